Source: an optimization exercise on an open RTL-to-GDS flow (aim: small area). Production flows keep margins and buffers that such runs may drop.
RTL that was checked went through simulation tests only; none was proved equivalent to the original.
Runs are listed by start time; runs that overlapped did not see each other's results, and the first one shown may already differ from the original design.
Not every run is shown, and edits may drop behaviour that the tests do not exercise.
Function not checked in run 1: the RTL went through the layout flow alone.
Power is estimated from default activity; no workload was simulated.

===== flow/config.mk =====
export PLATFORM = sky130hd
export DESIGN_NAME = spw_breaker
export DESIGN_NICKNAME = spw_breaker
export VERILOG_FILES = /design/flow/design.v
export SDC_FILE = /design/flow/constraint.sdc
export NUM_CORES = 4
export LEC_CHECK = 0
export CAP_MARGIN = 20
export CORE_MARGIN = 2
export CORE_UTILIZATION = 40
export SLEW_MARGIN = 20

===== flow/constraint.sdc =====
create_clock -name core_clock -period 14.0 [get_ports {clk}]
set_input_delay 2.8000 -clock core_clock [delete_from_list [all_inputs] [get_ports {clk}]]
set_output_delay 2.8000 -clock core_clock [all_outputs]
set_load 0.01 [all_outputs]

===== flow/design.v =====
module spw_breaker (
    input             clk,
    input             rst,           
    input             cfg_we,
    input             cfg_re,
    input      [3:0]  cfg_addr,
    input      [31:0] cfg_wdata,
    output reg [31:0] cfg_rdata,
    input             en,            
    input             smp_valid,
    input      [11:0] smp_i,         
    output reg        trip,
    output reg [1:0]  trip_cause,    
    output reg [7:0]  trip_point,    
    output reg [11:0] trip_i,        
    output            inrush_active
);
    localparam A_CTRL   = 4'd0;
    localparam A_STATUS = 4'd1;
    reg [7:0]  i_inst;
    reg [7:0]  t_inrush;
    reg [7:0]  ramp;
    reg        auto_on;
    reg        action;
    reg        on;
    reg [15:0] main_pt   [0:7];
    reg [15:0] inrush_pt [0:7];
    reg [11:0] hist [0:7];           
    reg [11:0] i_peak;
    reg [14:0] wcnt;                 
    reg [18:0] main_cnt   [0:7];
    reg [18:0] inrush_cnt [0:7];
    reg [1:0]  inst_cnt;
    wire [14:0] win_len   = t_inrush * 15'd125;
    wire        in_window = (wcnt < win_len);
    assign inrush_active = in_window;
    wire eval = smp_valid && en;
    reg [14:0] hist_sum;
    integer h;
    always @(*) begin
        hist_sum = 15'd0;
        for (h = 0; h < 8; h = h + 1)
            hist_sum = hist_sum + {3'd0, hist[h]};
    end
    wire [11:0] i_now = hist_sum[14:3];
    function [18:0] pt_samples(input [7:0] code);
        pt_samples = {14'd0, code[4:0]} << (2 * code[7:5]);
    endfunction
    function pt_used(input [15:0] pt);
        pt_used = (pt[15:8] != 8'd0) && (pt[4:0] != 5'd0);
    endfunction
    function pt_over(input [15:0] pt, input [11:0] s);
        pt_over = ({2'b00, s} > pt[15:8] * 14'd5);
    endfunction
    wire        wr_curve  = cfg_we && (cfg_addr >= 4'd2) && (cfg_addr <= 4'd5);
    wire        wr_inrush = cfg_we && (cfg_addr >= 4'd6) && (cfg_addr <= 4'd9);
    wire [2:0]  wr_lo     = {cfg_addr[1:0] - 2'd2, 1'b0};
    reg  [7:0]  pt_hit;              
    reg  [7:0]  pt_trip;             
    reg  [15:0] pt;
    reg  [18:0] cnt;
    integer k;
    always @(*) begin
        pt_hit  = 8'd0;
        pt_trip = 8'd0;
        for (k = 0; k < 8; k = k + 1) begin
            pt  = in_window ? inrush_pt[k] : main_pt[k];
            cnt = in_window ? inrush_cnt[k] : main_cnt[k];
            if (pt_used(pt) && pt_over(pt, smp_i)) begin
                pt_hit[k] = 1'b1;
                if (cnt + 19'd1 >= pt_samples(pt[7:0]))
                    pt_trip[k] = 1'b1;
            end
        end
        if (wr_curve && !in_window) begin
            pt_hit[wr_lo] = 1'b0;  pt_hit[wr_lo + 3'd1] = 1'b0;
            pt_trip[wr_lo] = 1'b0; pt_trip[wr_lo + 3'd1] = 1'b0;
        end
        if (wr_inrush && in_window) begin
            pt_hit[wr_lo] = 1'b0;  pt_hit[wr_lo + 3'd1] = 1'b0;
            pt_trip[wr_lo] = 1'b0; pt_trip[wr_lo + 3'd1] = 1'b0;
        end
    end
    wire inst_over = ({1'b0, smp_i} > i_inst * 13'd10);
    wire inst_trip = eval && inst_over && (inst_cnt == 2'd1);
    wire any_trip  = inst_trip || (eval && (pt_trip != 8'd0));
    reg [2:0] first_pt;
    integer j;
    always @(*) begin
        first_pt = 3'd0;
        for (j = 7; j >= 0; j = j - 1)
            if (pt_trip[j]) first_pt = j[2:0];
    end
    integer i;
    always @(posedge clk) begin
        if (rst) begin
            i_inst    <= 8'd255;
            t_inrush  <= 8'd20;
            ramp      <= 8'd4;
            auto_on   <= 1'b0;
            action    <= 1'b1;
            on        <= 1'b0;
            for (i = 0; i < 8; i = i + 1) begin
                main_pt[i]    <= 16'd0;
                inrush_pt[i]  <= 16'd0;
                hist[i]       <= 12'd0;
                main_cnt[i]   <= 19'd0;
                inrush_cnt[i] <= 19'd0;
            end
            i_peak     <= 12'd0;
            wcnt       <= 15'd0;
            inst_cnt   <= 2'd0;
            trip       <= 1'b0;
            trip_cause <= 2'd0;
            trip_point <= 8'd0;
            trip_i     <= 12'd0;
            cfg_rdata  <= 32'd0;
        end else begin
            if (cfg_re) begin
                case (cfg_addr)
                    A_CTRL:   cfg_rdata <= {i_inst, t_inrush, ramp, 3'd0, auto_on,
                                            action, 2'd0, on};
                    A_STATUS: cfg_rdata <= {i_now, i_peak, 8'd0};
                    4'd2, 4'd3, 4'd4, 4'd5:
                              cfg_rdata <= {main_pt[{cfg_addr[1:0] - 2'd2, 1'b1}],
                                            main_pt[{cfg_addr[1:0] - 2'd2, 1'b0}]};
                    4'd6, 4'd7, 4'd8, 4'd9:
                              cfg_rdata <= {inrush_pt[{cfg_addr[1:0] - 2'd2, 1'b1}],
                                            inrush_pt[{cfg_addr[1:0] - 2'd2, 1'b0}]};
                    default:  cfg_rdata <= 32'd0;
                endcase
            end
            if (cfg_re && cfg_addr == A_STATUS)
                i_peak <= smp_valid ? smp_i : 12'd0;
            else if (smp_valid && smp_i > i_peak)
                i_peak <= smp_i;
            if (smp_valid) begin
                for (i = 7; i > 0; i = i - 1)
                    hist[i] <= hist[i-1];
                hist[0] <= smp_i;
            end
            if (!en)
                wcnt <= 15'd0;
            else if (smp_valid && wcnt != 15'h7fff)
                wcnt <= wcnt + 15'd1;
            trip <= 1'b0;
            if (!en || any_trip) begin
                for (i = 0; i < 8; i = i + 1) begin
                    main_cnt[i]   <= 19'd0;
                    inrush_cnt[i] <= 19'd0;
                end
                inst_cnt <= 2'd0;
            end else if (smp_valid) begin
                for (i = 0; i < 8; i = i + 1) begin
                    if (in_window) begin
                        main_cnt[i]   <= 19'd0;
                        inrush_cnt[i] <= pt_hit[i] ? inrush_cnt[i] + 19'd1 : 19'd0;
                    end else begin
                        inrush_cnt[i] <= 19'd0;
                        main_cnt[i]   <= pt_hit[i] ? main_cnt[i] + 19'd1 : 19'd0;
                    end
                end
                inst_cnt <= inst_over ? 2'd1 : 2'd0;
            end
            if (any_trip) begin
                trip   <= 1'b1;
                trip_i <= smp_i;
                if (inst_trip) begin
                    trip_cause <= 2'd3;
                    trip_point <= 8'hFF;
                end else begin
                    trip_cause <= in_window ? 2'd2 : 2'd1;
                    trip_point <= {5'd0, first_pt};
                end
            end
            if (cfg_we) begin
                case (cfg_addr)
                    A_CTRL: begin
                        i_inst   <= (cfg_wdata[31:24] == 8'd0) ? 8'd1 : cfg_wdata[31:24];
                        t_inrush <= cfg_wdata[23:16];
                        ramp     <= (cfg_wdata[15:8] == 8'd0) ? 8'd1 :
                                    (cfg_wdata[15:8] > 8'd100) ? 8'd100 : cfg_wdata[15:8];
                        auto_on  <= cfg_wdata[4];
                        action   <= cfg_wdata[3];
                        on       <= cfg_wdata[0];
                    end
                    4'd2, 4'd3, 4'd4, 4'd5: begin
                        main_pt[{cfg_addr[1:0] - 2'd2, 1'b0}] <= cfg_wdata[15:0];
                        main_pt[{cfg_addr[1:0] - 2'd2, 1'b1}] <= cfg_wdata[31:16];
                        main_cnt[{cfg_addr[1:0] - 2'd2, 1'b0}] <= 19'd0;
                        main_cnt[{cfg_addr[1:0] - 2'd2, 1'b1}] <= 19'd0;
                    end
                    4'd6, 4'd7, 4'd8, 4'd9: begin
                        inrush_pt[{cfg_addr[1:0] - 2'd2, 1'b0}] <= cfg_wdata[15:0];
                        inrush_pt[{cfg_addr[1:0] - 2'd2, 1'b1}] <= cfg_wdata[31:16];
                        inrush_cnt[{cfg_addr[1:0] - 2'd2, 1'b0}] <= 19'd0;
                        inrush_cnt[{cfg_addr[1:0] - 2'd2, 1'b1}] <= 19'd0;
                    end
                    default: ;
                endcase
            end
        end
    end
endmodule

===== flow/run.sh =====
#!/bin/bash
# synth_recipe.tcl (not shown) runs the flow's synth.tcl, then flattens the netlist and writes it again
# the make line also repeats each setting of config.mk as NAME=value (left out here)
make -C /OpenROAD-flow-scripts/flow DESIGN_CONFIG=/design/flow/config.mk WORK_HOME=/design/flow/orfs CLKGATE_MAP_FILE= SYNTH_SCRIPT=/design/flow/synth_recipe.tcl finish

==> results of run 1 <==
==> worst max path at each step <==
stage	slack, ns	to	startpoint
floorplan	3.17	inrush_cnt[0][1]	t_inrush[1]
global placement	2.32	inrush_cnt[0][28]	t_inrush[1]
detailed placement	2.10	inrush_cnt[0][28]	t_inrush[1]
CTS	2.06	inrush_cnt[0][28]	t_inrush[1]
global route	1.17	inrush_cnt[0][28]	t_inrush[1]
finish	1.96	inrush_cnt[0][28]	t_inrush[1]
==> flip-flops by register name (all words and copies together) (netlist names), 2 cells and up <==
name	count
main_cnt	152
main_pt	128
inrush_pt	128
i_inst	8
cfg_rdata	32
hist	96
wcnt	15
t_inrush	8
trip_i	12
inrush_cnt	152
i_peak	12
trip_point	4
trip_cause	2
ramp	8
==> kinds of logic (layout without fill, tap and decap cells) <==
family | Yosys count | count (layout) | synth area share
simple gates | 2483 | 2483 | 0.2197
compound gates | 1154 | 1154 | 0.1312
flops | 762 | 762 | 0.3233
buf+inv | 685 | 719 | 0.04877
fa+ha+maj | 506 | 506 | 0.1285
xor+xnor | 429 | 429 | 0.06818
mux | 359 | 359 | 0.08035
other cells | 0 | 4 | 0
==> routing by layer <==
layer / up-vias / part of all wire
li1: 22500 / -
met3: 352 / 0.080
met2: 1561 / 0.44
met4: 22 / 0.039
met1: 22750 / 0.44
met5: - / 0.00079
==> power groups by stage <==
stage	registers, W	clock network, W	logic [W]
3_3_place_gp	0.00249	0	0.000891
6_report	0.00245	0.00238	0.000920
2_1_floorplan	0.00245	0	0.000627
3_5_place_dp	0.00249	0	0.000906
5_1_grt	0.00245	0.00250	0.00101
4_1_cts	0.00245	0.00242	0.000912
==> metrics by stage <==
stage | util | cell area [um2] | hold slack (ns) | std cells | setup WS, ns
4_1_cts | 0.4438 | 60860 | 0.4543 | 8206 | 2.064
3_5_place_dp | 0.4223 | 57910 | 0.4445 | 8040 | 2.101
3_3_place_gp | 0.4223 | 57910 | 0.4386 | 8040 | 2.320
2_1_floorplan | - | 55110 | 0.4315 | 6378 | 3.171
6_report | 0.4439 | 60880 | 0.4570 | 8210 | 1.965
5_1_grt | 0.4438 | 60870 | 0.4918 | 8207 | 1.172
==> layout make-up <==
class,instances,area [um2]
fill,13290,76270
inverter,366,1381
multi-input combinational,4931,34760
clock buffer,126,2615
timing repair buffer,187,1712
clock inverter,40,335.3
tap,1794,2245
antenna,4,10.01
sequential,762,17820
==> cell usage after synthesis, drive strengths merged, types with 14 or more instances <==
| library cell | instances | share of area |
|---|---|---|
| nand3b | 40 | 0.0054 |
| nor2 | 579 | 0.039 |
| edfxtp | 256 | 0.14 |
| a22o | 54 | 0.0086 |
| mux4 | 64 | 0.026 |
| nand2b | 31 | 0.0035 |
| or4 | 21 | 0.0029 |
| nand3 | 379 | 0.035 |
| nor3 | 104 | 0.0095 |
| ha | 406 | 0.092 |
| o21a | 25 | 0.0034 |
| a22oi | 37 | 0.0050 |
| mux2i | 274 | 0.050 |
| o2111ai | 18 | 0.0035 |
| a211oi | 41 | 0.0056 |
| nor3b | 17 | 0.0023 |
| buf | 106 | 0.0093 |
| fa | 100 | 0.036 |
| a222oi | 15 | 0.0027 |
| xnor2 | 213 | 0.034 |
| nand4 | 86 | 0.0099 |
| a221oi | 14 | 0.0023 |
| mux2 | 21 | 0.0044 |
| xor2 | 216 | 0.034 |
| a21oi | 400 | 0.036 |
| a21o | 80 | 0.011 |
| or3 | 18 | 0.0020 |
| nand2 | 692 | 0.047 |
| nor2b | 74 | 0.0084 |
| clkbuf | 213 | 0.015 |
| inv | 364 | 0.025 |
| nor4 | 68 | 0.011 |
| dfxtp | 506 | 0.18 |
| and3 | 155 | 0.018 |
| a31oi | 63 | 0.0074 |
| o21bai | 41 | 0.0057 |
| o21ai | 272 | 0.025 |
| and2 | 185 | 0.021 |
==> critical path: cells and delay by family, from the launching register on <==
| kind | cells | cell delay, ns |
|---|---|---|
| compound gates | 20 | 4.89 |
| fa+ha+maj | 8 | 2.96 |
| simple gates | 8 | 1.85 |
| buf+inv | 5 | 0.96 |
| flops | 1 | 0.53 |
| xor+xnor | 3 | 0.47 |
| mux | 1 | 0.10 |
==> results.txt, run 1 <==
- GRT met3 Usage: 0.05028
- Via count: between 40k and 50k
- Critical Path End Type: register
- Max_cap viols: 0
- HP Start: inrush_cnt[1][37]
- Max stage delay on crit path: between 0.8 and 0.9 ns
- EDFF count, synth: roughly 260
- R2R cell count: 45
- Clock slew at reported path FFs: approximately 0.060 ns
- Initial antenna violation count: 15
- Gpl congestion: about 0.96
- CTS sink cnt: ~760
- Core Region: 137,200 um2
- Routed WL: ~170,000 um
- Startpoint class of the critical path: register
- PwrDens: between 90 and 100 nW/um2
- Clock power frac: 0.414
- Final setup violation count: 0
- Worst R2R End: inrush_cnt[0][28]
- GR Overflow Total: 0
- Power share of the sequential group: 0.426
- Postcts setup bufs: 0
- Worst Skew: approximately 0.036 ns
- R2R Setup Slk: around 2.0 ns
- Max VDD drop: ~90 uV
- CP max-delay cell: nor4_4
- Worst EP arrival: between 10 and 15 ns
- TritonCTS buffer count: 89
- Switching share of total power: 0.2917
- Met2 Use GR: 0.3798
- Die area: 140,800 um2
- Internal Power: ~0.004 W
- Post-synth ARST share: 0
- Boundary Pins: between 100 and 150
- Port buffer count: about 110
- First-pass GRT wire length: between 200,000 and 300,000 um
- Post-detail-place hpwl: between 100,000 and 150,000 um
- Number of remaining DRC errors: 0
- Fin Setup TNS: 0 ns
- CTS tree: built
- DR pass1 iterations: 7
- Clock root cell: clkbuf_16
- Die height: 375.2 um
- Post-synthesis sequential area ratio: 0.3233
- Tcrit/Tclk final: 0.8597
- Status: complete, no violations
- Nets: between 6k and 7k
- Final hold vios: 0
- Max Fclk: around 0.083 GHz
- Overall power: between 0.005 and 0.006 W
- # rows: 136
- Post-CTS sizing: 0
- Sw power: about 0.0017 W
- WP data required: roughly 15 ns
- Combinational group share of total power: 0.160
- FF-to-FF Start: t_inrush[1]
- Synth Warn #: 2
- Minimum clock period after layout: roughly 12 ns
- Cts hold-fix bufs: 0
- Initial drt markers: 4,253
- Syn_nets: approximately 6.9k
- Die width: ~380 um
- Synthesized area: 55,110 um2
- Vias in the first global route: between 40k and 50k
- Met1 GRT Util: 0.3265
- Clock buffer depth: 3
- Hold Crit Depth: 1
- Post-route ant nets: 0
- Final Max Slew Viols: 0
- H-tree Lvls: 3
- Global route hottest layer: met2
- FF+latch count, synth: approximately 760
- Hold/Removal Path Class: register to register
- Initial core utilization: 0.4018
- Pin count of the biggest net entering global routing: between 100 and 150
- Layout area overhead: 10.47%
- Commonest non-fill, non-tap cell in the layout: nand2_1
- Worst relative slew slack: 0.2331
- WL/cell: 21.19 um
- Clk latency of the worst-skew pair: about 0.71 ns
- Worst slew pin tran: 1.146 ns
- Total GRT Usage: 0.2416
- Cell repeated most along the worst path: a21oi_1
- CP Class: register to register
- Most frequent cells in the layout: nand2_1, nor2_1, dfxtp_1
- Leakage power: between 20 and 25 nW
- Syn avg cell area: roughly 8.6 um2
- Hold worst-path end: inrush_cnt[1][37]
- Routed vias/inst: ~5.7
- Unrepaired setup endpoints after global routing: no
- Post-Syn Instances: 6,378
- Cell variety after synth: 94
- Worst Path Max Fanout: 79
- Top FF cell, synth: dfxtp_1
- Share of cells above drive strength 1: 0.05989
==> run 2, diff against run 1 <==
==> flow/design.v (replaced) <==
module spw_breaker (
    input             clk,
    input             rst,           
    input             cfg_we,
    input             cfg_re,
    input      [3:0]  cfg_addr,
    input      [31:0] cfg_wdata,
    output reg [31:0] cfg_rdata,
    input             en,            
    input             smp_valid,
    input      [11:0] smp_i,         
    output reg        trip,
    output     [1:0]  trip_cause,    
    output     [7:0]  trip_point,    
    output     [11:0] trip_i,        
    output            inrush_active
);
    function gt12(input [11:0] a, input [11:0] b);
        integer n;
        begin
            gt12 = 1'b0;
            for (n = 0; n < 12; n = n + 1)
                gt12 = (a[n] & ~b[n]) | ((a[n] | ~b[n]) & gt12);
        end
    endfunction
    function [3:0] dstep(input [2:0] r, input b);
        case ({r, b})
            4'b000_0: dstep = {1'b0, 3'd0};
            4'b000_1: dstep = {1'b0, 3'd1};
            4'b001_0: dstep = {1'b0, 3'd2};
            4'b001_1: dstep = {1'b0, 3'd3};
            4'b010_0: dstep = {1'b0, 3'd4};
            4'b010_1: dstep = {1'b1, 3'd0};
            4'b011_0: dstep = {1'b1, 3'd1};
            4'b011_1: dstep = {1'b1, 3'd2};
            4'b100_0: dstep = {1'b1, 3'd3};
            default:  dstep = {1'b1, 3'd4};
        endcase
    endfunction
    reg [7:0]  i_inst;
    reg [7:0]  t_inrush;
    reg [6:0]  ramp;                 
    reg        auto_on;
    reg        action;
    reg        on;
    reg [15:0] main_pt   [0:7];
    reg [15:0] inrush_pt [0:7];
    reg [11:0] hist [0:7];           
    reg [3:0]  hcnt;                 
    reg [14:0] hsum;                 
    reg [11:0] i_peak;
    reg [7:0]  wq;                   
    reg [6:0]  wr;                   
    reg [13:0] lo [0:7];             
    reg [4:0]  hi [0:7];             
    reg        cs;                   
    reg        inst_prev;
    reg        t_inst, t_win;
    reg [2:0]  t_pt;
    wire in_window = gt12({4'd0, t_inrush}, {4'd0, wq});
    assign inrush_active = in_window;
    wire eval = smp_valid && en;
    reg [11:0] q5;
    reg [2:0]  rem;
    reg [3:0]  dv;
    integer b;
    always @(*) begin
        rem = 3'd0;
        for (b = 11; b >= 0; b = b - 1) begin
            dv    = dstep(rem, smp_i[b]);
            q5[b] = dv[3];
            rem   = dv[2:0];
        end
    end
    wire rnz = (rem != 3'd0);
    wire inst_over = gt12({2'd0, q5[9:1], q5[0] | rnz}, {3'd0, i_inst, 1'b0});
    wire       wr_curve  = cfg_we && (cfg_addr >= 4'd2) && (cfg_addr <= 4'd5);
    wire       wr_inrush = cfg_we && (cfg_addr >= 4'd6) && (cfg_addr <= 4'd9);
    wire [1:0] wr_pair   = cfg_addr[1:0] - 2'd2;
    wire       wr_set_w  = in_window ? wr_inrush : wr_curve;   
    wire       cs_next   = eval ? in_window : cs;
    wire       wr_set_c  = cs_next ? wr_inrush : wr_curve;     
    wire match = (cs == in_window);
    reg [7:0]  pt_trip;
    reg [7:0]  pt_hit;
    reg [7:0]  pt_wrap;
    reg [7:0]  pt_one;
    reg [7:0]  pt_e0;
    reg [15:0] pt;
    reg [14:0] lc [0:7];             
    reg [5:0]  hc [0:7];             
    integer k, n;
    always @(*) begin
        for (k = 0; k < 8; k = k + 1) begin
            pt = in_window ? inrush_pt[k] : main_pt[k];
            pt_hit[k] = (pt[15:8] != 8'd0) && (pt[4:0] != 5'd0) &&
                        gt12({1'b0, q5[9:0], rnz}, {3'd0, pt[15:8], 1'b0});
            pt_e0[k] = (pt[7:5] == 3'd0);
            lc[k][0] = eval && pt_hit[k] && match;
            for (n = 0; n < 14; n = n + 1)
                lc[k][n+1] = lc[k][n] & lo[k][n];
            case (pt[7:5])
                3'd0: pt_wrap[k] = lc[k][0];
                3'd1: pt_wrap[k] = lc[k][2];
                3'd2: pt_wrap[k] = lc[k][4];
                3'd3: pt_wrap[k] = lc[k][6];
                3'd4: pt_wrap[k] = lc[k][8];
                3'd5: pt_wrap[k] = lc[k][10];
                3'd6: pt_wrap[k] = lc[k][12];
                default: pt_wrap[k] = lc[k][14];
            endcase
            hc[k][0] = pt_wrap[k];
            for (n = 0; n < 5; n = n + 1)
                hc[k][n+1] = hc[k][n] & hi[k][n];
            pt_one[k] = eval && pt_hit[k] && !match;
            pt_trip[k] = (pt_wrap[k] && ((hi[k] ^ hc[k][4:0]) == pt[4:0])) ||
                         (pt_one[k] && pt_e0[k] && (pt[4:0] == 5'd1));
            if (wr_set_w && wr_pair == k[2:1])
                pt_trip[k] = 1'b0;
        end
    end
    wire inst_trip = eval && inst_over && inst_prev;
    wire any_trip  = inst_trip || (pt_trip != 8'd0);
    reg [2:0] first_pt;
    integer j;
    always @(*) begin
        first_pt = 3'd0;
        for (j = 7; j >= 0; j = j - 1)
            if (pt_trip[j]) first_pt = j[2:0];
    end
    assign trip_cause = {t_inst | t_win, t_inst | ~t_win};
    assign trip_point = {{5{t_inst}}, t_pt | {3{t_inst}}};
    assign trip_i     = hist[0];
    wire cnt_run = !rst && en && !any_trip;
    reg keep, keep1;
    integer i;
    always @(posedge clk) begin
        for (i = 0; i < 8; i = i + 1) begin
            keep  = cnt_run && !(wr_set_c && wr_pair == i[2:1]) &&
                    !(smp_valid && !pt_hit[i]);
            keep1 = keep && !pt_one[i];
            lo[i] <= (lo[i] ^ lc[i][13:0]) & {{13{keep1}}, keep};
            lo[i][0] <= keep && (pt_one[i] || (lo[i][0] ^ lc[i][0]));
            hi[i] <= (hi[i] ^ hc[i][4:0]) & {{4{keep1}}, keep};
            hi[i][0] <= keep && (pt_one[i] ? pt_e0[i] : (hi[i][0] ^ hc[i][0]));
        end
    end
    wire [11:0] h_old = hcnt[3] ? hist[7] : 12'd0;
    always @(posedge clk) begin
        t_inst <= inst_over && inst_prev;
        t_win  <= in_window;
        t_pt   <= first_pt;
        case (cfg_addr)
            4'd0: cfg_rdata <= {i_inst, t_inrush, 1'b0, ramp, 3'd0, auto_on,
                                action, 2'd0, on};
            4'd1: cfg_rdata <= {hsum[14:3], i_peak, 8'd0};
            4'd2, 4'd3, 4'd4, 4'd5:
                  cfg_rdata <= {main_pt[{cfg_addr[1:0] - 2'd2, 1'b1}],
                                main_pt[{cfg_addr[1:0] - 2'd2, 1'b0}]};
            4'd6, 4'd7, 4'd8, 4'd9:
                  cfg_rdata <= {inrush_pt[{cfg_addr[1:0] - 2'd2, 1'b1}],
                                inrush_pt[{cfg_addr[1:0] - 2'd2, 1'b0}]};
            default: cfg_rdata <= 32'd0;
        endcase
        if (smp_valid) begin
            for (i = 7; i > 0; i = i - 1)
                hist[i] <= hist[i-1];
            hist[0] <= smp_i;
        end
        if (rst) begin
            i_inst    <= 8'd255;
            t_inrush  <= 8'd20;
            ramp      <= 7'd4;
            auto_on   <= 1'b0;
            action    <= 1'b1;
            on        <= 1'b0;
            for (i = 0; i < 8; i = i + 1) begin
                main_pt[i]    <= 16'd0;
                inrush_pt[i]  <= 16'd0;
            end
            hcnt      <= 4'd0;
            hsum      <= 15'd0;
            i_peak    <= 12'd0;
            wq        <= 8'd0;
            wr        <= 7'd0;
            cs        <= 1'b0;
            inst_prev <= 1'b0;
            trip      <= 1'b0;
        end else begin
            if (cfg_re && cfg_addr == 4'd1)
                i_peak <= smp_valid ? smp_i : 12'd0;
            else if (smp_valid && gt12(smp_i, i_peak))
                i_peak <= smp_i;
            if (smp_valid) begin
                hsum <= hsum + {3'd0, smp_i} - {3'd0, h_old};
                if (!hcnt[3]) hcnt <= hcnt + 4'd1;
            end
            if (!en) begin
                wq <= 8'd0;
                wr <= 7'd0;
            end else if (smp_valid && wq != 8'd255) begin
                if (wr == 7'd124) begin
                    wr <= 7'd0;
                    wq <= wq + 8'd1;
                end else
                    wr <= wr + 7'd1;
            end
            if (eval) cs <= in_window;
            if (!en || any_trip)
                inst_prev <= 1'b0;
            else if (smp_valid)
                inst_prev <= inst_over;
            trip <= any_trip;
            if (cfg_we) begin
                case (cfg_addr)
                    4'd0: begin
                        i_inst   <= (cfg_wdata[31:24] == 8'd0) ? 8'd1 : cfg_wdata[31:24];
                        t_inrush <= cfg_wdata[23:16];
                        ramp     <= (cfg_wdata[15:8] == 8'd0) ? 7'd1 :
                                    gt12({4'd0, cfg_wdata[15:8]}, 12'd100) ? 7'd100 :
                                    cfg_wdata[14:8];
                        auto_on  <= cfg_wdata[4];
                        action   <= cfg_wdata[3];
                        on       <= cfg_wdata[0];
                    end
                    4'd2, 4'd3, 4'd4, 4'd5: begin
                        main_pt[{cfg_addr[1:0] - 2'd2, 1'b0}] <= cfg_wdata[15:0];
                        main_pt[{cfg_addr[1:0] - 2'd2, 1'b1}] <= cfg_wdata[31:16];
                    end
                    4'd6, 4'd7, 4'd8, 4'd9: begin
                        inrush_pt[{cfg_addr[1:0] - 2'd2, 1'b0}] <= cfg_wdata[15:0];
                        inrush_pt[{cfg_addr[1:0] - 2'd2, 1'b1}] <= cfg_wdata[31:16];
                    end
                    default: ;
                endcase
            end
        end
    end
endmodule
--- a/flow/config.mk
+++ b/flow/config.mk
@@ -7,2 +7,3 @@
 export LEC_CHECK = 0
+export ABC_AREA = 1
 export CAP_MARGIN = 20
==> run 2 against run 1 <==
Effect of this change:
- synthesized cell count fell by 46%
- highest routed layer unchanged
- die area decreased by 44%
- still clean on timing, DRC and antenna
- flip-flop and latch count shrank 146
- critical path type is now input pin to register
- critical endpoint is now lo[7][1]
- maximum frequency decreased by 7.2%
==> results.txt, run 2 <==
- TritonCTS buffer count: 70
- Pin count of the biggest net entering global routing: between 200 and 250
- Worst Path Max Fanout: 17
- Syn avg cell area: just under 9 um2
- Nets: ~3.8k
- Most frequent cells in the layout: nand2_1, nor2_1, inv_1
- PwrDens: approximately 130 nW/um2
- CTS tree: built
- Largest cells by area after synthesis: edfxtp_1, dfxtp_1, nand2_1, ha_1, nor2_1
- CTS sink cnt: approximately 620
- Dpl ws: 0.3249 ns
- Worst EP arrival: 13.46 ns
- N_diodes: 0
- Max stage delay on crit path: between 0.5 and 0.6 ns
- CP top delay family: simple AND/OR/NAND/NOR gates
- CP Class: input pin to register
- Gpl congestion: a little under 0.9
- Boundary Pins: between 100 and 150
- Final Max Slew Viols: 0
- PnR worst setup slack: a little over 1 ns
- DR pass1 iterations: 6
- Max_cap viols: 0
- Placed insts: roughly 4.5k
- Initial drt markers: ~2.7k
- Via count: 24.47k
- Post-synthesis sequential area ratio: 0.5160
- Initial antenna violation count: 3
- Tcrit/Tclk final: 0.9262
- Leakage power: about 15 nW
- Port buffer count: 109
- Post-synth top cells: nand2_1, nor2_1, inv_1, edfxtp_1, dfxtp_1
- Die height: between 200 and 300 um
- WL/cell: 20.45 um
- EDFF count, synth: about 350
- Commonest non-fill, non-tap cell in the layout: nand2_1
- Max Fclk: 0.07712 GHz
- Worst slew pin tran: 1.181 ns
- Max VDD drop: 114.0 uV
- Total GRT Usage: 0.2389
- Number of remaining DRC errors: 0
- Worst Skew: around 0.033 ns
- Status: complete, no violations
- Share of cells above drive strength 1: 0.08021
- Post-detail-place hpwl: between 60,000 and 70,000 um
- Routed vias/inst: approximately 5.3
- Critical Path End Type: register
- Vias in the first global route: 22.90k
- Clock buffer depth: 3
- Layout area overhead: 14.77%
- Die width: around 280 um
- Cts hold-fix bufs: 0
- Fill count: slightly above 7k
- GR Overflow Total: 0
- Cell repeated most along the worst path: nand2_1
- Post-route ant nets: 0
- Synthesized area: slightly above 30,000 um2
- DP Area: 32,940 um2
- Clock slew at reported path FFs: about 0.06 ns
- Core Region: around 76,000 um2
- Post-Syn Instances: around 3.4k
- Fin area: about 35,000 um2
- Cell variety after synth: 66
- Hold/Removal Path Class: register to register
- Top FF cell, synth: edfxtp_1
- Post-synth ARST share: 0
- Synth top area share: 0.3440
- Final setup violation count: 0
- WP data required: ~14 ns
- Die area: slightly below 80,000 um2
- CP max-delay cell: clkdlybuf4s50_1
- Minimum clock period after layout: ~13 ns
- First-pass GRT wire length: ~140,000 um
- # rows: 101
- Synth Warn #: 6
- Syn_nets: ~3.7k
- H-tree Lvls: 3
- Routed WL: roughly 95,000 um
- Startpoint class of the critical path: input pin
- Fin Setup TNS: 0 ns
- FF+latch count, synth: roughly 620
- Clk latency of the worst-skew pair: slightly above 0.6 ns
- Initial core utilization: 0.4046
- Finished Layout Cells: ~4.6k
- Worst relative slew slack: 0.2111
- Bufs and invs on worst path: 6
- Count leader, synth: nand2_1
- Unrepaired setup endpoints after global routing: no
- Final hold vios: 0
- Top flop regs: inrush_pt (128), main_pt (128), lo (112)
- Largest area contributor in the synthesized netlist: edfxtp_1
- Clock root cell: clkbuf_16
[run 2: path summary, 6_finish.rpt]
kind / startpoint / to / slack [ns] / cells past startpoint
worst max-delay path: smp_i[10] / lo[7][1] / 1.03 / 76
worst min-delay path: hist[6][4] / hist[7][4] / 0.41 / 0
worst max register to register: t_inrush[1] / lo[7][1] / 3.55 / 56
worst min register to register: hist[6][4] / hist[7][4] / 0.41 / 0
[run 2: kinds of logic (layout without fill, tap and decap cells)]
group / after synthesis / after routing / share of synthesized area
AOI/OAI and AO/OA: 523 / 523 / 0.1069
xor gates and xnor gates: 55 / 55 / 0.01568
muxes: 6 / 6 / 0.001955
DFF: 616 / 616 / 0.5160
adders and majority gates: 175 / 175 / 0.07419
and+or+nand+nor: 1406 / 1406 / 0.2018
buffers and inverters: 661 / 822 / 0.08352
[run 2: cell type report]
| class | instances | area, um2 | share of cell area |
|---|---|---|---|
| flip-flops and latches | 616 | 15860 | 0.4496 |
| well taps | 1030 | 1289 | 0.03654 |
| repair buffers | 159 | 1496 | 0.04243 |
| clock buffers | 94 | 2007 | 0.05691 |
| multi-input cells | 2165 | 12400 | 0.3515 |
| clock inverters | 35 | 217.7 | 0.006173 |
| inverters | 534 | 2004 | 0.05684 |
[run 2: metal layers]
layer,global-route usage,wire length [um],vias to the layer above,part of all wire
met5,0,7,-,0.000074
met4,0.09118,3525,2,0.037
met3,0.04348,9995,217,0.11
met2,0.3663,40410,1247,0.43
met1,0.3348,40800,11360,0.43
li1,-,-,11640,-
[run 2: what timing repair did]
item | 4_1_cts | 5_1_grt
resized for setup | 0 | 8
setup buffers | 0 | 3
endpoints found under the setup margin | 0 | 104
[run 2: power by group]
part / internal, W / switching [W]
clock network: 0.00103 / 0.000762
registers: 0.00201 / 0.0000416
logic: 0.000277 / 0.000566
[run 2: stage by stage]
stage,utilization,total power (W),hold slack [ns]
finish,0.4643,0.004687,0.4122
global placement,0.4337,0.002908,0.4003
detailed placement,0.4337,0.002917,0.4045
floorplan,-,0.002636,0.4003
global route,0.4643,0.004883,0.4200
CTS,0.4630,0.004703,0.4128
==> run 3, diff against run 2 <==
--- a/flow/config.mk
+++ b/flow/config.mk
@@ -10,3 +10,4 @@
 export CORE_MARGIN = 2
-export CORE_UTILIZATION = 40
+export CORE_UTILIZATION = 60
+export CTS_BUF_LIST = sky130_fd_sc_hd__clkbuf_4
 export SLEW_MARGIN = 20
==> run 3 against run 2 <==
Effect of this change:
- still clean
- sequential share of layout area increased by 0.80 points
- clock skew increased by 0.039 ns
- hold slack improved by 0.0018 ns
- final area decreased by 1.8%
- worst setup slack got worse by 0.0078 ns
- largest cell class unchanged
==> results.txt, run 3 <==
- Final setup violation count: 0
- Max_cap viols: 0
- Initial drt markers: 3,143
- Boundary Pins: between 100 and 150
- Cts hold-fix bufs: 0
- Final hold vios: 0
- Post-CTS sizing: 0
- TritonCTS buffer count: ~160
- R2R cell count: 54
- Hold worst-path end: hist[3][6]
- Fin Setup TNS: 0 ns
- Layout area overhead: 12.76%
- Routed vias/inst: between 5 and 6
- Initial core utilization: 0.6099
- CP Class: input pin to register
- CTS sink cnt: 616
- Unrepaired setup endpoints after global routing: no
- Top FF cell, synth: edfxtp_1
- Port buffer count: between 100 and 150
- Syn_nets: roughly 3.7k
- Nets: 3,860
- Max Fclk: 0.07707 GHz
- Via count: about 26k
- # rows: ~80
- Vias in the first global route: approximately 25k
- Post-Syn Instances: 3,442
- Max VDD drop: between 80 and 90 uV
- Critical Path End Type: register
- Core Region: between 50,000 and 60,000 um2
- Max stage delay on crit path: a little over 0.6 ns
- Hold WS: 0.4140 ns
- WL/cell: ~21 um
- R2R Setup Slk: 3.06 ns
- Final Max Slew Viols: 0
- Count leader, synth: nand2_1
- Pin count of the biggest net entering global routing: ~220
- CP max-delay cell: clkdlybuf4s50_1
- Startpoint class of the critical path: input pin
- Die height: roughly 230 um
- Hold Crit Depth: 0
- Top flop regs: inrush_pt (128), main_pt (128), lo (112)
- Initial antenna violation count: 6
- Worst relative slew slack: 0.1436
- Post-route ant nets: 0
- Clock root cell: clkbuf_4
- Worst R2R End: lo[0][3]
- Clk latency of the worst-skew pair: approximately 1.0 ns
- Cell repeated most along the worst path: nand2_1
- Syn avg cell area: 8.927 um2
- Die area: 53,040 um2
- Worst Path Max Fanout: 17
- Synthesized area: 30,730 um2
- Post-synthesis sequential area ratio: 0.5160
- Largest cells by area after synthesis: edfxtp_1, dfxtp_1, nand2_1, ha_1, nor2_1
- Worst Skew: ~0.072 ns
- Number of remaining DRC errors: 0
- PwrDens: 132.1 nW/um2
- Total GRT Usage: 0.3643
- H-tree Lvls: 4
- Synth top area share: 0.3440
- Clock buffer depth: 3
- GR Overflow Total: 0
- Tcrit/Tclk final: 0.9268
- Most frequent cells in the layout: nand2_1, nor2_1, inv_1
- Worst slew pin tran: ~1.3 ns
- Hold/Removal Path Class: register to register
- Postcts setup bufs: 0
- Synth Warn #: 6
- FF-to-FF Start: t_inrush[1]
- HP Start: hist[2][6]
- Largest area contributor in the synthesized netlist: edfxtp_1
- DR pass1 iterations: 8
- Share of cells above drive strength 1: 0.1165
- Clock slew at reported path FFs: 0.06 ns
- Gpl congestion: ~0.98
- Minimum clock period after layout: approximately 13 ns
- WP data required: between 10 and 15 ns
- Post-synth top cells: nand2_1, nor2_1, inv_1, edfxtp_1, dfxtp_1
- CTS tree: built
- First-pass GRT wire length: between 100,000 and 150,000 um
- Routed WL: 95,200 um
- EDFF count, synth: ~350
- Die width: between 200 and 250 um
- Post-detail-place hpwl: approximately 66,000 um
- FF+latch count, synth: 616
- Worst EP arrival: between 10 and 15 ns
- Commonest non-fill, non-tap cell in the layout: nand2_1
- Leakage power: 15.37 nW
- Cell variety after synth: 66
- Status: complete, no violations
- Post-synth ARST share: 0
-- run 3: worst max-delay path by stage --
stage	start	endpoint	cells after the start
2_1_floorplan	smp_i[10]	hi[7][1]	79
3_3_place_gp	smp_i[10]	lo[6][13]	78
3_5_place_dp	smp_i[9]	lo[4][9]	77
4_1_cts	smp_i[9]	lo[0][3]	77
5_1_grt	smp_i[9]	lo[1][8]	79
6_report	smp_i[9]	lo[0][3]	77
-- run 3: final cells by class --
type | instances | area [um2]
inverter | 534 | 2004
sequential | 616 | 15860
multi-input combinational | 2165 | 12330
antenna | 6 | 15.01
fill | 4089 | 15730
clock buffer | 256 | 1922
timing repair buffer | 151 | 1416
clock inverter | 39 | 264.0
tap | 672 | 840.8
-- run 3: cells by family after synthesis --
| logic type | Yosys count | synth area share |
|---|---|---|
| AND/OR/NAND/NOR | 1406 | 0.2018 |
| XOR/XNOR | 55 | 0.01568 |
| multiplexers | 6 | 0.001955 |
| adder cells (fa/ha/maj) | 175 | 0.07419 |
| buffers and inverters | 661 | 0.08352 |
| AO/OA/AOI/OAI | 523 | 0.1069 |
| flip-flops | 616 | 0.5160 |
-- run 3: where the power goes --
| group | switching, W | leakage [nW] | internal [W] |
|---|---|---|---|
| clock network | 0.000763 | 1.31 | 0.000901 |
| logic | 0.000582 | 8.53 | 0.000272 |
| registers | 0.0000456 | 5.53 | 0.00201 |
-- run 3: through the flow --
step	setup WS, ns	power, W	instance area [um2]	std cells	utilization
3_5_place_dp	0.2820	0.002919	32440	4138	0.6441
2_1_floorplan	2.655	0.002636	30730	3442	-
6_report	1.025	0.004575	34650	4439	0.6877
3_3_place_gp	0.6741	0.002895	32440	4138	0.6441
4_1_cts	1.349	0.004575	34630	4433	0.6874
5_1_grt	0.1397	0.004788	34640	4438	0.6877
-- run 3: critical path: cells and delay by family --
family | cells | cell delay [ns]
simple gates | 48 | 5.61
buf+inv | 8 | 1.15
compound gates | 4 | 0.85
xor+xnor | 1 | 0.29
fa+ha+maj | 16 | 3.15
-- run 3: per-layer routing --
metal | vias to the layer above | routed length (um) | GRT usage | share of wire
met5 | - | 27 | 0 | 0.00028
met4 | 4 | 3985 | 0.1772 | 0.042
met3 | 309 | 12450 | 0.1230 | 0.13
met2 | 1607 | 41640 | 0.5486 | 0.44
met1 | 12230 | 37090 | 0.4720 | 0.39
li1 | 11940 | - | - | -
==> run 4, diff against run 3 <==
--- a/flow/design.v
+++ b/flow/design.v
@@ -53,2 +53,3 @@
     reg [6:0]  wr;                   
+    reg        win;                  
     reg [13:0] lo [0:7];             
@@ -56,2 +57,3 @@
     reg        cs;                   
+    reg        cz;                   
     reg        inst_prev;
@@ -59,4 +61,3 @@
     reg [2:0]  t_pt;
-    wire in_window = gt12({4'd0, t_inrush}, {4'd0, wq});
-    assign inrush_active = in_window;
+    assign inrush_active = win;
     wire eval = smp_valid && en;
@@ -76,2 +77,3 @@
     wire inst_over = gt12({2'd0, q5[9:1], q5[0] | rnz}, {3'd0, i_inst, 1'b0});
+    wire       wr_ctrl   = cfg_we && (cfg_addr == 4'd0);
     wire       wr_curve  = cfg_we && (cfg_addr >= 4'd2) && (cfg_addr <= 4'd5);
@@ -79,14 +81,11 @@
     wire [1:0] wr_pair   = cfg_addr[1:0] - 2'd2;
-    wire       wr_set_w  = in_window ? wr_inrush : wr_curve;   
-    wire       cs_next   = eval ? in_window : cs;
+    wire       wr_set_w  = win ? wr_inrush : wr_curve;         
+    wire       cs_next   = eval ? win : cs;
     wire       wr_set_c  = cs_next ? wr_inrush : wr_curve;     
-    wire match = (cs == in_window);
+    wire valid = !cz && (cs == win);
     reg [7:0]  pt_trip;
-    reg [7:0]  pt_hit;
-    reg [7:0]  pt_wrap;
-    reg [7:0]  pt_one;
-    reg [7:0]  pt_e0;
+    reg [7:0]  pt_hit, pt_g, pt_one, pt_e0, pt_wm;
     reg [15:0] pt;
-    reg [14:0] lc [0:7];             
-    reg [5:0]  hc [0:7];             
+    reg [14:0] pre [0:7];            
+    reg [5:0]  hpre [0:7];           
     integer k, n;
@@ -94,3 +93,3 @@
         for (k = 0; k < 8; k = k + 1) begin
-            pt = in_window ? inrush_pt[k] : main_pt[k];
+            pt = win ? inrush_pt[k] : main_pt[k];
             pt_hit[k] = (pt[15:8] != 8'd0) && (pt[4:0] != 5'd0) &&
@@ -98,23 +97,24 @@
             pt_e0[k] = (pt[7:5] == 3'd0);
-            lc[k][0] = eval && pt_hit[k] && match;
+            pre[k][0] = 1'b1;
             for (n = 0; n < 14; n = n + 1)
-                lc[k][n+1] = lc[k][n] & lo[k][n];
+                pre[k][n+1] = pre[k][n] & lo[k][n];
+            hpre[k][0] = 1'b1;
+            for (n = 0; n < 5; n = n + 1)
+                hpre[k][n+1] = hpre[k][n] & hi[k][n];
             case (pt[7:5])
-                3'd0: pt_wrap[k] = lc[k][0];
-                3'd1: pt_wrap[k] = lc[k][2];
-                3'd2: pt_wrap[k] = lc[k][4];
-                3'd3: pt_wrap[k] = lc[k][6];
-                3'd4: pt_wrap[k] = lc[k][8];
-                3'd5: pt_wrap[k] = lc[k][10];
-                3'd6: pt_wrap[k] = lc[k][12];
-                default: pt_wrap[k] = lc[k][14];
+                3'd0: pt_wm[k] = 1'b1;
+                3'd1: pt_wm[k] = pre[k][2];
+                3'd2: pt_wm[k] = pre[k][4];
+                3'd3: pt_wm[k] = pre[k][6];
+                3'd4: pt_wm[k] = pre[k][8];
+                3'd5: pt_wm[k] = pre[k][10];
+                3'd6: pt_wm[k] = pre[k][12];
+                default: pt_wm[k] = pre[k][14];
             endcase
-            hc[k][0] = pt_wrap[k];
-            for (n = 0; n < 5; n = n + 1)
-                hc[k][n+1] = hc[k][n] & hi[k][n];
-            pt_one[k] = eval && pt_hit[k] && !match;
-            pt_trip[k] = (pt_wrap[k] && ((hi[k] ^ hc[k][4:0]) == pt[4:0])) ||
-                         (pt_one[k] && pt_e0[k] && (pt[4:0] == 5'd1));
-            if (wr_set_w && wr_pair == k[2:1])
-                pt_trip[k] = 1'b0;
+            pt_g[k]   = eval && pt_hit[k] && valid;
+            pt_one[k] = eval && pt_hit[k] && !valid;
+            pt_trip[k] = eval && pt_hit[k] &&
+                         (valid ? (pt_wm[k] && ((hi[k] ^ hpre[k][4:0]) == pt[4:0]))
+                                : (pt_e0[k] && (pt[4:0] == 5'd1))) &&
+                         !(wr_set_w && wr_pair == k[2:1]);
         end
@@ -133,4 +133,3 @@
     assign trip_i     = hist[0];
-    wire cnt_run = !rst && en && !any_trip;
-    reg keep, keep1;
+    reg keep, keep1, hg;
     integer i;
@@ -138,10 +137,23 @@
         for (i = 0; i < 8; i = i + 1) begin
-            keep  = cnt_run && !(wr_set_c && wr_pair == i[2:1]) &&
-                    !(smp_valid && !pt_hit[i]);
-            keep1 = keep && !pt_one[i];
-            lo[i] <= (lo[i] ^ lc[i][13:0]) & {{13{keep1}}, keep};
-            lo[i][0] <= keep && (pt_one[i] || (lo[i][0] ^ lc[i][0]));
-            hi[i] <= (hi[i] ^ hc[i][4:0]) & {{4{keep1}}, keep};
-            hi[i][0] <= keep && (pt_one[i] ? pt_e0[i] : (hi[i][0] ^ hc[i][0]));
-        end
+            keep  = !(wr_set_c && wr_pair == i[2:1]) && !(eval && !pt_hit[i]);
+            keep1 = keep && !(eval && !valid);
+            hg    = pt_g[i] && pt_wm[i];
+            lo[i] <= (lo[i] ^ ({14{pt_g[i]}} & pre[i][13:0])) & {{13{keep1}}, keep};
+            lo[i][0] <= keep && (pt_one[i] || (lo[i][0] ^ pt_g[i]));
+            hi[i] <= (hi[i] ^ ({5{hg}} & hpre[i][4:0])) & {{4{keep1}}, keep};
+            hi[i][0] <= keep && (pt_one[i] ? pt_e0[i] : (hi[i][0] ^ hg));
+        end
+        cz <= rst || !en || any_trip || (cz && !smp_valid);
+        if (eval) cs <= win;
+    end
+    wire       w_step = smp_valid && (wq != 8'd255);
+    wire       w_wrap = (wr == 7'd124);
+    wire [7:0] wq_n = (rst || !en) ? 8'd0 : (w_step && w_wrap) ? wq + 8'd1 : wq;
+    wire [6:0] wr_n = (rst || !en) ? 7'd0 : w_step ? (w_wrap ? 7'd0 : wr + 7'd1) : wr;
+    wire [7:0] t_n  = rst ? 8'd20 : wr_ctrl ? cfg_wdata[23:16] : t_inrush;
+    always @(posedge clk) begin
+        wq  <= wq_n;
+        wr  <= wr_n;
+        t_inrush <= t_n;
+        win <= gt12({4'd0, t_n}, {4'd0, wq_n});
     end
@@ -150,3 +162,3 @@
         t_inst <= inst_over && inst_prev;
-        t_win  <= in_window;
+        t_win  <= win;
         t_pt   <= first_pt;
@@ -171,3 +183,2 @@
             i_inst    <= 8'd255;
-            t_inrush  <= 8'd20;
             ramp      <= 7'd4;
@@ -183,5 +194,2 @@
             i_peak    <= 12'd0;
-            wq        <= 8'd0;
-            wr        <= 7'd0;
-            cs        <= 1'b0;
             inst_prev <= 1'b0;
@@ -197,13 +205,2 @@
             end
-            if (!en) begin
-                wq <= 8'd0;
-                wr <= 7'd0;
-            end else if (smp_valid && wq != 8'd255) begin
-                if (wr == 7'd124) begin
-                    wr <= 7'd0;
-                    wq <= wq + 8'd1;
-                end else
-                    wr <= wr + 7'd1;
-            end
-            if (eval) cs <= in_window;
             if (!en || any_trip)
@@ -217,3 +214,2 @@
                         i_inst   <= (cfg_wdata[31:24] == 8'd0) ? 8'd1 : cfg_wdata[31:24];
-                        t_inrush <= cfg_wdata[23:16];
                         ramp     <= (cfg_wdata[15:8] == 8'd0) ? 7'd1 :
==> flow/flow/run.sh (new file) <==
#!/bin/bash
# Own layout flow: the standard synthesis with an area-oriented ABC mapping of
# the combinational logic (registers are mapped before ABC and stay as the
# standard synthesis makes them), then the standard layout steps with
# smaller port buffers and a clock tree without dummy loads.
set -euo pipefail
W=$(pwd)
F=$W/flow

# ---- synthesis
cat > $W/own_synth.tcl <<EOF
proc abc {args} {
  set i [lsearch -exact \$args -script]
  if {\$i >= 0} { lset args [expr {\$i+1}] $F/abc_area.script }
  yosys abc {*}\$args
}
source $W/synth_recipe.tcl
EOF
make -C $FLOW_HOME DESIGN_CONFIG=$W/config.mk WORK_HOME=$W/orfs CLKGATE_MAP_FILE= \
  SYNTH_SCRIPT=$W/own_synth.tcl synth > $W/synth.log 2>&1

# ---- layout
export BUFFER_PORTS_ARGS="-buffer_cell sky130_fd_sc_hd__buf_1"
export CTS_ARGS="-sink_clustering_enable -repair_clock_nets -dont_use_dummy_load -buf_list {sky130_fd_sc_hd__clkbuf_4 sky130_fd_sc_hd__clkbuf_8} -sink_clustering_size ${OWN_CLUSTER_SIZE:-20} -sink_clustering_max_diameter ${OWN_CLUSTER_DIAM:-50}"
bash $W/standard.sh > $W/layout.log 2>&1
==> flow/flow/abc_area.script (new file) <==
strash
dc2
dc2
dch -f
amap -m
topo
dnsize -c
==> flow/standard.sh (new file) <==
#!/bin/bash
# synth_recipe.tcl (not shown) runs the flow's synth.tcl, then flattens the netlist and writes it again
# the make line also repeats each setting of config.mk as NAME=value (left out here)
make -C /OpenROAD-flow-scripts/flow DESIGN_CONFIG=/design/flow/config.mk WORK_HOME=/design/flow/orfs CLKGATE_MAP_FILE= SYNTH_SCRIPT=/design/flow/synth_recipe.tcl "${@:-finish}"
--- a/flow/config.mk
+++ b/flow/config.mk
@@ -7,7 +7,6 @@
 export LEC_CHECK = 0
-export ABC_AREA = 1
 export CAP_MARGIN = 20
 export CORE_MARGIN = 2
-export CORE_UTILIZATION = 60
-export CTS_BUF_LIST = sky130_fd_sc_hd__clkbuf_4
+export CORE_UTILIZATION = 65
+export PLACE_DENSITY = 0.72
 export SLEW_MARGIN = 20
removed: flow/run.sh
==> run 4 against run 3 <==
Effect of this change:
- first-iteration DRC count is 14% higher
- sequential share of layout area up 6.8 points
- die area fell by 15%
- global-route usage up 3.4 points
- final area shrank 13%
- non-clock buffer count shrank 1
- synthesized area is 8.5% lower
- combinational power down 24%
- sequential power about the same
- clock skew decreased by 0.0058 ns
- wire length decreased by 5.7%
==> results.txt, run 4 <==
- Status: complete, no violations
- Critical Path End Type: register
- Post-detail-place hpwl: ~60,000 um
- Worst slew pin tran: 1.186 ns
- Synthesized area: about 28,000 um2
- Tcrit/Tclk final: 0.8995
- Post-CTS sizing: 0
- Largest cells by area after synthesis: edfxtp_1, dfxtp_1, nor2_1, o22ai_1, clkinv_1
- FF+latch count, synth: 618
- CTS tree: built
- Routed WL: between 80,000 and 90,000 um
- Adder-cell share of the synthesized area: 0.03479
- Worst Skew: around 0.066 ns
- Post-synth ARST share: 0
- Post-Syn Instances: about 2.9k
- WL/cell: between 20 and 25 um
- Syn avg cell area: 9.828 um2
- Synth Warn #: 6
- Hold/Removal Path Class: register to register
- GR Overflow Total: 0
- Worst Path Max Fanout: 13
- Commonest non-fill, non-tap cell in the layout: nor2_1
- H-tree Lvls: 2
- Layout Utilization: 0.7058
- Register area: about 16,000 um2
- Largest family of logic cells by synthesized area: compound AO/OA/AOI/OAI gates
- CP max-delay cell: a21oi_1
- Multi-input logic area: 11,140 um2
- Top FF cell, synth: edfxtp_1
- Die area: 44,950 um2
- Final hold vios: 0
- Worst EP arrival: 13.17 ns
- CTS sink cnt: roughly 620
- First-pass GRT wire length: around 130,000 um
- Syn_nets: between 2k and 3k
- Multiplexer share of the synthesized area: 0
- Minimum clock period after layout: 12.59 ns
- Clock root cell: clkbuf_8
- Top flop regs: inrush_pt (128), main_pt (128), lo (112)
- Finished Layout Cells: around 3.6k
- Nets: ~3.2k
- Clock buffer depth: 3
- Max_cap viols: 0
- DR pass1 iterations: 9
- Post-synth top cells: nor2_1, edfxtp_1, clkinv_1, dfxtp_1, o22ai_1
- # rows: 76
- Post-synthesis xor/xnor area fraction: 0.001246
- Worst relative slew slack: 0.2076
- Die height: 212.0 um
- Clock slew at reported path FFs: 0.11 ns
- Share of cells above drive strength 1: 0.03338
- Max Fclk: approximately 0.079 GHz
- Layout area overhead: 7.620%
- TritonCTS buffer count: roughly 50
- Die width: roughly 210 um
- Total GRT Usage: 0.3984
- Final setup violation count: 0
- Cell variety after synth: 57
- Post-synthesis simple-gate area fraction: 0.1561
- Vias in the first global route: about 23k
- Cell repeated most along the worst path: nor2_1
- Fill count: approximately 3.3k
- Postcts setup bufs: 0
- DP Area: ~30,000 um2
- Final Max Slew Viols: 0
- PwrDens: approximately 120 nW/um2
- Startpoint class of the critical path: input pin
- Largest area contributor in the synthesized netlist: edfxtp_1
- Clk latency of the worst-skew pair: 0.71 ns
- Max VDD drop: 104.7 uV
- Synth top area share: 0.3758
- Post-route ant nets: 0
- Number of remaining DRC errors: 0
- Unrepaired setup endpoints after global routing: no
- Boundary Pins: 110
- Gpl congestion: approximately 0.95
- Core Region: 42,890 um2
- Initial drt markers: 3,574
- Port buffer count: 109
- Post-synthesis compound-gate area fraction: 0.2027
- Cts hold-fix bufs: 0
- Via count: ~25k
- Initial core utilization: 0.6559
- Max stage delay on crit path: roughly 0.46 ns
- Most frequent cells in the layout: nor2_1, edfxtp_1, clkinv_1
- Fin Setup TNS: 0 ns
- CP Class: input pin to register
- Pin count of the biggest net entering global routing: roughly 130
- Post-synthesis sequential area ratio: 0.5651
- Leakage power: just over 10 nW
- Hold Crit Depth: 0
- R2R cell count: 29
- EDFF count, synth: about 350
- Placed insts: ~3.6k
- Initial antenna violation count: 2
- Fin area: a little over 30,000 um2
- Count leader, synth: nor2_1
- Routed vias/inst: around 6.8
- WP data required: 14.58 ns
## run 4: cell types whose count changed after synthesis, sizes merged, moves of 64 or more
| cell | delta |
|---|---|
| clkinv | +261 |
| nand2 | -459 |
| ha | -104 |
| a21oi | +70 |
| nand3 | -78 |
| inv | -505 |
| o21ai | -69 |
| a211oi | +64 |
| o22ai | +160 |
| nor3 | +64 |
| clkbuf | -101 |
## run 4: where the power goes
group | switching (W) | internal [W]
Combinational | 0.000448 | 0.000200
Clock | 0.000562 | 0.000313
Sequential | 0.0000678 | 0.00202
## run 4: worst paths after layout
check	startpoint	to	slack, ns
worst max-delay path	smp_i[9]	cz	1.41
worst max register to register	win	cz	8.05
worst min register to register	hist[5][5]	hist[6][5]	0.40
worst min-delay path	hist[5][5]	hist[6][5]	0.40
## run 4: per-layer routing
| layer | vias to the layer above | wire length, um | share of wire | GRT usage |
|---|---|---|---|---|
| met4 | 2 | 5308 | 0.059 | 0.2081 |
| met2 | 1838 | 37170 | 0.41 | 0.5731 |
| li1 | 11060 | - | - | - |
| met3 | 362 | 13230 | 0.15 | 0.1100 |
| met1 | 11500 | 34080 | 0.38 | 0.5533 |
| met5 | - | 13 | 0.00014 | 0 |
## run 4: final cells by class
class	count	area share
multi-input cells	1949	0.3680
repair buffers	150	0.02414
clock buffers	49	0.02228
diodes	1	0.00008267
well taps	585	0.02418
flip-flops and latches	618	0.5252
inverters	290	0.03604
## run 4: kinds of logic after synthesis
logic type	count (synthesis)
XOR/XNOR	4
flip-flops	618
adder cells (fa/ha/maj)	71
AND/OR/NAND/NOR	1017
buffers and inverters	295
AO/OA/AOI/OAI	857
## run 4: stage by stage
step	power (W)	hold slack (ns)	worst slack [ns]
3_3_place_gp	0.002721	0.4004	1.622
4_1_cts	0.003584	0.4014	1.527
6_report	0.003615	0.4007	1.407
3_5_place_dp	0.002747	0.4052	0.8787
5_1_grt	0.003728	0.4045	0.1891
2_1_floorplan	0.002515	0.4003	2.982
## run 4: critical path, delay by kind of cell
kind                   cells  cell delay [ns]
AO/OA/AOI/OAI             23             5.06
AND/OR/NAND/NOR           26             3.13
buffers and inverters     16             2.20
==> run 5, diff against run 4 <==
--- a/flow/flow/run.sh
+++ b/flow/flow/run.sh
@@ -23,3 +23,3 @@
 export BUFFER_PORTS_ARGS="-buffer_cell sky130_fd_sc_hd__buf_1"
-export CTS_ARGS="-sink_clustering_enable -repair_clock_nets -dont_use_dummy_load -buf_list {sky130_fd_sc_hd__clkbuf_4 sky130_fd_sc_hd__clkbuf_8} -sink_clustering_size ${OWN_CLUSTER_SIZE:-20} -sink_clustering_max_diameter ${OWN_CLUSTER_DIAM:-50}"
+export CTS_ARGS="-sink_clustering_enable -repair_clock_nets -dont_use_dummy_load -buf_list {sky130_fd_sc_hd__clkbuf_8} -sink_clustering_size ${OWN_CLUSTER_SIZE:-16} -sink_clustering_max_diameter ${OWN_CLUSTER_DIAM:-40}"
 bash $W/standard.sh > $W/layout.log 2>&1
--- a/flow/config.mk
+++ b/flow/config.mk
@@ -9,4 +9,4 @@
 export CORE_MARGIN = 2
-export CORE_UTILIZATION = 65
-export PLACE_DENSITY = 0.72
+export CORE_UTILIZATION = 55
+export PLACE_DENSITY = 0.65
 export SLEW_MARGIN = 20
==> run 5 against run 4 <==
Effect of this change:
- critical path depth is 1 higher
- largest cell class unchanged
- maximum frequency rose by 1.7%
- sequential power about the same
- largest power group unchanged
- highest routed layer is now met4
- still clean
- wire length is 1.6% lower
- global-route usage decreased by 6.5 points
==> results.txt, run 5 <==
- CTS sink cnt: approximately 620
- Minimum clock period after layout: around 12 ns
- CP max-delay cell: a21oi_1
- Via count: around 24k
- Cts hold-fix bufs: 0
- PwrDens: ~130 nW/um2
- Top FF cell, synth: edfxtp_1
- Routed WL: 88,410 um
- Post-Syn Instances: between 2k and 3k
- CTS tree: built
- WP data required: between 10 and 15 ns
- Synth Warn #: 6
- Worst slew pin tran: 1.197 ns
- Pin count of the biggest net entering global routing: 79
- Top flop regs: inrush_pt (128), main_pt (128), lo (112)
- First-pass GRT wire length: 134,800 um
- GR Overflow Total: 0
- Hold WS: approximately 0.39 ns
- Die height: around 230 um
- Post-synth top cells: nor2_1, edfxtp_1, clkinv_1, dfxtp_1, o22ai_1
- Tcrit/Tclk final: 0.8843
- Die width: about 230 um
- Synth top area share: 0.3758
- Startpoint class of the critical path: input pin
- WL/cell: approximately 23 um
- Initial drt markers: roughly 2.9k
- Final Max Slew Viols: 0
- Max VDD drop: ~78 uV
- Postcts setup bufs: 0
- Initial core utilization: 0.5595
- Vias in the first global route: 23.42k
- PnR worst setup slack: 1.620 ns
- Largest area contributor in the synthesized netlist: edfxtp_1
- N_diodes: 0
- Syn_nets: 2,987
- Max Fclk: about 0.081 GHz
- Clk latency of the worst-skew pair: 0.69 ns
- Port buffer count: approximately 110
- FF+latch count, synth: 618
- Worst relative slew slack: 0.1969
- Die area: around 53,000 um2
- Post-route ant nets: 0
- Post-detail-place hpwl: 58,790 um
- H-tree Lvls: 3
- Nets: 3,227
- DR pass1 iterations: 7
- # rows: a little over 80
- Synthesized area: between 20,000 and 30,000 um2
- Gpl congestion: roughly 0.93
- Clock root cell: clkbuf_8
- Share of cells above drive strength 1: 0.04645
- Core Region: between 50,000 and 60,000 um2
- Initial antenna violation count: 1
- Count leader, synth: nor2_1
- Status: complete, no violations
- Routed vias/inst: 6.457
- Final hold vios: 0
- TritonCTS buffer count: between 80 and 90
- Clock slew at reported path FFs: about 0.090 ns
- Boundary Pins: 110
- Fin Setup TNS: 0 ns
- EDFF count, synth: 352
- Layout area overhead: 9.982%
- Post-synthesis sequential area ratio: 0.5651
- Total GRT Usage: 0.3337
- Number of remaining DRC errors: 0
- Cell variety after synth: 57
- CP Class: input pin to register
- Final setup violation count: 0
- Max_cap viols: 0
- CP top delay family: compound AO/OA/AOI/OAI gates
- Post-synth ARST share: 0
- Critical Path End Type: register
- Post-CTS sizing: 0
- Bufs and invs on worst path: 17
- Syn avg cell area: between 9 and 10 um2
- Worst EP arrival: roughly 13 ns
- Unrepaired setup endpoints after global routing: no
- Dpl ws: 1.216 ns
- Worst Skew: roughly 0.06 ns
- Clock buffer depth: 3
- Most frequent cells in the layout: nor2_1, edfxtp_1, clkinv_1
- Worst Path Max Fanout: 13
- Hold/Removal Path Class: register to register
- Max stage delay on crit path: approximately 0.47 ns
- Commonest non-fill, non-tap cell in the layout: nor2_1
- Largest cells by area after synthesis: edfxtp_1, dfxtp_1, nor2_1, o22ai_1, clkinv_1
- Leakage power: 10.52 nW
[run 5: cell counts after synthesis]
No cell type changed its count.
[run 5: area by class of cell]
cell class / count / area, um2
tap: 672 / 840.8
inverter: 290 / 1091
clock buffer: 88 / 1211
sequential: 618 / 15900
multi-input combinational: 1949 / 11130
timing repair buffer: 155 / 758.2
fill: 4274 / 19340
[run 5: cells by family after synthesis]
| family | after synthesis | share of synthesized area |
|---|---|---|
| DFF | 618 | 0.5651 |
| and+or+nand+nor | 1017 | 0.1561 |
| buffers and inverters | 295 | 0.04004 |
| adders and majority gates | 71 | 0.03479 |
| AOI/OAI and AO/OA | 857 | 0.2027 |
| xor gates and xnor gates | 4 | 0.001245 |
[run 5: worst paths after layout]
kind / from / to / slack (ns) / cells past startpoint
max: smp_i[11] / cz / 1.62 / 66
max reg2reg: win / inst_prev / 7.63 / 28
min reg2reg: hist[1][1] / hist[2][1] / 0.39 / 0
min: hist[1][1] / hist[2][1] / 0.39 / 0
[run 5: metrics by stage]
| stage | cell area, um2 | power, W | util | instances |
|---|---|---|---|---|
| floorplan | 28130 | 0.002515 | - | 2862 |
| global placement | 29720 | 0.002723 | 0.5911 | 3684 |
| detailed placement | 29720 | 0.002741 | 0.5912 | 3684 |
| CTS | 30930 | 0.003905 | 0.6153 | 3772 |
| global route | 30930 | 0.004064 | 0.6153 | 3772 |
| finish | 30930 | 0.003903 | 0.6153 | 3772 |
[run 5: power by group]
part / internal, W / leakage (nW) / switching (W)
logic: 0.000201 / 4.33 / 0.000426
clock network: 0.000553 / 0.633 / 0.000627
registers: 0.00203 / 5.55 / 0.0000677
[run 5: worst reg2reg max path, delay by kind of cell, from the launching register on]
kind	cells	cell delay [ns]
DFF	1	0.58
and+or+nand+nor	13	2.31
buffers and inverters	5	1.24
AOI/OAI and AO/OA	10	2.16
[run 5: routing by layer]
metal | vias up | wire length, um | share of wire | GRT usage
met5 | - | 0 | 0 | 0
met4 | 0 | 5035 | 0.057 | 0.1716
met3 | 325 | 9873 | 0.11 | 0.06758
met2 | 1413 | 39390 | 0.45 | 0.5206
met1 | 11480 | 34120 | 0.39 | 0.4427
li1 | 11140 | - | - | -
==> run 6, diff against run 5 <==
--- a/flow/flow/run.sh
+++ b/flow/flow/run.sh
@@ -23,3 +23,3 @@
 export BUFFER_PORTS_ARGS="-buffer_cell sky130_fd_sc_hd__buf_1"
-export CTS_ARGS="-sink_clustering_enable -repair_clock_nets -dont_use_dummy_load -buf_list {sky130_fd_sc_hd__clkbuf_8} -sink_clustering_size ${OWN_CLUSTER_SIZE:-16} -sink_clustering_max_diameter ${OWN_CLUSTER_DIAM:-40}"
+export CTS_ARGS="-sink_clustering_enable -repair_clock_nets -dont_use_dummy_load -buf_list {sky130_fd_sc_hd__clkbuf_16} -sink_clustering_size ${OWN_CLUSTER_SIZE:-30} -sink_clustering_max_diameter ${OWN_CLUSTER_DIAM:-60}"
 bash $W/standard.sh > $W/layout.log 2>&1
--- a/flow/config.mk
+++ b/flow/config.mk
@@ -9,4 +9,5 @@
 export CORE_MARGIN = 2
-export CORE_UTILIZATION = 55
-export PLACE_DENSITY = 0.65
+export CORE_UTILIZATION = 60
+export GPL_TIMING_DRIVEN = 0
+export PLACE_DENSITY = 0.68
 export SLEW_MARGIN = 20
==> run 6 against run 5 <==
Effect of this change:
- via count decreased by 0.58%
- worst setup slack lost 0.38 ns
- first-iteration DRC count up 6.2%
- combinational power up 3.3%
- largest cell class unchanged
- flip-flop and latch count stayed put
- synthesized cell count unchanged
- final cell count is 3.2% lower
- maximum frequency fell by 3.0%
- wire length fell by 2.4%
- synthesized area unchanged
- sequential power about the same
- hold slack got worse by 0.0081 ns
==> results.txt, run 6 <==
- # rows: 79
- Internal Power: between 0.002 and 0.003 W
- CTS sink cnt: 618
- Commonest non-fill, non-tap cell in the layout: nor2_1
- Cell repeated most along the worst path: clkinv_1
- Clock root cell: clkbuf_16
- FF+latch count, synth: 618
- Startpoint class of the critical path: input pin
- Layout area overhead: 10.51%
- Status: complete, no violations
- Cts hold-fix bufs: 0
- Syn avg cell area: about 10 um2
- PwrDens: between 100 and 150 nW/um2
- Post-route ant nets: 0
- Worst slew pin tran: around 1.1 ns
- Synth Warn #: 6
- Port buffer count: around 110
- Number of remaining DRC errors: 0
- Hold WS: about 0.38 ns
- Synthesized area: ~28,000 um2
- CP max-delay cell: a222oi_1
- Clk latency of the worst-skew pair: between 0.6 and 0.7 ns
- Die area: 48,630 um2
- Fill count: around 3.7k
- Final setup violation count: 0
- Via count: 24.22k
- Leakage power: 10.55 nW
- Post-synth ARST share: 0
- Tcrit/Tclk final: 0.9116
- WL/cell: around 24 um
- Fin Setup TNS: 0 ns
- CP Class: input pin to register
- Synth top area share: 0.3758
- TritonCTS buffer count: 44
- Vias in the first global route: ~23k
- Hold/Removal Path Class: register to register
- Power share of the sequential group: 0.537
- Routed WL: between 80,000 and 90,000 um
- Share of cells above drive strength 1: 0.04007
- Count leader, synth: nor2_1
- Initial core utilization: 0.6054
- Post-Syn Instances: approximately 2.9k
- Unrepaired setup endpoints after global routing: no
- First-pass GRT wire length: between 100,000 and 150,000 um
- Nets: around 3.2k
- Combinational group share of total power: 0.167
- Post-synthesis sequential area ratio: 0.5651
- Worst EP arrival: between 10 and 15 ns
- Sw power: between 0.001 and 0.0015 W
- Post-detail-place hpwl: slightly below 60,000 um
- Final hold vios: 0
- CTS tree: built
- Max VDD drop: ~130 uV
- Total GRT Usage: 0.3507
- Routed vias/inst: between 6 and 7
- DR pass1 iterations: 7
- PnR worst setup slack: about 1.2 ns
- Initial drt markers: between 3k and 4k
- Clock slew at reported path FFs: roughly 0.09 ns
- Dpl ws: just over 0.5 ns
- Critical Path End Type: register
- Worst Path Max Fanout: 5
- Post-synth top cells: nor2_1, edfxtp_1, clkinv_1, dfxtp_1, o22ai_1
- Initial antenna violation count: 1
- Clock buffer depth: 3
- EDFF count, synth: 352
- Most frequent cells in the layout: nor2_1, edfxtp_1, clkinv_1
- Max_cap viols: 0
- Cell variety after synth: 57
- Largest area contributor in the synthesized netlist: edfxtp_1
- Minimum clock period after layout: 12.76 ns
- Boundary Pins: 110
- Pin count of the biggest net entering global routing: 76
- GR Overflow Total: 0
- Register area: 15,900 um2
- N_diodes: 0
- Syn_nets: ~3k
- Core Region: 46,460 um2
- Layout Utilization: 0.6691
- Worst relative slew slack: 0.2759
- Max stage delay on crit path: just over 0.8 ns
- WP data required: 14.51 ns
- Die width: roughly 220 um
- Multi-input logic area: about 11,000 um2
- Gpl congestion: between 0.9 and 1
- Worst Skew: between 0.06 and 0.07 ns
- Max Fclk: just under 0.08 GHz
- Switching share of total power: 0.2840
- Top FF cell, synth: edfxtp_1
- H-tree Lvls: 2
- Final Max Slew Viols: 0
- Top flop regs: inrush_pt (128), main_pt (128), lo (112)
- Clock power frac: 0.296
- Die height: around 220 um
- Largest cells by area after synthesis: edfxtp_1, dfxtp_1, nor2_1, o22ai_1, clkinv_1
==> run 6: cell counts after synthesis <==
No cell type changed its count.
==> run 6: routing by layer <==
metal  routed length, um  up-vias  part of all wire  global-route usage
met1               33310    11520              0.39              0.4589
li1                    -    11060                 -                   -
met2               39480     1391              0.46              0.5644
met3                9947      252              0.12             0.08577
met4                3551        0             0.041              0.1393
met5                   0        -                 0                   0
==> run 6: cell type report <==
type | instances | share of cell area
buffer | 5 | 0.001208
multi-input combinational | 1949 | 0.3623
inverter | 290 | 0.03538
tap | 607 | 0.02443
timing repair buffer | 139 | 0.02975
clock buffer | 44 | 0.03542
sequential | 618 | 0.5115
==> run 6: path summary, 6_finish.rpt <==
kind | from | endpoint | slack [ns] | cells past startpoint
setup / recovery | smp_i[10] | cz | 1.24 | 65
hold / removal | hist[4][0] | hist[5][0] | 0.38 | 0
setup reg to reg | win | trip | 6.98 | 32
hold reg to reg | hist[4][0] | hist[5][0] | 0.38 | 0
==> run 6: stage by stage <==
step	instance area (um2)	cells	power, W
2_1_floorplan	28130	2862	0.002515
3_3_place_gp	29300	3578	0.002715
3_5_place_dp	29960	3607	0.002750
4_1_cts	31060	3651	0.003872
5_1_grt	31080	3652	0.004028
6_report	31080	3652	0.003894
==> run 6: power by group through the flow <==
stage               Clock (W)  Sequential [W]  Combinational, W
finish                0.00115         0.00209          0.000648
global route          0.00122         0.00210          0.000706
CTS                   0.00116         0.00209          0.000624
detailed placement          0         0.00213          0.000620
global placement            0         0.00213          0.000584
floorplan                   0         0.00211          0.000401
==> run 6: cells by family (layout without fill, tap and decap cells) <==
logic type / Yosys count / after routing / synth area share
buffers and inverters: 295 / 478 / 0.04004
AOI/OAI and AO/OA: 857 / 857 / 0.2027
and+or+nand+nor: 1017 / 1017 / 0.1561
xor gates and xnor gates: 4 / 4 / 0.001245
adders and majority gates: 71 / 71 / 0.03479
DFF: 618 / 618 / 0.5651
==> run 6: what timing repair did <==
action / in CTS / in global routing
hold endpoints to repair: 0 / 0
endpoints found under the setup margin: 0 / 3
setup buffers: 0 / 1
resized for setup: 0 / 8
==> run 6: critical path: cells and delay by family <==
kind | cells | cell delay [ns]
AO/OA/AOI/OAI | 23 | 5.28
buffers and inverters | 17 | 2.13
AND/OR/NAND/NOR | 25 | 3.00
==> run 7, diff against run 6 <==
--- a/flow/flow/run.sh
+++ b/flow/flow/run.sh
@@ -23,3 +23,3 @@
 export BUFFER_PORTS_ARGS="-buffer_cell sky130_fd_sc_hd__buf_1"
-export CTS_ARGS="-sink_clustering_enable -repair_clock_nets -dont_use_dummy_load -buf_list {sky130_fd_sc_hd__clkbuf_16} -sink_clustering_size ${OWN_CLUSTER_SIZE:-30} -sink_clustering_max_diameter ${OWN_CLUSTER_DIAM:-60}"
+export CTS_ARGS="-sink_clustering_enable -repair_clock_nets -dont_use_dummy_load -buf_list {sky130_fd_sc_hd__clkbuf_4 sky130_fd_sc_hd__clkbuf_8} -sink_clustering_size ${OWN_CLUSTER_SIZE:-14} -sink_clustering_max_diameter ${OWN_CLUSTER_DIAM:-45}"
 bash $W/standard.sh > $W/layout.log 2>&1
--- a/flow/config.mk
+++ b/flow/config.mk
@@ -10,3 +10,2 @@
 export CORE_UTILIZATION = 60
-export GPL_TIMING_DRIVEN = 0
 export PLACE_DENSITY = 0.68
==> run 7 against run 6 <==
Effect of this change:
- still clean on timing, DRC and antenna
- critical path type unchanged
- sequential power is essentially flat
- sequential share of layout area up 0.79 points
- global-route usage is 0.57 points higher
==> results.txt, run 7 <==
- Total GRT Usage: 0.3564
- Unrepaired setup endpoints after global routing: no
- Largest cells by area after synthesis: edfxtp_1, dfxtp_1, nor2_1, o22ai_1, clkinv_1
- Routed vias/inst: about 6.6
- Post-synth top cells: nor2_1, edfxtp_1, clkinv_1, dfxtp_1, o22ai_1
- Worst R2R End: cz
- Largest area contributor in the synthesized netlist: edfxtp_1
- Number of remaining DRC errors: 0
- Top flop regs: inrush_pt (128), main_pt (128), lo (112)
- Nets: approximately 3.2k
- Routed WL: roughly 87,000 um
- Post-Syn Instances: roughly 2.9k
- Clock slew at reported path FFs: 0.08 ns
- Max Fclk: 0.08003 GHz
- Count leader, synth: nor2_1
- Clk latency of the worst-skew pair: between 0.6 and 0.7 ns
- # rows: a little under 80
- Hold worst-path end: hist[6][3]
- EDFF count, synth: 352
- Internal Power: approximately 0.0027 W
- Pin count of the biggest net entering global routing: 68
- Syn avg cell area: between 9 and 10 um2
- Final setup violation count: 0
- Post-route ant nets: 0
- Final hold vios: 0
- Die height: around 220 um
- CP Class: input pin to register
- Post-detail-place hpwl: about 58,000 um
- Postcts setup bufs: 0
- GR Overflow Total: 0
- Synth top area share: 0.3758
- Port buffer count: 109
- Initial core utilization: 0.6054
- Worst slew pin tran: approximately 1.2 ns
- Fin Setup TNS: 0 ns
- WL/cell: approximately 24 um
- Final Max Slew Viols: 0
- Cell repeated most along the worst path: clkinv_1
- Power share of the sequential group: 0.551
- R2R cell count: 33
- Post-CTS sizing: 0
- Vias in the first global route: roughly 23k
- Startpoint class of the critical path: input pin
- Synthesized area: ~28,000 um2
- Clock power frac: 0.283
- First-pass GRT wire length: about 130,000 um
- Max_cap viols: 0
- Gpl congestion: between 0.9 and 1
- HP Start: hist[5][3]
- Worst Skew: ~0.042 ns
- Post-synth ARST share: 0
- Boundary Pins: 110
- Share of cells above drive strength 1: 0.04125
- H-tree Lvls: 3
- Die width: roughly 220 um
- Max stage delay on crit path: 0.51 ns
- Synth Warn #: 6
- Hold/Removal Path Class: register to register
- Layout Utilization: 0.6589
- CTS tree: built
- Cts hold-fix bufs: 0
- Worst relative slew slack: 0.1781
- Most frequent cells in the layout: nor2_1, edfxtp_1, clkinv_1
- Tcrit/Tclk final: 0.8925
- Post-synthesis sequential area ratio: 0.5651
- Leakage power: ~10 nW
- Cell variety after synth: 57
- Worst EP arrival: approximately 13 ns
- Switching share of total power: 0.2907
- PwrDens: ~120 nW/um2
- Critical Path End Type: register
- CTS sink cnt: approximately 620
- Core Region: approximately 46,000 um2
- Combinational group share of total power: 0.165
- Clock root cell: clkbuf_8
- FF+latch count, synth: between 600 and 700
- Syn_nets: between 2k and 3k
- Clock buffer depth: 3
- WP data required: around 15 ns
- Hold Crit Depth: 0
- Minimum clock period after layout: around 12 ns
- Initial drt markers: around 2.7k
- Die area: 48,630 um2
- FF-to-FF Start: win
- Layout area overhead: 8.826%
- Worst Path Max Fanout: 13
- Sw power: 0.001104 W
- Top FF cell, synth: edfxtp_1
- Max VDD drop: between 90 and 100 uV
- Commonest non-fill, non-tap cell in the layout: nor2_1
- TritonCTS buffer count: between 70 and 80
- CP max-delay cell: a21oi_1
- DR pass1 iterations: 9
- Initial antenna violation count: 4
- R2R Setup Slk: about 7.4 ns
- Status: complete, no violations
- Via count: 24.22k
run 7: cell counts after synthesis:
Identical to the previous run, type by type.
run 7: cell type report:
class | count | area, um2
flip-flops and latches | 618 | 15900
repair buffers | 148 | 703.2
multi-input cells | 1949 | 11130
clock buffers | 74 | 1018
well taps | 607 | 759.5
inverters | 290 | 1091
diodes | 2 | 5.005
fillers | 3798 | 15850
run 7: cell families after synthesis:
group	after synthesis	share of synthesized area
buffers and inverters	295	0.04004
flip-flops	618	0.5651
XOR/XNOR	4	0.001245
AO/OA/AOI/OAI	857	0.2027
adder cells (fa/ha/maj)	71	0.03479
AND/OR/NAND/NOR	1017	0.1561
run 7: worst max path at each step:
stage	slack, ns	startpoint	depth (start not counted)	endpoint
after floorplan	2.98	smp_i[11]	64	cz
after global placement	1.38	smp_i[10]	64	cz
after detailed placement	0.91	smp_i[10]	64	cz
after CTS	1.58	smp_i[10]	64	cz
after global routing	0.08	smp_i[10]	65	cz
final	1.51	smp_i[10]	65	cz
run 7: per-stage QoR:
step	hold slack [ns]	setup WS (ns)	area (um2)	power, W	cells
3_3_place_gp	0.4043	1.383	29580	0.002716	3611
6_report	0.3790	1.505	30610	0.003798	3688
4_1_cts	0.3764	1.582	30600	0.003789	3685
3_5_place_dp	0.4045	0.9081	29580	0.002735	3611
5_1_grt	0.3784	0.07643	30610	0.003946	3687
2_1_floorplan	0.4003	2.982	28130	0.002515	2862
run 7: routing by layer:
layer  share of wire  vias up  routed length (um)  global-route usage
met2            0.45     1361               38840              0.5549
met3            0.12      249               10130              0.1025
met5         0.00017        -                  15                   0
met4           0.047        2                4110              0.1642
met1            0.39    11490               33750              0.4631
li1                -    11120                   -                   -
run 7: worst max-delay path: cells and delay by family:
family,cells,cell delay (ns)
buffers and inverters,17,2.21
AOI/OAI and AO/OA,23,4.99
and+or+nand+nor,25,3.09
run 7: power groups by stage:
stage	Clock, W	Sequential [W]	Combinational (W)
detailed placement	0	0.00213	0.000605
CTS	0.00109	0.00209	0.000609
floorplan	0	0.00211	0.000401
global placement	0	0.00213	0.000589
finish	0.00108	0.00209	0.000628
global route	0.00115	0.00210	0.000687
==> run 8, diff against run 7 <==
--- a/flow/flow/run.sh
+++ b/flow/flow/run.sh
@@ -23,3 +23,3 @@
 export BUFFER_PORTS_ARGS="-buffer_cell sky130_fd_sc_hd__buf_1"
-export CTS_ARGS="-sink_clustering_enable -repair_clock_nets -dont_use_dummy_load -buf_list {sky130_fd_sc_hd__clkbuf_4 sky130_fd_sc_hd__clkbuf_8} -sink_clustering_size ${OWN_CLUSTER_SIZE:-14} -sink_clustering_max_diameter ${OWN_CLUSTER_DIAM:-45}"
+export CTS_ARGS="-sink_clustering_enable -repair_clock_nets -dont_use_dummy_load -buf_list {sky130_fd_sc_hd__clkbuf_4} -sink_clustering_size ${OWN_CLUSTER_SIZE:-10} -sink_clustering_max_diameter ${OWN_CLUSTER_DIAM:-35}"
 bash $W/standard.sh > $W/layout.log 2>&1
==> run 8 against run 7 <==
Effect of this change:
- still clean on timing, DRC and antenna
- synthesized area is the same
- sequential share of layout area grew 0.28 points
- hold slack gained 0.0025 ns
- sequential power is essentially flat
- worst setup slack gained 0.23 ns
- final area shrank 0.53%
- synthesized cell count is the same
- combinational power is essentially flat
- clock skew grew 0.069 ns
- largest cell class unchanged
==> results.txt, run 8 <==
- Post-detail-place hpwl: between 50,000 and 60,000 um
- CTS sink cnt: 618
- Worst R2R End: cz
- Gpl congestion: roughly 0.95
- Sw power: 0.001109 W
- Count leader, synth: nor2_1
- Postcts setup bufs: 0
- Nets: 3,244
- Post-synth ARST share: 0
- Switching share of total power: 0.3001
- Clock power frac: 0.264
- Clock root cell: clkbuf_4
- Die width: around 220 um
- Finished Layout Cells: between 3k and 4k
- Cell repeated most along the worst path: clkinv_1
- Worst Path Max Fanout: 6
- Overall power: about 0.0037 W
- PwrDens: 121.4 nW/um2
- Initial drt markers: roughly 2.8k
- Fin Setup TNS: 0 ns
- Synth top area share: 0.3758
- First-pass GRT wire length: between 100,000 and 150,000 um
- Power share of the sequential group: 0.567
- Cell variety after synth: 57
- Total GRT Usage: 0.3578
- Minimum clock period after layout: around 12 ns
- Syn avg cell area: 9.828 um2
- Synth Warn #: 6
- Post-Syn Instances: around 2.9k
- HP Start: hist[5][9]
- TritonCTS buffer count: around 110
- Pin count of the biggest net entering global routing: slightly below 70
- CP Class: input pin to register
- Port buffer count: approximately 110
- WP data required: around 15 ns
- Boundary Pins: 110
- H-tree Lvls: 3
- Synthesized area: 28,130 um2
- FF+latch count, synth: roughly 600
- Top flop regs: inrush_pt (128), main_pt (128), lo (112)
- Combinational group share of total power: 0.170
- EDFF count, synth: 352
- Worst Skew: approximately 0.11 ns
- GR Overflow Total: 0
- Routed WL: slightly below 90,000 um
- Vias in the first global route: between 20k and 25k
- Final Max Slew Viols: 0
- Final hold vios: 0
- Top FF cell, synth: edfxtp_1
- Initial antenna violation count: 4
- Cts hold-fix bufs: 0
- Largest area contributor in the synthesized netlist: edfxtp_1
- R2R cell count: 33
- Internal Power: ~0.0026 W
- WL/cell: between 20 and 25 um
- Routed vias/inst: around 6.5
- # rows: 79
- Number of remaining DRC errors: 0
- DR pass1 iterations: 6
- Worst slew pin tran: between 1 and 1.5 ns
- Hold Crit Depth: 0
- Layout area overhead: 8.247%
- Syn_nets: ~3.0k
- Leakage power: around 10 nW
- Max VDD drop: between 80 and 90 uV
- Commonest non-fill, non-tap cell in the layout: nor2_1
- Critical Path End Type: register
- Post-synth top cells: nor2_1, edfxtp_1, clkinv_1, dfxtp_1, o22ai_1
- R2R Setup Slk: around 7.4 ns
- Die height: roughly 220 um
- Share of cells above drive strength 1: 0.05294
- Most frequent cells in the layout: nor2_1, edfxtp_1, clkinv_1
- Startpoint class of the critical path: input pin
- Core Region: ~46,000 um2
- Final setup violation count: 0
- Clk latency of the worst-skew pair: 0.99 ns
- CTS tree: built
- Post-CTS sizing: 0
- Clock slew at reported path FFs: 0.10 ns
- Post-route ant nets: 0
- Worst relative slew slack: 0.1861
- Tcrit/Tclk final: 0.8763
- Max_cap viols: 0
- Hold worst-path end: hist[6][9]
- Max Fclk: 0.08151 GHz
- Clock buffer depth: 3
- Placed insts: 3,611
- Max stage delay on crit path: about 0.60 ns
- FF-to-FF Start: win
- Worst EP arrival: between 10 and 15 ns
- Unrepaired setup endpoints after global routing: no
- Hold/Removal Path Class: register to register
- CP max-delay cell: a222oi_1
- Die area: ~49,000 um2
- Via count: 24.44k
- Initial core utilization: 0.6054
- Post-synthesis sequential area ratio: 0.5651
- Largest cells by area after synthesis: edfxtp_1, dfxtp_1, nor2_1, o22ai_1, clkinv_1
- Status: complete, no violations
-- run 8: kinds of logic (layout without fill, tap and decap cells) --
group / Yosys count / count (layout) / share of synthesized area
AO/OA/AOI/OAI: 857 / 857 / 0.2027
XOR/XNOR: 4 / 4 / 0.001245
adder cells (fa/ha/maj): 71 / 71 / 0.03479
buffers and inverters: 295 / 550 / 0.04004
flip-flops: 618 / 618 / 0.5651
other: 0 / 8 / 0
AND/OR/NAND/NOR: 1017 / 1017 / 0.1561
-- run 8: how the worst max path moves through the flow --
stage,startpoint,slack (ns),endpoint
after global routing,smp_i[10],0.37,cz
after floorplan,smp_i[11],2.98,cz
after CTS,smp_i[10],1.83,cz
final,smp_i[10],1.73,cz
after detailed placement,smp_i[10],0.91,cz
after global placement,smp_i[10],1.38,cz
-- run 8: layout make-up --
type | count | area (um2)
Clock buffer | 112 | 840.8
Multi-Input combinational cell | 1949 | 11130
Fill cell | 3857 | 16010
Sequential cell | 618 | 15900
Inverter | 290 | 1091
Timing Repair Buffer | 148 | 703.2
Tap cell | 607 | 759.5
Antenna cell | 8 | 20.02
-- run 8: metal layers --
metal | routed length (um) | part of all wire | vias to the layer above | track usage
met1 | 33980 | 0.39 | 11520 | 0.4669
met4 | 3858 | 0.044 | 2 | 0.1596
met2 | 39180 | 0.45 | 1406 | 0.5627
met3 | 10110 | 0.12 | 270 | 0.09581
met5 | 13 | 0.00015 | - | 0
li1 | - | - | 11240 | -
-- run 8: worst max-delay path: cells and delay by family --
family          cells  cell delay [ns]
compound gates     23             5.14
buf+inv            17             2.05
simple gates       25             3.12
-- run 8: power groups by stage --
stage,sequential (W),clock (W),combinational (W)
2_1_floorplan,0.00211,0,0.000401
3_3_place_gp,0.00213,0,0.000589
3_5_place_dp,0.00213,0,0.000605
4_1_cts,0.00209,0.000986,0.000609
5_1_grt,0.00210,0.00106,0.000686
6_report,0.00209,0.000974,0.000628
-- run 8: through the flow --
| step | utilization | hold slack [ns] | area (um2) | worst slack (ns) |
|---|---|---|---|---|
| after floorplan | - | 0.4003 | 28130 | 2.982 |
| after global placement | 0.6367 | 0.4043 | 29580 | 1.383 |
| after detailed placement | 0.6367 | 0.4045 | 29580 | 0.9081 |
| after CTS | 0.6548 | 0.3907 | 30420 | 1.831 |
| after global routing | 0.6553 | 0.3920 | 30440 | 0.3662 |
| final | 0.6554 | 0.3815 | 30450 | 1.731 |
==> run 9, diff against run 8 <==
--- a/flow/design.v
+++ b/flow/design.v
@@ -159,2 +159,28 @@
     end
+    wire [31:0] pt_wd = cfg_wdata & {32{~rst}};
+    integer p;
+    always @(posedge clk) begin
+        for (p = 0; p < 4; p = p + 1) begin
+            if (rst || (wr_curve && wr_pair == p[1:0])) begin
+                main_pt[2*p]     <= pt_wd[15:0];
+                main_pt[2*p+1]   <= pt_wd[31:16];
+            end
+            if (rst || (wr_inrush && wr_pair == p[1:0])) begin
+                inrush_pt[2*p]   <= pt_wd[15:0];
+                inrush_pt[2*p+1] <= pt_wd[31:16];
+            end
+        end
+    end
+    reg [31:0] rd_val;
+    integer r;
+    always @(*) begin
+        rd_val = ({i_inst, t_inrush, 1'b0, ramp, 3'd0, auto_on, action, 2'd0, on}
+                  & {32{cfg_addr == 4'd0}})
+               | ({hsum[14:3], i_peak, 8'd0} & {32{cfg_addr == 4'd1}});
+        for (r = 0; r < 4; r = r + 1) begin
+            rd_val = rd_val
+                   | ({main_pt[2*r+1], main_pt[2*r]} & {32{cfg_addr == r + 2}})
+                   | ({inrush_pt[2*r+1], inrush_pt[2*r]} & {32{cfg_addr == r + 6}});
+        end
+    end
     wire [11:0] h_old = hcnt[3] ? hist[7] : 12'd0;
@@ -164,14 +190,3 @@
         t_pt   <= first_pt;
-        case (cfg_addr)
-            4'd0: cfg_rdata <= {i_inst, t_inrush, 1'b0, ramp, 3'd0, auto_on,
-                                action, 2'd0, on};
-            4'd1: cfg_rdata <= {hsum[14:3], i_peak, 8'd0};
-            4'd2, 4'd3, 4'd4, 4'd5:
-                  cfg_rdata <= {main_pt[{cfg_addr[1:0] - 2'd2, 1'b1}],
-                                main_pt[{cfg_addr[1:0] - 2'd2, 1'b0}]};
-            4'd6, 4'd7, 4'd8, 4'd9:
-                  cfg_rdata <= {inrush_pt[{cfg_addr[1:0] - 2'd2, 1'b1}],
-                                inrush_pt[{cfg_addr[1:0] - 2'd2, 1'b0}]};
-            default: cfg_rdata <= 32'd0;
-        endcase
+        cfg_rdata <= rd_val;
         if (smp_valid) begin
@@ -187,6 +202,2 @@
             on        <= 1'b0;
-            for (i = 0; i < 8; i = i + 1) begin
-                main_pt[i]    <= 16'd0;
-                inrush_pt[i]  <= 16'd0;
-            end
             hcnt      <= 4'd0;
@@ -202,3 +213,3 @@
             if (smp_valid) begin
-                hsum <= hsum + {3'd0, smp_i} - {3'd0, h_old};
+                hsum <= hsum + {3'd0, smp_i} + {3'b111, ~h_old} + 15'd1;
                 if (!hcnt[3]) hcnt <= hcnt + 4'd1;
@@ -221,10 +232,2 @@
                     end
-                    4'd2, 4'd3, 4'd4, 4'd5: begin
-                        main_pt[{cfg_addr[1:0] - 2'd2, 1'b0}] <= cfg_wdata[15:0];
-                        main_pt[{cfg_addr[1:0] - 2'd2, 1'b1}] <= cfg_wdata[31:16];
-                    end
-                    4'd6, 4'd7, 4'd8, 4'd9: begin
-                        inrush_pt[{cfg_addr[1:0] - 2'd2, 1'b0}] <= cfg_wdata[15:0];
-                        inrush_pt[{cfg_addr[1:0] - 2'd2, 1'b1}] <= cfg_wdata[31:16];
-                    end
                     default: ;
--- a/flow/flow/run.sh
+++ b/flow/flow/run.sh
@@ -23,3 +23,3 @@
 export BUFFER_PORTS_ARGS="-buffer_cell sky130_fd_sc_hd__buf_1"
-export CTS_ARGS="-sink_clustering_enable -repair_clock_nets -dont_use_dummy_load -buf_list {sky130_fd_sc_hd__clkbuf_4} -sink_clustering_size ${OWN_CLUSTER_SIZE:-10} -sink_clustering_max_diameter ${OWN_CLUSTER_DIAM:-35}"
+export CTS_ARGS="-sink_clustering_enable -repair_clock_nets -dont_use_dummy_load -buf_list {sky130_fd_sc_hd__clkbuf_16} -sink_clustering_size ${OWN_CLUSTER_SIZE:-28} -sink_clustering_max_diameter ${OWN_CLUSTER_DIAM:-55}"
 bash $W/standard.sh > $W/layout.log 2>&1
--- a/flow/config.mk
+++ b/flow/config.mk
@@ -9,4 +9,4 @@
 export CORE_MARGIN = 2
-export CORE_UTILIZATION = 60
-export PLACE_DENSITY = 0.68
+export CORE_UTILIZATION = 62
+export PLACE_DENSITY = 0.7
 export SLEW_MARGIN = 20
==> run 9 against run 8 <==
Effect of this change:
- synthesized cell count fell by 12%
- sequential share of layout area rose by 1.4 points
- maximum frequency rose by 3.6%
- clock-buffer cell count fell by 66
- critical path type unchanged
- flip-flop and latch count did not move
- via count fell by 10%
- wire length fell by 11%
- power rose by 6.3%
- worst setup slack improved by 0.42 ns
- highest routed layer is now met4
- clock skew fell by 0.045 ns
- final area fell by 2.6%
==> results.txt, run 9 <==
- Max_cap viols: 0
- Top FF cell, synth: edfxtp_1
- Post-CTS sizing: 0
- # rows: 76
- Boundary Pins: between 100 and 150
- Post-route ant nets: 0
- Unrepaired setup endpoints after global routing: no
- Clock root cell: clkbuf_16
- Worst EP arrival: approximately 12 ns
- Post-synthesis sequential area ratio: 0.5892
- Combinational group share of total power: 0.160
- FF+latch count, synth: between 600 and 700
- Final Max Slew Viols: 0
- Met2 Use GR: 0.5322
- Count leader, synth: edfxtp_1
- Port buffer count: about 110
- Final hold vios: 0
- Post-Syn Instances: 2,521
- CTS sink cnt: 618
- Sw power: approximately 0.0011 W
- PwrDens: 132.5 nW/um2
- WL/cell: 23.44 um
- Worst slew pin tran: 1.106 ns
- Hold Crit Depth: 0
- Global route hottest layer: met2
- EDFF count, synth: approximately 350
- TritonCTS buffer count: 46
- CP Class: input pin to register
- Number of remaining DRC errors: 0
- Met1 GRT Util: 0.4665
- Clock power frac: 0.295
- Die height: approximately 210 um
- Routed WL: ~77,000 um
- R2R cell count: 23
- DR pass1 iterations: 13
- Cell repeated most along the worst path: nor2_1
- Critical Path End Type: register
- Commonest non-fill, non-tap cell in the layout: edfxtp_1
- Initial antenna violation count: 1
- Vias in the first global route: slightly above 20k
- H-tree Lvls: 2
- First-pass GRT wire length: 117,400 um
- Gpl congestion: between 0.9 and 1
- DP Area: 28,510 um2
- Die area: ~45,000 um2
- Pin count of the biggest net entering global routing: 77
- Clock buffer depth: 3
- Fin area: 29,660 um2
- Syn avg cell area: between 10 and 15 um2
- Clk latency of the worst-skew pair: 0.62 ns
- Max stage delay on crit path: approximately 0.52 ns
- Synth Warn #: 8
- Worst Skew: 0.06613 ns
- Leakage power: 9.815 nW
- Max VDD drop: about 140 uV
- Internal Power: 0.002845 W
- Share of cells above drive strength 1: 0.03840
- Postcts setup bufs: 0
- Worst relative slew slack: 0.2606
- Routed vias/inst: approximately 6.7
- Syn_nets: ~2.6k
- Synth top area share: 0.3918
- Total GRT Usage: 0.3432
- Tcrit/Tclk final: 0.8460
- Clock slew at reported path FFs: ~0.080 ns
- Initial drt markers: just under 3k
- Die width: 212.6 um
- Placed insts: between 3k and 4k
- Post-synth ARST share: 0
- Power share of the sequential group: 0.545
- Layout area overhead: 9.958%
- Cts hold-fix bufs: 0
- Core Region: between 40,000 and 50,000 um2
- GRT met3 Usage: 0.06470
- Finished Layout Cells: roughly 3.3k
- Worst Path Max Fanout: 5
- Minimum clock period after layout: between 10 and 15 ns
- Switching share of total power: 0.2760
- Post-detail-place hpwl: between 50,000 and 60,000 um
- Status: complete, no violations
- Synthesized area: 26,980 um2
- Cell variety after synth: between 50 and 60
- Initial core utilization: 0.6276
- CP max-delay cell: o21ai_0
- GR Overflow Total: 0
- Fin Setup TNS: 0 ns
- Hold/Removal Path Class: register to register
- Final setup violation count: 0
- Nets: 2,835
- Via count: roughly 22k
- Largest area contributor in the synthesized netlist: edfxtp_1
- Post-synth top cells: edfxtp_1, nor2_1, dfxtp_1, clkinv_1, nand2_1
- Startpoint class of the critical path: input pin
- Largest cells by area after synthesis: edfxtp_1, dfxtp_1, nor2_1, clkinv_1, o22ai_1
- Max Fclk: 0.08443 GHz
- Most frequent cells in the layout: edfxtp_1, nor2_1, dfxtp_1
- WP data required: about 14 ns
- Top flop regs: inrush_pt (128), main_pt (128), lo (112)
- CTS tree: built
## run 9: cell count changes after synthesis, moves of 21 or more
cell	delta
nor2_1	-270
o22ai_1	-81
a222oi_1	+60
clkinv_1	-31
nor2b_1	+24
o22a_1	+21
## run 9: power by group through the flow
| stage | clock [W] | sequential, W | combinational (W) |
|---|---|---|---|
| after floorplan | 0 | 0.00216 | 0.000406 |
| after global placement | 0 | 0.00217 | 0.000597 |
| after global routing | 0.00124 | 0.00215 | 0.000694 |
| after CTS | 0.00118 | 0.00214 | 0.000614 |
| after detailed placement | 0 | 0.00218 | 0.000610 |
| final | 0.00116 | 0.00214 | 0.000628 |
## run 9: critical path: cells and delay by family
kind	cells	cell delay [ns]
buffers and inverters	10	1.41
and+or+nand+nor	28	3.55
AOI/OAI and AO/OA	19	4.56
## run 9: stage by stage
| step | util | worst slack, ns | total power (W) | hold slack [ns] |
|---|---|---|---|---|
| 2_1_floorplan | - | 3.707 | 0.002564 | 0.4003 |
| 3_3_place_gp | 0.6633 | 2.270 | 0.002768 | 0.4006 |
| 3_5_place_dp | 0.6633 | 1.825 | 0.002788 | 0.4045 |
| 4_1_cts | 0.6901 | 2.378 | 0.003929 | 0.4045 |
| 5_1_grt | 0.6901 | 0.7645 | 0.004087 | 0.4079 |
| 6_report | 0.6901 | 2.156 | 0.003929 | 0.4027 |
## run 9: cell families after synthesis
| family | count (synthesis) | share of synthesized area |
|---|---|---|
| buf+inv | 264 | 0.03743 |
| fa+ha+maj | 71 | 0.03627 |
| simple gates | 780 | 0.1332 |
| compound gates | 784 | 0.2026 |
| xor+xnor | 4 | 0.001299 |
| flops | 618 | 0.5892 |
## run 9: cell type report
class | instances | area [um2]
inverter | 259 | 973.4
fill | 3298 | 13320
tap | 585 | 732.0
timing repair buffer | 146 | 691.9
clock buffer | 46 | 1151
sequential | 618 | 15900
antenna | 1 | 2.502
multi-input combinational | 1639 | 10210
## run 9: final timing paths
path | start | end | slack [ns]
max | smp_i[10] | cz | 2.16
min | hist[4][9] | hist[5][9] | 0.40
max reg2reg | win | inst_prev | 7.49
min reg2reg | hist[4][9] | hist[5][9] | 0.40
## run 9: routing by layer
layer	vias up	routed length (um)
met1	10410	30170
met5	-	0
met2	1243	34800
met3	210	8334
met4	0	3912
li1	10110	-
==> run 10, diff against run 9 <==
--- a/flow/flow/run.sh
+++ b/flow/flow/run.sh
@@ -23,3 +23,3 @@
 export BUFFER_PORTS_ARGS="-buffer_cell sky130_fd_sc_hd__buf_1"
-export CTS_ARGS="-sink_clustering_enable -repair_clock_nets -dont_use_dummy_load -buf_list {sky130_fd_sc_hd__clkbuf_16} -sink_clustering_size ${OWN_CLUSTER_SIZE:-28} -sink_clustering_max_diameter ${OWN_CLUSTER_DIAM:-55}"
+export CTS_ARGS="-sink_clustering_enable -repair_clock_nets -dont_use_dummy_load -buf_list {sky130_fd_sc_hd__clkbuf_8} -sink_clustering_size ${OWN_CLUSTER_SIZE:-18} -sink_clustering_max_diameter ${OWN_CLUSTER_DIAM:-50}"
 bash $W/standard.sh > $W/layout.log 2>&1
==> run 10 against run 9 <==
Effect of this change:
- still clean
- worst setup slack gained 0.012 ns
- maximum frequency up 0.10%
- final cell count is 0.24% higher
- final area is 1.5% lower
- sequential share of layout area is 0.79 points higher
- clock skew rose by 0.040 ns
- via count shrank 0.38%
- global-route usage about the same
- power shrank 7.0%
- critical path depth did not move
- largest cell class unchanged
- highest routed layer is now met5
==> results.txt, run 10 <==
- CP max-delay cell: o21ai_0
- Commonest non-fill, non-tap cell in the layout: edfxtp_1
- Overall power: roughly 0.0037 W
- CTS sink cnt: between 600 and 700
- Nets: 2,841
- Die area: roughly 45,000 um2
- Max Fclk: ~0.085 GHz
- Die height: roughly 210 um
- Postcts setup bufs: 0
- DR pass1 iterations: 9
- Worst slew pin tran: ~1.1 ns
- Max stage delay on crit path: 0.52 ns
- Post-detail-place hpwl: around 52,000 um
- Vias in the first global route: between 20k and 25k
- Post-synth ARST share: 0
- Count leader, synth: edfxtp_1
- FF+latch count, synth: 618
- Clock slew at reported path FFs: around 0.090 ns
- Leakage power: slightly below 10 nW
- Routed WL: a little under 80,000 um
- Hold/Removal Path Class: register to register
- Synthesized area: around 27,000 um2
- # rows: 76
- Syn_nets: approximately 2.6k
- Core Region: 42,980 um2
- Via count: about 22k
- Post-CTS sizing: 0
- Startpoint class of the critical path: input pin
- PwrDens: about 130 nW/um2
- WP data required: approximately 15 ns
- Most frequent cells in the layout: edfxtp_1, nor2_1, dfxtp_1
- Gpl congestion: between 0.9 and 1
- Final Max Slew Viols: 0
- EDFF count, synth: between 300 and 400
- Post-synthesis sequential area ratio: 0.5892
- Clock buffer depth: 3
- Worst Path Max Fanout: 5
- Clock root cell: clkbuf_8
- Clk latency of the worst-skew pair: about 0.71 ns
- GR Overflow Total: 0
- Fin Setup TNS: 0 ns
- TritonCTS buffer count: 52
- Cell variety after synth: between 50 and 60
- Post-synth top cells: edfxtp_1, nor2_1, dfxtp_1, clkinv_1, nand2_1
- First-pass GRT wire length: between 100,000 and 150,000 um
- Synth top area share: 0.3918
- Finished Layout Cells: 3,302
- Status: complete, no violations
- H-tree Lvls: 2
- Critical Path End Type: register
- Cts hold-fix bufs: 0
- Dpl ws: 1.825 ns
- Max VDD drop: 93.45 uV
- Minimum clock period after layout: 11.83 ns
- Boundary Pins: 110
- Tcrit/Tclk final: 0.8451
- Worst Skew: ~0.11 ns
- Total GRT Usage: 0.3428
- Die width: roughly 210 um
- Initial antenna violation count: 4
- Port buffer count: roughly 110
- Placed insts: approximately 3.2k
- CP top delay family: compound AO/OA/AOI/OAI gates
- CTS tree: built
- Worst relative slew slack: 0.2635
- Max_cap viols: 0
- Synth Warn #: 8
- Syn avg cell area: ~11 um2
- CP Class: input pin to register
- Number of remaining DRC errors: 0
- Post-route ant nets: 0
- Top FF cell, synth: edfxtp_1
- Largest cells by area after synthesis: edfxtp_1, dfxtp_1, nor2_1, clkinv_1, o22ai_1
- Largest area contributor in the synthesized netlist: edfxtp_1
- Final setup violation count: 0
- Layout area overhead: 8.363%
- Top flop regs: inrush_pt (128), main_pt (128), lo (112)
- Initial core utilization: 0.6276
- Post-Syn Instances: approximately 2.5k
- Initial drt markers: ~2.9k
- Unrepaired setup endpoints after global routing: no
- Bufs and invs on worst path: 10
- PnR worst setup slack: roughly 2.2 ns
- Hold WS: ~0.4 ns
- Final hold vios: 0
- Share of cells above drive strength 1: 0.04053
- WL/cell: between 20 and 25 um
- Routed vias/inst: 6.629
- Pin count of the biggest net entering global routing: 77
- Worst EP arrival: approximately 12 ns
- Cell repeated most along the worst path: nor2_1
## run 10: area by class of cell
| class | count | area, um2 |
|---|---|---|
| sequential | 618 | 15900 |
| fill | 3355 | 13750 |
| multi-input combinational | 1639 | 10210 |
| inverter | 259 | 973.4 |
| tap | 585 | 732.0 |
| clock buffer | 52 | 715.7 |
| timing repair buffer | 146 | 691.9 |
| antenna | 3 | 7.507 |
## run 10: path summary, 6_finish.rpt
path	startpoint	endpoint	slack [ns]	cells past startpoint
setup / recovery	smp_i[10]	cz	2.17	57
hold / removal	hist[2][7]	hist[3][7]	0.40	0
setup reg to reg	win	inst_prev	7.46	23
hold reg to reg	hist[2][7]	hist[3][7]	0.40	0
## run 10: logic make-up after synthesis
| family | synth area share |
|---|---|
| buffers and inverters | 0.03743 |
| adders and majority gates | 0.03627 |
| xor gates and xnor gates | 0.001299 |
| AOI/OAI and AO/OA | 0.2026 |
| and+or+nand+nor | 0.1332 |
| DFF | 0.5892 |
## run 10: per-stage QoR
step	util	instance area [um2]
CTS	0.6799	29220
global route	0.6800	29230
finish	0.6801	29230
global placement	0.6633	28510
floorplan	-	26980
detailed placement	0.6633	28510
## run 10: per-layer routing
metal	GRT usage	wire length, um	vias to the layer above
met1	0.4646	30390	10370
met5	0	13	-
met2	0.5318	34710	1218
li1	-	-	10090
met4	0.1645	3831	2
met3	0.06928	8415	212
## run 10: power by group
| group | internal (W) | switching (W) | leakage [nW] |
|---|---|---|---|
| combinational | 0.000207 | 0.000422 | 3.66 |
| clock | 0.000331 | 0.000556 | 0.374 |
| sequential | 0.00206 | 0.0000812 | 5.59 |
| total | 0.00260 | 0.00106 | 9.62 |
==> run 11, diff against run 10 <==
--- a/flow/flow/run.sh
+++ b/flow/flow/run.sh
@@ -24,2 +24,4 @@
 export CTS_ARGS="-sink_clustering_enable -repair_clock_nets -dont_use_dummy_load -buf_list {sky130_fd_sc_hd__clkbuf_8} -sink_clustering_size ${OWN_CLUSTER_SIZE:-18} -sink_clustering_max_diameter ${OWN_CLUSTER_DIAM:-50}"
+# keep repair buffers small: no buffers above buf_2 in the layout steps
+export DONT_USE_CELLS="sky130_fd_sc_hd__buf_4 sky130_fd_sc_hd__buf_6 sky130_fd_sc_hd__buf_8 sky130_fd_sc_hd__buf_12 sky130_fd_sc_hd__buf_16"
 bash $W/standard.sh > $W/layout.log 2>&1
==> run 11 against run 10 <==
Effect of this change:
- still clean on timing, DRC and antenna
- via count did not move
- final cell count did not move
- maximum frequency did not move
- flip-flop and latch count did not move
- wire length did not move
- combinational power barely moved
- non-clock buffer count did not move
- largest cell class unchanged
==> results.txt, run 11 <==
- Minimum clock period after layout: between 10 and 15 ns
- Cell repeated most along the worst path: nor2_1
- Core Region: approximately 43,000 um2
- Routed WL: 77,370 um
- Boundary Pins: 110
- Synth top area share: 0.3918
- CP top delay family: compound AO/OA/AOI/OAI gates
- Post-detail-place hpwl: 52,300 um
- Count leader, synth: edfxtp_1
- Largest area contributor in the synthesized netlist: edfxtp_1
- Worst Path Max Fanout: 5
- Post-synth top cells: edfxtp_1, nor2_1, dfxtp_1, clkinv_1, nand2_1
- Post-synthesis sequential area ratio: 0.5892
- Startpoint class of the critical path: input pin
- Post-route ant nets: 0
- Largest cells by area after synthesis: edfxtp_1, dfxtp_1, nor2_1, clkinv_1, o22ai_1
- Synthesized area: about 27,000 um2
- Top flop regs: inrush_pt (128), main_pt (128), lo (112)
- Initial drt markers: approximately 2.9k
- Max_cap viols: 0
- Worst EP arrival: 12.40 ns
- Cts hold-fix bufs: 0
- Initial core utilization: 0.6276
- Cell variety after synth: 55
- Final setup violation count: 0
- Syn avg cell area: 10.70 um2
- Post-synth ARST share: 0
- CP Class: input pin to register
- PwrDens: 125.0 nW/um2
- Routed vias/inst: 6.629
- WL/cell: ~23 um
- Max Fclk: between 0.08 and 0.09 GHz
- EDFF count, synth: between 300 and 400
- Commonest non-fill, non-tap cell in the layout: edfxtp_1
- Tcrit/Tclk final: 0.8451
- WP data required: between 10 and 15 ns
- Final Max Slew Viols: 0
- H-tree Lvls: 2
- Syn_nets: around 2.6k
- Worst slew pin tran: roughly 1.1 ns
- Die width: about 210 um
- Final hold vios: 0
- Hold WS: roughly 0.40 ns
- Share of cells above drive strength 1: 0.04053
- Unrepaired setup endpoints after global routing: no
- Clk latency of the worst-skew pair: 0.71 ns
- Gpl congestion: 0.9319
- Total GRT Usage: 0.3428
- Fin Setup TNS: 0 ns
- GR Overflow Total: 0
- Die area: 45,190 um2
- DR pass1 iterations: 9
- Post-Syn Instances: between 2k and 3k
- FF+latch count, synth: approximately 620
- Worst Skew: between 0.1 and 0.15 ns
- First-pass GRT wire length: 117,300 um
- Hold/Removal Path Class: register to register
- CTS tree: built
- Clock root cell: clkbuf_8
- Layout area overhead: 8.363%
- Max VDD drop: 93.45 uV
- Port buffer count: approximately 110
- Bufs and invs on worst path: 10
- R2R cell count: 23
- Leakage power: 9.622 nW
- Vias in the first global route: approximately 20k
- # rows: 76
- Finished Layout Cells: about 3.3k
- Via count: between 20k and 25k
- Max stage delay on crit path: approximately 0.52 ns
- Status: complete, no violations
- Clock slew at reported path FFs: 0.09 ns
- Die height: about 210 um
- Placed insts: 3,247
- Hold Crit Depth: 0
- Post-CTS sizing: 0
- Most frequent cells in the layout: edfxtp_1, nor2_1, dfxtp_1
- CP max-delay cell: o21ai_0
- CTS sink cnt: just over 600
- Top FF cell, synth: edfxtp_1
- Layout Utilization: 0.6801
- CP Depth: 57
- Nets: about 2.8k
- Critical Path End Type: register
- Worst relative slew slack: 0.2635
- Clock buffer depth: 3
- TritonCTS buffer count: 52
- Postcts setup bufs: 0
- Initial antenna violation count: 4
- Synth Warn #: 8
- Number of remaining DRC errors: 0
- Pin count of the biggest net entering global routing: 77
[run 11: final cells by class]
class	instances	area, um2
well taps	585	732.0
diodes	3	7.507
repair buffers	146	691.9
inverters	259	973.4
fillers	3355	13750
multi-input cells	1639	10210
flip-flops and latches	618	15900
clock buffers	52	715.7
[run 11: through the flow]
| stage | setup WS [ns] | instance area, um2 | power [W] |
|---|---|---|---|
| final | 2.168 | 29230 | 0.003655 |
| after global placement | 2.270 | 28510 | 0.002768 |
| after global routing | 0.8618 | 29230 | 0.003806 |
| after CTS | 2.473 | 29220 | 0.003652 |
| after detailed placement | 1.825 | 28510 | 0.002788 |
| after floorplan | 3.707 | 26980 | 0.002564 |
[run 11: worst paths after layout]
kind                            startpoint    endpoint  slack, ns
worst max-delay path             smp_i[10]          cz       2.17
worst min register to register  hist[2][7]  hist[3][7]       0.40
worst min-delay path            hist[2][7]  hist[3][7]       0.40
worst max register to register         win   inst_prev       7.46
[run 11: report_power, final]
group | total, W | switching [W] | internal [W]
combinational | 0.000629 | 0.000422 | 0.000207
sequential | 0.00214 | 0.0000812 | 0.00206
clock | 0.000887 | 0.000556 | 0.000331
[run 11: logic make-up after synthesis]
logic type / count (synthesis) / share of synthesized area
DFF: 618 / 0.5892
buffers and inverters: 264 / 0.03743
and+or+nand+nor: 780 / 0.1332
xor gates and xnor gates: 4 / 0.001299
AOI/OAI and AO/OA: 784 / 0.2026
adders and majority gates: 71 / 0.03627
[run 11: layer usage]
layer  vias to the layer above  wire, um  track usage
met4                         2      3831       0.1645
met2                      1218     34710       0.5318
met1                     10370     30390       0.4646
li1                      10090         -            -
met3                       212      8415      0.06928
met5                         -        13            0
==> run 12, diff against run 11 <==
--- a/flow/design.v
+++ b/flow/design.v
@@ -94,3 +94,3 @@
             pt = win ? inrush_pt[k] : main_pt[k];
-            pt_hit[k] = (pt[15:8] != 8'd0) && (pt[4:0] != 5'd0) &&
+            pt_hit[k] = (pt[15:8] != 8'd0) &&
                         gt12({1'b0, q5[9:0], rnz}, {3'd0, pt[15:8], 1'b0});
@@ -116,3 +116,3 @@
             pt_trip[k] = eval && pt_hit[k] &&
-                         (valid ? (pt_wm[k] && ((hi[k] ^ hpre[k][4:0]) == pt[4:0]))
+                         (valid ? (pt_wm[k] && !hpre[k][5] && ((hi[k] ^ hpre[k][4:0]) == pt[4:0]))
                                 : (pt_e0[k] && (pt[4:0] == 5'd1))) &&
@@ -185,2 +185,6 @@
     end
+    wire pk_load = rst || (cfg_re && cfg_addr == 4'd1) ||
+                   (smp_valid && gt12(smp_i, i_peak));
+    always @(posedge clk)
+        if (pk_load) i_peak <= smp_i & {12{smp_valid && !rst}};
     wire [11:0] h_old = hcnt[3] ? hist[7] : 12'd0;
@@ -204,3 +208,2 @@
             hsum      <= 15'd0;
-            i_peak    <= 12'd0;
             inst_prev <= 1'b0;
@@ -208,6 +211,2 @@
         end else begin
-            if (cfg_re && cfg_addr == 4'd1)
-                i_peak <= smp_valid ? smp_i : 12'd0;
-            else if (smp_valid && gt12(smp_i, i_peak))
-                i_peak <= smp_i;
             if (smp_valid) begin
--- a/flow/flow/run.sh
+++ b/flow/flow/run.sh
@@ -24,4 +24,2 @@
 export CTS_ARGS="-sink_clustering_enable -repair_clock_nets -dont_use_dummy_load -buf_list {sky130_fd_sc_hd__clkbuf_8} -sink_clustering_size ${OWN_CLUSTER_SIZE:-18} -sink_clustering_max_diameter ${OWN_CLUSTER_DIAM:-50}"
-# keep repair buffers small: no buffers above buf_2 in the layout steps
-export DONT_USE_CELLS="sky130_fd_sc_hd__buf_4 sky130_fd_sc_hd__buf_6 sky130_fd_sc_hd__buf_8 sky130_fd_sc_hd__buf_12 sky130_fd_sc_hd__buf_16"
 bash $W/standard.sh > $W/layout.log 2>&1
==> run 12 against run 11 <==
Effect of this change:
- still clean on timing, DRC and antenna
- maximum frequency decreased by 3.8%
- global-route usage barely moved
- final cell count fell by 1.7%
- non-clock buffer count is 6 lower
- largest cell class unchanged
- final area shrank 0.68%
- register-to-register slack gained 0.10 ns
==> results.txt, run 12 <==
- Status: complete, no violations
- Synth Warn #: 8
- Die width: 212.2 um
- Worst relative slew slack: 0.2425
- Pin count of the biggest net entering global routing: 84
- Cts hold-fix bufs: 0
- Internal Power: approximately 0.0026 W
- Core Region: between 40,000 and 50,000 um2
- Clock power frac: 0.238
- Top FF cell, synth: edfxtp_1
- Count leader, synth: edfxtp_1
- First-pass GRT wire length: about 120,000 um
- Final hold vios: 0
- Synth top area share: 0.4066
- Share of cells above drive strength 1: 0.03910
- Cell variety after synth: between 50 and 60
- Syn avg cell area: between 10 and 15 um2
- WP data required: roughly 15 ns
- CP top delay family: compound AO/OA/AOI/OAI gates
- Die area: approximately 45,000 um2
- Routed vias/inst: 6.718
- Post-synth ARST share: 0
- Layout Utilization: 0.6755
- Sw power: 0.001042 W
- Cell repeated most along the worst path: nor2_1
- Startpoint class of the critical path: input pin
- Hold/Removal Path Class: register to register
- Vias in the first global route: 20.59k
- CTS sink cnt: ~600
- Max Fclk: between 0.08 and 0.09 GHz
- Largest area contributor in the synthesized netlist: edfxtp_1
- Post-synth top cells: edfxtp_1, nor2_1, dfxtp_1, clkinv_1, nand2_1
- Clock slew at reported path FFs: around 0.10 ns
- GR Overflow Total: 0
- PwrDens: between 100 and 150 nW/um2
- Leakage power: roughly 9.6 nW
- Switching share of total power: 0.2881
- Combinational group share of total power: 0.170
- Post-Syn Instances: 2,476
- Dpl ws: 1.496 ns
- Initial core utilization: 0.6255
- Initial antenna violation count: 0
- FF+latch count, synth: about 600
- Final setup violation count: 0
- Clock root cell: clkbuf_8
- Post-route ant nets: 0
- Largest cells by area after synthesis: edfxtp_1, dfxtp_1, nor2_1, o22ai_1, clkinv_1
- CTS tree: built
- Final Max Slew Viols: 0
- Port buffer count: about 110
- Die height: around 210 um
- EDFF count, synth: 364
- Via count: around 22k
- N_diodes: 0
- Bufs and invs on worst path: 7
- Worst Path Max Fanout: 6
- Power share of the sequential group: 0.592
- Nets: 2,795
- Fin Setup TNS: 0 ns
- Unrepaired setup endpoints after global routing: no
- Worst EP arrival: about 13 ns
- Worst slew pin tran: roughly 1.1 ns
- CP Class: input pin to register
- Syn_nets: around 2.6k
- H-tree Lvls: 2
- CP max-delay cell: o21ai_0
- Synthesized area: between 20,000 and 30,000 um2
- Boundary Pins: 110
- Max VDD drop: around 100 uV
- Gpl congestion: 0.9413
- Max_cap viols: 0
- Post-synthesis sequential area ratio: 0.5957
- DP Area: between 20,000 and 30,000 um2
- Postcts setup bufs: 0
- Number of remaining DRC errors: 0
- Top flop regs: inrush_pt (128), main_pt (128), lo (112)
- Total GRT Usage: 0.3425
- WL/cell: 23.86 um
- PnR worst setup slack: 1.703 ns
- Layout area overhead: 7.996%
- Worst Skew: 0.06259 ns
- DR pass1 iterations: 8
- Post-CTS sizing: 0
- Tcrit/Tclk final: 0.8784
- Max stage delay on crit path: 0.60 ns
- Most frequent cells in the layout: edfxtp_1, nor2_1, dfxtp_1
- Post-detail-place hpwl: roughly 53,000 um
- TritonCTS buffer count: 49
- Routed WL: 77,410 um
- Clk latency of the worst-skew pair: around 0.7 ns
- Fin area: around 29,000 um2
- Minimum clock period after layout: ~12 ns
- # rows: 76
- Commonest non-fill, non-tap cell in the layout: edfxtp_1
- Clock buffer depth: 3
- Initial drt markers: about 3.2k
- Critical Path End Type: register
-- run 12: cell count changes in the layout (fill, tap and decap cells not counted), moves of 14 or more --
cell / previous run / this run
a21oi_1: 142 / 128
a221oi_1: 44 / 23
clkinv_1: 257 / 234
nand3_1: 24 / 38
o21ai_0: 106 / 91
o22a_1: 32 / 17
-- run 12: cell families after synthesis --
kind of cell	Yosys count	synth area share
AO/OA/AOI/OAI	754	0.1976
XOR/XNOR	4	0.001303
adder cells (fa/ha/maj)	79	0.04012
buffers and inverters	243	0.03463
flip-flops	618	0.5957
AND/OR/NAND/NOR	778	0.1306
-- run 12: path summary, 6_finish.rpt --
check / from / endpoint / slack (ns) / cells after the start
worst max register to register: win / cz / 7.56 / 24
worst min register to register: hist[1][9] / hist[2][9] / 0.40 / 0
worst max-delay path: smp_i[11] / cz / 1.70 / 50
worst min-delay path: hist[1][9] / hist[2][9] / 0.40 / 0
-- run 12: routing by layer --
metal  GRT usage  vias up  routed length, um
li1            -     9951                  -
met1      0.4655    10420              30510
met2      0.5404     1207              35030
met3     0.07061      219               8496
met4      0.1415        0               3380
met5           0        -                  0
-- run 12: stage by stage --
| step | hold slack [ns] | instances | power [W] |
|---|---|---|---|
| floorplan | 0.4003 | 2476 | 0.002559 |
| global placement | 0.4008 | 3196 | 0.002756 |
| detailed placement | 0.4045 | 3196 | 0.002776 |
| CTS | 0.4012 | 3245 | 0.003608 |
| global route | 0.4103 | 3245 | 0.003762 |
| finish | 0.4019 | 3245 | 0.003616 |
-- run 12: power groups by stage --
stage / sequential, W / clock [W] / combinational (W)
after floorplan: 0.00216 / 0 / 0.000399
after global placement: 0.00218 / 0 / 0.000581
after detailed placement: 0.00218 / 0 / 0.000596
after CTS: 0.00214 / 0.000869 / 0.000599
after global routing: 0.00215 / 0.000931 / 0.000676
final: 0.00214 / 0.000861 / 0.000613
-- run 12: cell type report --
| cell class | count | area, um2 |
|---|---|---|
| Timing Repair Buffer | 140 | 646.9 |
| Clock buffer | 49 | 674.4 |
| Inverter | 238 | 895.9 |
| Sequential cell | 618 | 16020 |
| Multi-Input combinational cell | 1615 | 10060 |
| Tap cell | 585 | 732.0 |
| Fill cell | 3352 | 13950 |
==> run 13, diff against run 12 <==
--- a/flow/flow/run.sh
+++ b/flow/flow/run.sh
@@ -23,3 +23,3 @@
 export BUFFER_PORTS_ARGS="-buffer_cell sky130_fd_sc_hd__buf_1"
-export CTS_ARGS="-sink_clustering_enable -repair_clock_nets -dont_use_dummy_load -buf_list {sky130_fd_sc_hd__clkbuf_8} -sink_clustering_size ${OWN_CLUSTER_SIZE:-18} -sink_clustering_max_diameter ${OWN_CLUSTER_DIAM:-50}"
+export CTS_ARGS="-sink_clustering_enable -repair_clock_nets -dont_use_dummy_load -buf_list {sky130_fd_sc_hd__clkbuf_8} -sink_clustering_size ${OWN_CLUSTER_SIZE:-22} -sink_clustering_max_diameter ${OWN_CLUSTER_DIAM:-55}"
 bash $W/standard.sh > $W/layout.log 2>&1
==> run 13 against run 12 <==
Effect of this change:
- synthesized area did not move
- clock-buffer cell count decreased by 3
- hold slack worse by 0.015 ns
- critical path depth stayed put
- flip-flop and latch count unchanged
- utilization decreased by 0.096 points
- global-route usage about the same
- first-iteration DRC count is 1.9% higher
- final cell count barely moved
- final area down 0.14%
==> results.txt, run 13 <==
- Nets: ~2.8k
- Synth top area share: 0.4066
- CP max-delay cell: o21ai_0
- Layout Utilization: 0.6745
- Count leader, synth: edfxtp_1
- Max Fclk: a little over 0.08 GHz
- N_diodes: 0
- Die height: roughly 210 um
- Post-synth ARST share: 0
- Post-synthesis xor/xnor area fraction: 0.001303
- Overall power: between 0.003 and 0.004 W
- Adder-cell share of the synthesized area: 0.04012
- Synthesized area: around 27,000 um2
- Layout area overhead: 7.842%
- Minimum clock period after layout: approximately 12 ns
- Worst Skew: 0.07437 ns
- Fill count: about 3.4k
- Synth Warn #: 8
- Boundary Pins: 110
- Max_cap viols: 0
- Fin area: slightly below 30,000 um2
- Number of remaining DRC errors: 0
- Multiplexer share of the synthesized area: 0
- Post-route ant nets: 0
- First-pass GRT wire length: about 120,000 um
- Clock buffer depth: 3
- CP top delay family: compound AO/OA/AOI/OAI gates
- Fin Setup TNS: 0 ns
- Startpoint class of the critical path: input pin
- Post-synthesis simple-gate area fraction: 0.1306
- WL/cell: ~24 um
- Postcts setup bufs: 0
- Status: complete, no violations
- Post-Syn Instances: 2,476
- Unrepaired setup endpoints after global routing: no
- HP Start: hist[1][7]
- Initial drt markers: 3,215
- GR Overflow Total: 0
- Critical Path End Type: register
- Max VDD drop: 110.1 uV
- PnR worst setup slack: around 1.8 ns
- Cell repeated most along the worst path: nor2_1
- Vias in the first global route: 20.49k
- Cell variety after synth: 56
- Cts hold-fix bufs: 0
- Share of cells above drive strength 1: 0.03801
- Clock slew at reported path FFs: between 0.1 and 0.15 ns
- Most frequent cells in the layout: edfxtp_1, nor2_1, dfxtp_1
- CP Class: input pin to register
- Via count: about 22k
- Final setup violation count: 0
- Pin count of the biggest net entering global routing: 84
- Syn avg cell area: between 10 and 15 um2
- Final hold vios: 0
- Tcrit/Tclk final: 0.8722
- Core Region: 42,980 um2
- Routed vias/inst: 6.717
- Multi-input logic area: 10,060 um2
- Commonest non-fill, non-tap cell in the layout: edfxtp_1
- Top flop regs: inrush_pt (128), main_pt (128), lo (112)
- Routed WL: just under 80,000 um
- EDFF count, synth: 364
- Clock root cell: clkbuf_8
- FF+latch count, synth: ~620
- H-tree Lvls: 2
- Post-detail-place hpwl: about 53,000 um
- Post-CTS sizing: 0
- Leakage power: 9.596 nW
- Clk latency of the worst-skew pair: slightly below 0.7 ns
- Initial antenna violation count: 0
- Die width: 212.2 um
- Largest family of logic cells by synthesized area: compound AO/OA/AOI/OAI gates
- Largest area contributor in the synthesized netlist: edfxtp_1
- Total GRT Usage: 0.3422
- Worst Path Max Fanout: 6
- Worst slew pin tran: between 1 and 1.5 ns
- Top FF cell, synth: edfxtp_1
- PwrDens: approximately 120 nW/um2
- Post-synth top cells: edfxtp_1, nor2_1, dfxtp_1, clkinv_1, nand2_1
- Worst relative slew slack: 0.2509
- DP Area: roughly 28,000 um2
- # rows: 76
- Post-synthesis compound-gate area fraction: 0.1976
- WP data required: ~15 ns
- Largest cells by area after synthesis: edfxtp_1, dfxtp_1, nor2_1, o22ai_1, clkinv_1
- Syn_nets: 2,609
- Port buffer count: 109
- Die area: 45,040 um2
- Initial core utilization: 0.6255
- DR pass1 iterations: 10
- FF-to-FF Start: win
- Post-synthesis sequential area ratio: 0.5957
- Dpl ws: about 1.5 ns
- Register area: around 16,000 um2
- CTS sink cnt: just over 600
- TritonCTS buffer count: 46
- Worst EP arrival: 12.81 ns
- Gpl congestion: around 0.94
- CTS tree: built
- Setup crit start: smp_i[11]
- Bufs and invs on worst path: 7
- Hold/Removal Path Class: register to register
- Max stage delay on crit path: 0.59 ns
- Final Max Slew Viols: 0
[run 13: where the power goes]
group          total [W]  switching (W)  leakage, nW  internal [W]
sequential       0.00214      0.0000797         5.62       0.00206
clock           0.000841       0.000547        0.331      0.000295
combinational   0.000613       0.000413         3.65      0.000200
total            0.00360        0.00104         9.60       0.00256
[run 13: layer usage]
layer  vias to the layer above  global-route usage  share of wire
met3                       197             0.05716           0.11
met4                         0              0.1519          0.044
met5                         -                   0              0
li1                       9930                   -              -
met2                      1265              0.5385           0.45
met1                     10390              0.4713           0.39
[run 13: cell type report]
cell class | count | share of cell area
Timing Repair Buffer | 140 | 0.02231
Clock buffer | 46 | 0.02184
Inverter | 238 | 0.03090
Multi-Input combinational cell | 1615 | 0.3472
Sequential cell | 618 | 0.5525
Tap cell | 585 | 0.02525
[run 13: worst paths after layout]
kind	to	cells past startpoint	slack (ns)
max	cz	50	1.79
min reg2reg	hist[2][7]	0	0.39
min	hist[2][7]	0	0.39
max reg2reg	cz	24	7.71
[run 13: metrics by stage]
| step | hold WS (ns) | std cells |
|---|---|---|
| after detailed placement | 0.4045 | 3196 |
| after global placement | 0.4008 | 3196 |
| final | 0.3873 | 3242 |
| after CTS | 0.3883 | 3242 |
| after floorplan | 0.4003 | 2476 |
| after global routing | 0.3860 | 3242 |
[run 13: kinds of logic (layout without fill, tap and decap cells)]
group | after synthesis | after routing
fa+ha+maj | 79 | 79
xor+xnor | 4 | 4
compound gates | 754 | 754
buf+inv | 243 | 424
flops | 618 | 618
simple gates | 778 | 778
==> run 14, diff against run 13 <==
--- a/flow/flow/run.sh
+++ b/flow/flow/run.sh
@@ -23,3 +23,3 @@
 export BUFFER_PORTS_ARGS="-buffer_cell sky130_fd_sc_hd__buf_1"
-export CTS_ARGS="-sink_clustering_enable -repair_clock_nets -dont_use_dummy_load -buf_list {sky130_fd_sc_hd__clkbuf_8} -sink_clustering_size ${OWN_CLUSTER_SIZE:-22} -sink_clustering_max_diameter ${OWN_CLUSTER_DIAM:-55}"
+export CTS_ARGS="-sink_clustering_enable -repair_clock_nets -dont_use_dummy_load -buf_list {sky130_fd_sc_hd__clkbuf_8} -sink_clustering_size ${OWN_CLUSTER_SIZE:-18} -sink_clustering_max_diameter ${OWN_CLUSTER_DIAM:-50}"
 bash $W/standard.sh > $W/layout.log 2>&1
--- a/flow/config.mk
+++ b/flow/config.mk
@@ -7,3 +7,3 @@
 export LEC_CHECK = 0
-export CAP_MARGIN = 20
+export CAP_MARGIN = 5
 export CORE_MARGIN = 2
@@ -11,2 +11,2 @@
 export PLACE_DENSITY = 0.7
-export SLEW_MARGIN = 20
+export SLEW_MARGIN = 5
==> run 14 against run 13 <==
Effect of this change:
- power is 0.76% higher
- global-route usage hardly changed
- combinational power hardly changed
- clock power is 3.1% higher
- synthesized cell count stayed put
- flip-flop and latch count stayed put
- critical path type unchanged
- highest routed layer is now met5
==> results.txt, run 14 <==
- Status: complete, no violations
- Layout Utilization: 0.6757
- EDFF count, synth: roughly 360
- H-tree Lvls: 2
- WL/cell: around 24 um
- Post-Syn Instances: around 2.5k
- Final hold vios: 0
- Initial antenna violation count: 1
- Vias in the first global route: a little over 20k
- Post-CTS sizing: 0
- Most frequent cells in the layout: edfxtp_1, nor2_1, dfxtp_1
- Layout area overhead: 8.033%
- Die height: 212.2 um
- Synthesized area: roughly 27,000 um2
- Via count: roughly 22k
- Final setup violation count: 0
- Max_cap viols: 0
- Top flop regs: inrush_pt (128), main_pt (128), lo (112)
- WP data required: ~15 ns
- Clock power frac: 0.239
- Share of cells above drive strength 1: 0.03908
- Max VDD drop: between 100 and 150 uV
- DR pass1 iterations: 10
- Cell variety after synth: between 50 and 60
- Clk latency of the worst-skew pair: just under 0.7 ns
- Startpoint class of the critical path: input pin
- Worst Path Max Fanout: 6
- Clock root cell: clkbuf_8
- CTS tree: built
- Core Region: 42,980 um2
- Top FF cell, synth: edfxtp_1
- Combinational group share of total power: 0.169
- Pin count of the biggest net entering global routing: 84
- First-pass GRT wire length: about 120,000 um
- Commonest non-fill, non-tap cell in the layout: edfxtp_1
- Worst slew pin tran: ~1.3 ns
- Nets: around 2.8k
- Unrepaired setup endpoints after global routing: no
- Post-synth top cells: edfxtp_1, nor2_1, dfxtp_1, clkinv_1, nand2_1
- Boundary Pins: 110
- Sw power: about 0.0010 W
- Leakage power: a little under 10 nW
- Count leader, synth: edfxtp_1
- Largest cells by area after synthesis: edfxtp_1, dfxtp_1, nor2_1, o22ai_1, clkinv_1
- Hold/Removal Path Class: register to register
- PwrDens: around 120 nW/um2
- Fin Setup TNS: 0 ns
- # rows: 76
- Post-synth ARST share: 0
- Total GRT Usage: 0.3420
- Max stage delay on crit path: ~0.53 ns
- Switching share of total power: 0.2877
- Gpl congestion: 0.9413
- GR Overflow Total: 0
- Initial drt markers: between 2k and 3k
- Cts hold-fix bufs: 0
- Synth Warn #: 8
- Largest area contributor in the synthesized netlist: edfxtp_1
- Post-synthesis sequential area ratio: 0.5957
- Minimum clock period after layout: 12.12 ns
- Power share of the sequential group: 0.591
- Clock buffer depth: 3
- FF+latch count, synth: 618
- Die width: about 210 um
- Tcrit/Tclk final: 0.8658
- Internal Power: between 0.002 and 0.003 W
- Clock slew at reported path FFs: approximately 0.10 ns
- Number of remaining DRC errors: 0
- Port buffer count: between 100 and 150
- Worst EP arrival: 12.66 ns
- Synth top area share: 0.4066
- Final Max Slew Viols: 0
- CTS sink cnt: a little over 600
- CP max-delay cell: o21ai_0
- Routed vias/inst: approximately 6.7
- TritonCTS buffer count: 50
- Critical Path End Type: register
- Cell repeated most along the worst path: nor2_1
- Post-route ant nets: 0
- Max Fclk: ~0.083 GHz
- Die area: about 45,000 um2
- Routed WL: 77,510 um
- N_diodes: 0
- CP Class: input pin to register
- Worst relative slew slack: 0.1024
- Postcts setup bufs: 0
- Syn_nets: between 2k and 3k
- Initial core utilization: 0.6255
- Worst Skew: about 0.057 ns
- Post-detail-place hpwl: about 53,000 um
- Syn avg cell area: between 10 and 15 um2
-- run 14: path summary, 6_finish.rpt --
check | from | to | slack (ns) | cells after the start
setup / recovery | smp_i[11] | cz | 1.88 | 50
hold / removal | hist[1][9] | hist[2][9] | 0.39 | 0
setup reg to reg | win | cz | 7.58 | 24
hold reg to reg | hist[1][9] | hist[2][9] | 0.39 | 0
-- run 14: layer usage --
layer  track usage  wire (um)  vias to the layer above
met4        0.1705       3757                        2
met3       0.06292       8258                      222
met1        0.4634      30650                    10410
li1              -          -                     9923
met2        0.5335      34840                     1186
met5             0         13                        -
-- run 14: cell type report --
cell class	instances	area [um2]
Sequential cell	618	16020
Fill cell	3346	13940
Multi-Input combinational cell	1615	10060
Inverter	238	895.9
Tap cell	585	732.0
Clock buffer	50	688.2
Timing Repair Buffer	140	646.9
-- run 14: cells by family (layout without fill, tap and decap cells) --
group	after synthesis	after routing	synth area share
simple gates	778	778	0.1306
flops	618	618	0.5957
compound gates	754	754	0.1976
buf+inv	243	428	0.03463
fa+ha+maj	79	79	0.04012
xor+xnor	4	4	0.001303
-- run 14: power groups by stage --
| stage | clock network, W | registers (W) | logic [W] |
|---|---|---|---|
| after global routing | 0.000936 | 0.00215 | 0.000675 |
| after floorplan | 0 | 0.00216 | 0.000399 |
| final | 0.000867 | 0.00214 | 0.000613 |
| after detailed placement | 0 | 0.00218 | 0.000595 |
| after CTS | 0.000878 | 0.00214 | 0.000600 |
| after global placement | 0 | 0.00218 | 0.000581 |
-- run 14: stage by stage --
| stage | worst slack (ns) | total power [W] | instance area (um2) | hold WS [ns] | std cells |
|---|---|---|---|---|---|
| after floorplan | 3.800 | 0.002559 | 26880 | 0.4003 | 2476 |
| after global placement | 2.042 | 0.002756 | 28350 | 0.4008 | 3196 |
| after global routing | 0.5808 | 0.003765 | 29040 | 0.4123 | 3246 |
| final | 1.879 | 0.003623 | 29040 | 0.3919 | 3246 |
| after detailed placement | 1.569 | 0.002776 | 28350 | 0.4045 | 3196 |
| after CTS | 2.184 | 0.003618 | 29040 | 0.3931 | 3246 |
-- run 14: worst max-delay path, delay by kind of cell --
kind	cells	cell delay (ns)
compound gates	22	5.38
buf+inv	7	1.30
simple gates	21	3.16

-- port drivers added, routing unchanged --
How much do the figures lean on ideal ports? The routed layouts below were timed once more, with nothing changed but the port constraints. Step 1 assumes that a clkbuf_16 drives the clock port and a buf_2 every other input. Step 2 also shifts input and output timing later by t, the mid clock arrival at the registers, as if the neighbouring blocks saw the same clock. Three values: no drivers, after step 1, after step 2; two values: the first two.
run	shift t [ns]	setup WS [ns]	worst setup path after step 2	latest minus earliest clock arrival (ns)	cell pins on the clock port's net
run 1	0.773	1.965 / 1.965 / 1.965	register to register	0.036 / 0.036	1
run 2	0.671	1.033 / 1.074 / 0.403	input to register	0.036 / 0.036	1
run 3	1.063	1.025 / 1.050 / -0.014	input to register	0.073 / 0.073	1
run 4	0.728	1.407 / 1.426 / 0.697	input to register	0.074 / 0.075	1
run 5	0.715	1.620 / 1.655 / 0.940	input to register	0.066 / 0.067	1
run 6	0.654	1.237 / 1.272 / 0.618	input to register	0.067 / 0.066	1
run 7	0.718	1.505 / 1.525 / 0.808	input to register	0.047 / 0.047	1
run 8	0.976	1.731 / 1.752 / 0.777	input to register	0.135 / 0.135	1
run 9	0.645	2.156 / 2.197 / 1.551	input to register	0.076 / 0.075	1
run 10	0.720	2.168 / 2.207 / 1.487	input to register	0.107 / 0.107	1
run 11	0.720	2.168 / 2.207 / 1.487	input to register	0.107 / 0.107	1
run 12	0.713	1.703 / 1.737 / 1.024	input to register	0.064 / 0.063	1
run 13	0.710	1.789 / 1.823 / 1.114	input to register	0.075 / 0.075	1
run 14	0.712	1.879 / 1.914 / 1.202	input to register	0.057 / 0.057	1
With both steps, setup timing fails in run 3, where it was met with ideal ports. For run 3, which loses most, drivers alone change the setup slack by +0.025 ns; drivers and shift together by -1.039 ns.
